Background: an optimization exercise with open tools, aiming at a short achievable clock period and few clock cycles. Do not read the settings as production practice.
In this exercise RTL edits were held to simulation tests only and were not proved equivalent to the original.
Runs are listed by start time; runs that overlapped did not see each other's results, and the first one shown may already differ from the original design.
The series may have gaps, and a smaller design here may also do less where the tests do not look.
No activity file was given, so power comes from the tool's default toggle rates.

$ cat flow/config.mk
export PLATFORM = sky130hd
export DESIGN_NAME = fox_core
export DESIGN_NICKNAME = fox_core
export VERILOG_FILES = /design/flow/design.v
export SDC_FILE = /design/flow/constraint.sdc
export NUM_CORES = 4
export LEC_CHECK = 0
export ABC_CLOCK_PERIOD_IN_PS = 4000
export CAP_MARGIN = 20
export CORE_MARGIN = 2
export CORE_UTILIZATION = 45
export SLEW_MARGIN = 20
export TNS_END_PERCENT = 5
$ cat flow/constraint.sdc
create_clock -name core_clock -period 20.0 [get_ports {clk}]
set_input_delay 4.0000 -clock core_clock [delete_from_list [all_inputs] [get_ports {clk}]]
set_output_delay 4.0000 -clock core_clock [all_outputs]
set_load 0.01 [all_outputs]
$ cat flow/design.v
module fox_core (
    input  wire        clk,
    input  wire        rst,
    input  wire        start,
    input  wire [13:0] start_pc,      
    input  wire [3:0]  engine_id,
    input  wire [31:0] arg0,
    input  wire [31:0] arg1,
    input  wire [31:0] arg2,
    input  wire [31:0] arg3,
    output wire [13:0] imem_addr,
    input  wire [31:0] imem_rdata,
    output reg         dmem_en,
    output reg         dmem_we,
    output reg  [3:0]  dmem_be,
    output reg  [12:0] dmem_addr,
    output reg  [31:0] dmem_wdata,
    input  wire [31:0] dmem_rdata,
    output wire [2:0]  state,
    output reg  [3:0]  cause,
    output wire [15:0] fault_pc
);
    localparam [2:0] ST_IDLE    = 3'd0;
    localparam [2:0] ST_RUNNING = 3'd1;
    localparam [2:0] ST_HALTED  = 3'd3;
    localparam [2:0] ST_FAULTED = 3'd4;
    localparam [3:0] C_ILLEGAL  = 4'd1;
    localparam [3:0] C_ALIGN    = 4'd2;
    localparam [3:0] C_ADDRESS  = 4'd3;
    localparam [3:0] C_PC_RANGE = 4'd7;
    reg [2:0]  state_r;
    reg [13:0] fault_w;
    reg [31:0] epoch;
    reg [31:0] sreg [1:15];
    assign state    = state_r;
    assign fault_pc = {fault_w, 2'b00};
    wire running = (state_r == ST_RUNNING);
    reg        fe_on;          
    reg [13:0] fpc;            
    reg        bus_v;          
    reg [13:0] bus_pc;         
    reg        sk_v;           
    reg [31:0] sk_ir;
    reg [13:0] sk_pc;
    reg [13:0] sk_pred;
    reg        e_v;            
    reg [31:0] ir;
    reg [13:0] e_pc;
    reg [13:0] e_pred;
    assign imem_addr = fpc;
    localparam integer NBTB = 8;
    reg [NBTB-1:0] btb_v;
    reg [13:0]     btb_tag [0:NBTB-1];
    reg [13:0]     btb_tgt [0:NBTB-1];
    reg [2:0]      btb_rr;
    reg            bu_v, bu_j;
    reg [13:0]     bu_pc, bu_tgt;
    reg        f_hit;
    reg [13:0] f_tgt;
    integer bi;
    always @(*) begin
        f_hit = 1'b0;
        f_tgt = 14'd0;
        for (bi = 0; bi < NBTB; bi = bi + 1)
            if (btb_v[bi] && btb_tag[bi] == fpc) begin
                f_hit = 1'b1;
                f_tgt = btb_tgt[bi];
            end
    end
    wire [13:0] fpc_pred = f_hit ? f_tgt : fpc + 14'd1;
    wire [31:0] nw    = sk_v ? sk_ir : imem_rdata;
    wire [5:0]  n_op  = nw[31:26];
    wire [3:0]  n_fx  = nw[25:22];
    wire [3:0]  n_fy  = nw[21:18];
    wire [3:0]  n_fz  = nw[17:14];
    wire [13:0] n_fn  = nw[13:0];
    wire n_is_sys    = (n_op == 6'h00);
    wire n_is_alu    = (n_op == 6'h01);
    wire n_is_immop  = (n_op >= 6'h02) && (n_op <= 6'h08);
    wire n_is_load   = (n_op >= 6'h10) && (n_op <= 6'h14);
    wire n_is_store  = (n_op >= 6'h15) && (n_op <= 6'h17);
    wire n_is_branch = (n_op >= 6'h20) && (n_op <= 6'h25);
    wire n_is_call   = (n_op == 6'h26);
    wire n_is_callr  = (n_op == 6'h27);
    wire n_sys_plain = (n_fx == 4'd0) && (n_fy == 4'd0) && (n_fz == 4'd0) && (n_fn[13:8] == 6'd0);
    wire n_gets_ok   = (n_fn[13:8] == 6'd0) || (n_fn[13:8] == 6'd1) ||
                       (n_fn[13:8] >= 6'd8 && n_fn[13:8] <= 6'd11);
    wire n_is_halt   = n_is_sys && (n_fn[7:0] == 8'd0);
    wire n_is_nop    = n_is_sys && ((n_fn[7:0] == 8'd1) || (n_fn[7:0] == 8'd2));
    wire n_is_gets   = n_is_sys && (n_fn[7:0] == 8'd3);
    reg n_legal;
    always @(*) begin
        if (n_is_halt || n_is_nop)
            n_legal = n_sys_plain;
        else if (n_is_gets)
            n_legal = (n_fy == 4'd0) && (n_fz == 4'd0) && n_gets_ok;
        else if (n_is_alu)
            n_legal = (n_fn <= 14'd14);
        else if (n_op == 6'h06)
            n_legal = (n_fn[13:7] == 7'd0) && (nw[17:14] == 4'd0) && (n_fn[6:5] != 2'd3);
        else
            n_legal = n_is_immop || n_is_load || n_is_store || n_is_branch || n_is_call || n_is_callr;
    end
    wire n_is_mul = n_is_alu && n_legal && (n_fn[3:0] == 4'd10 || n_fn[3:0] == 4'd11);
    wire n_is_div = n_is_alu && n_legal && (n_fn[3:0] == 4'd14);
    wire [3:0] n_fb = n_is_alu ? n_fz : n_fx;
    wire n_uses_y = n_is_alu || (n_is_immop && n_op != 6'h08) || n_is_load || n_is_store ||
                    n_is_branch || n_is_callr;
    wire n_uses_b = n_is_alu || n_is_store || n_is_branch;
    wire n_wa = n_legal && ((n_is_alu && !n_is_mul) || n_is_immop || n_is_gets ||
                            n_is_call || n_is_callr);
    reg        is_alu, is_immop, is_load, is_store, is_mem, is_branch, is_call, is_callr;
    reg        is_halt, is_gets, legal, is_mul, is_div, uses_y, uses_b, wa_want;
    reg [3:0]  fb;
    reg [15:1] sel_y, sel_b;
    wire [5:0]  op    = ir[31:26];
    wire [3:0]  fx    = ir[25:22];
    wire [3:0]  fy    = ir[21:18];
    wire [3:0]  fz    = ir[17:14];
    wire [13:0] fn    = ir[13:0];
    wire [17:0] imm18 = ir[17:0];
    wire [21:0] imm22 = ir[21:0];
    wire [31:0] imm_s  = {{14{imm18[17]}}, imm18};
    wire [31:0] imm_z  = {14'b0, imm18};
    reg  [31:0] ry, rb;
    integer rr;
    always @(*) begin
        ry = 32'd0;
        rb = 32'd0;
        for (rr = 1; rr <= 15; rr = rr + 1) begin
            ry = ry | ({32{sel_y[rr]}} & sreg[rr]);
            rb = rb | ({32{sel_b[rr]}} & sreg[rr]);
        end
    end
    wire [31:0] rx = rb;
    wire [31:0] rz = rb;
    reg        l1_v, l2_v;         
    reg [3:0]  l1_dst, l2_dst;
    reg        l1_ld, l2_ld;       
    reg [2:0]  l1_lop, l2_lop;
    reg [1:0]  l1_off, l2_off;
    reg        l1_hi, l2_hi;
    wire hz = (uses_y && ((l1_v && l1_dst == fy) || (l2_v && l2_dst == fy))) ||
              (uses_b && ((l1_v && l1_dst == fb) || (l2_v && l2_dst == fb)));
    wire [31:0] sum_yz = ry + rz;
    wire [31:0] dif_yz = ry - rz;
    wire        lt_s   = ($signed(ry) < $signed(rz));
    wire        lt_u   = (ry < rz);
    reg  [31:0] alu_r;
    always @(*) begin
        case (fn[3:0])
            4'd0:  alu_r = sum_yz;
            4'd1:  alu_r = dif_yz;
            4'd2:  alu_r = ry & rz;
            4'd3:  alu_r = ry | rz;
            4'd4:  alu_r = ry ^ rz;
            4'd5:  alu_r = ry << rz[4:0];
            4'd6:  alu_r = ry >> rz[4:0];
            4'd7:  alu_r = $signed(ry) >>> rz[4:0];
            4'd8:  alu_r = {31'd0, lt_s};
            4'd9:  alu_r = {31'd0, lt_u};
            4'd12: alu_r = lt_s ? ry : rz;
            4'd13: alu_r = lt_s ? rz : ry;
            default: alu_r = 32'd0;
        endcase
    end
    reg [31:0] immop_r;
    always @(*) begin
        case (op)
            6'h02: immop_r = ry + imm_s;
            6'h03: immop_r = ry & imm_z;
            6'h04: immop_r = ry | imm_z;
            6'h05: immop_r = ry ^ imm_z;
            6'h06: begin
                case (imm18[6:5])
                    2'd0:    immop_r = ry << imm18[4:0];
                    2'd1:    immop_r = ry >> imm18[4:0];
                    default: immop_r = $signed(ry) >>> imm18[4:0];
                endcase
            end
            6'h07: immop_r = {31'd0, $signed(ry) < $signed(imm_s)};
            default: immop_r = {imm22, 10'd0};     
        endcase
    end
    reg [31:0] gets_r;
    always @(*) begin
        case (fn[13:8])
            6'd0:    gets_r = {28'd0, engine_id};
            6'd1:    gets_r = epoch;
            6'd8:    gets_r = arg0;
            6'd9:    gets_r = arg1;
            6'd10:   gets_r = arg2;
            default: gets_r = arg3;
        endcase
    end
    wire [31:0] ea = ry + imm_s;
    reg  [1:0]  size_code;    
    always @(*) begin
        case (op)
            6'h10, 6'h15:        size_code = 2'd2;
            6'h11, 6'h12, 6'h16: size_code = 2'd1;
            default:             size_code = 2'd0;
        endcase
    end
    wire misaligned = (size_code == 2'd2) ? (ea[1:0] != 2'b00) :
                      (size_code == 2'd1) ? ea[0] : 1'b0;
    wire out_of_range = (ea[31:15] != 17'd0);
    reg [3:0]  st_be;
    reg [31:0] st_data;
    always @(*) begin
        case (size_code)
            2'd2:    begin st_be = 4'b1111;                st_data = rx; end
            2'd1:    begin st_be = 4'b0011 << ea[1:0];     st_data = {2{rx[15:0]}}; end
            default: begin st_be = 4'b0001 << ea[1:0];     st_data = {4{rx[7:0]}}; end
        endcase
    end
    wire br_eq  = (rx == ry);
    wire br_lt  = ($signed(rx) < $signed(ry));
    wire br_lo  = (rx < ry);
    reg br_taken;
    always @(*) begin
        case (op)
            6'h20:   br_taken = br_eq;
            6'h21:   br_taken = !br_eq;
            6'h22:   br_taken = br_lt;
            6'h23:   br_taken = !br_lt;
            6'h24:   br_taken = br_lo;
            default: br_taken = !br_lo;
        endcase
    end
    wire [31:0] pc_w      = {18'd0, e_pc};
    wire [31:0] br_tgt    = pc_w + imm_s;
    wire [31:0] call_tgt  = pc_w + {{10{imm22[21]}}, imm22};
    wire [31:0] callr_b   = ry + imm_s;
    wire [31:0] callr_tgt = {2'b00, callr_b[31:2]};
    wire [31:0] link      = {16'd0, e_pc, 2'b00} + 32'd4;
    wire [13:0] pc_inc    = e_pc + 14'd1;
    wire last_word = (e_pc == 14'h3FFF);
    wire br_range_bad    = (br_tgt[31:14] != 18'd0);
    wire call_range_bad  = (call_tgt[31:14] != 18'd0);
    wire callr_range_bad = (callr_tgt[31:14] != 18'd0);
    reg [1:0]  dv_st;        
    reg [31:0] dv_n, dv_d, dv_q, dv_r;
    reg [33:0] dv_d3;
    reg [4:0]  dv_cnt;
    reg        dv_neg, dv_zero;
    function [5:0] clz32(input [31:0] v);
        integer i;
        begin
            clz32 = 6'd32;
            for (i = 0; i <= 31; i = i + 1)
                if (v[i]) clz32 = 6'd31 - i[5:0];
        end
    endfunction
    wire [5:0]  dv_lzn   = clz32(dv_n);
    wire [5:0]  dv_lzd   = clz32(dv_d);
    wire [5:0]  dv_k     = dv_lzd - dv_lzn + 6'd1;           
    wire [5:0]  dv_k2    = dv_k + {5'd0, dv_k[0]};           
    wire [63:0] dv_nsh   = {32'd0, dv_n} << (6'd32 - dv_k2);
    wire        dv_small = dv_zero || (dv_n < dv_d);
    wire [33:0] dv_rr = {dv_r, dv_q[31:30]};
    wire [34:0] dv_s1 = {1'b0, dv_rr} - {3'b0, dv_d};
    wire [34:0] dv_s2 = {1'b0, dv_rr} - {2'b0, dv_d, 1'b0};
    wire [34:0] dv_s3 = {1'b0, dv_rr} - {1'b0, dv_d3};
    reg  [1:0]  dv_dig;
    reg  [31:0] dv_rn;
    always @(*) begin
        if (!dv_s3[34])      begin dv_dig = 2'd3; dv_rn = dv_s3[31:0]; end
        else if (!dv_s2[34]) begin dv_dig = 2'd2; dv_rn = dv_s2[31:0]; end
        else if (!dv_s1[34]) begin dv_dig = 2'd1; dv_rn = dv_s1[31:0]; end
        else                 begin dv_dig = 2'd0; dv_rn = dv_rr[31:0]; end
    end
    wire [31:0] dv_res = dv_neg ? (32'd0 - dv_q) : dv_q;
    reg  [31:0] mul_a, mul_b;
    reg  [63:0] pp [0:16];
    reg  [63:0] t1 [0:11];
    reg  [63:0] t2 [0:7];
    reg  [63:0] t3 [0:5];
    reg  [63:0] t4 [0:3];
    reg  [63:0] t5 [0:2];
    reg  [63:0] mul_s, mul_c;
    reg  [63:0] mul_s2, mul_c2;
    integer mi;
    reg [2:0]  bw;
    reg [63:0] ma64, msel;
    always @(*) begin
        ma64 = {{32{mul_a[31]}}, mul_a};
        pp[16] = 64'd0;
        for (mi = 0; mi < 16; mi = mi + 1) begin
            bw = {mul_b[2*mi+1], mul_b[2*mi], (mi == 0) ? 1'b0 : mul_b[2*mi-1]};
            case (bw)
                3'b001, 3'b010, 3'b101, 3'b110: msel = ma64;
                3'b011, 3'b100:                 msel = ma64 << 1;
                default:                        msel = 64'd0;
            endcase
            pp[mi] = (bw[2] ? ~msel : msel) << (2 * mi);
            pp[16][2*mi] = bw[2];
        end
        for (mi = 0; mi < 5; mi = mi + 1) begin
            t1[2*mi]   = pp[3*mi] ^ pp[3*mi+1] ^ pp[3*mi+2];
            t1[2*mi+1] = ((pp[3*mi] & pp[3*mi+1]) | (pp[3*mi] & pp[3*mi+2]) | (pp[3*mi+1] & pp[3*mi+2])) << 1;
        end
        t1[10] = pp[15];
        t1[11] = pp[16];
        for (mi = 0; mi < 4; mi = mi + 1) begin
            t2[2*mi]   = t1[3*mi] ^ t1[3*mi+1] ^ t1[3*mi+2];
            t2[2*mi+1] = ((t1[3*mi] & t1[3*mi+1]) | (t1[3*mi] & t1[3*mi+2]) | (t1[3*mi+1] & t1[3*mi+2])) << 1;
        end
        for (mi = 0; mi < 2; mi = mi + 1) begin
            t3[2*mi]   = t2[3*mi] ^ t2[3*mi+1] ^ t2[3*mi+2];
            t3[2*mi+1] = ((t2[3*mi] & t2[3*mi+1]) | (t2[3*mi] & t2[3*mi+2]) | (t2[3*mi+1] & t2[3*mi+2])) << 1;
        end
        t3[4] = t2[6];
        t3[5] = t2[7];
        for (mi = 0; mi < 2; mi = mi + 1) begin
            t4[2*mi]   = t3[3*mi] ^ t3[3*mi+1] ^ t3[3*mi+2];
            t4[2*mi+1] = ((t3[3*mi] & t3[3*mi+1]) | (t3[3*mi] & t3[3*mi+2]) | (t3[3*mi+1] & t3[3*mi+2])) << 1;
        end
        t5[0] = t4[0] ^ t4[1] ^ t4[2];
        t5[1] = ((t4[0] & t4[1]) | (t4[0] & t4[2]) | (t4[1] & t4[2])) << 1;
        t5[2] = t4[3];
        mul_s = t5[0] ^ t5[1] ^ t5[2];
        mul_c = ((t5[0] & t5[1]) | (t5[0] & t5[2]) | (t5[1] & t5[2])) << 1;
    end
    wire [63:0] mul_p = mul_s2 + mul_c2;
    wire [31:0] ld_sh = dmem_rdata >> {l2_off, 3'b000};
    reg  [31:0] ld_val;
    always @(*) begin
        case (l2_lop)
            3'd0:    ld_val = dmem_rdata;
            3'd1:    ld_val = {{16{ld_sh[15]}}, ld_sh[15:0]};
            3'd2:    ld_val = {16'd0, ld_sh[15:0]};
            3'd3:    ld_val = {{24{ld_sh[7]}}, ld_sh[7:0]};
            default: ld_val = {24'd0, ld_sh[7:0]};
        endcase
    end
    wire [31:0] wb_val = l2_ld ? ld_val : (l2_hi ? mul_p[63:32] : mul_p[31:0]);
    reg        cr_st;            
    reg [13:0] cr_tgt;
    reg        cr_bad;
    wire e_go = e_v && !hz;       
    wire div_done = (dv_st == 2'd1 && dv_small) || (dv_st == 2'd3);
    wire e_done = e_go && (is_div ? div_done : (is_callr && legal) ? cr_st : 1'b1);
    wire f_illegal = !legal;
    wire f_align   = legal && is_mem && misaligned;
    wire f_addr    = legal && is_mem && !misaligned && out_of_range;
    wire br_do     = legal && is_branch && br_taken;
    wire call_bad  = legal && ((is_call && call_range_bad) || (is_callr && cr_bad));
    wire f_brange  = (br_do && br_range_bad) || call_bad;
    wire jumps     = br_do || (legal && (is_call || is_callr));
    wire f_seq     = legal && !is_halt && !jumps && !f_align && !f_addr && last_word;
    wire e_halt    = legal && is_halt;
    wire e_fault   = f_illegal || f_align || f_addr || f_brange;
    wire e_end     = e_done && (e_halt || e_fault || f_seq);
    wire mem_ok    = e_done && legal && is_mem && !misaligned && !out_of_range;
    wire [13:0] tgt14 = is_callr ? cr_tgt :
                        is_call  ? call_tgt[13:0]  : br_tgt[13:0];
    wire mp_seq = (pc_inc != e_pred);
    wire mp_tgt = (tgt14 != e_pred) || is_callr;
    wire e_redirect = e_done && !e_end && (jumps ? mp_tgt : mp_seq);
    wire [13:0] redirect_pc = jumps ? tgt14 : pc_inc;
    reg [31:0] wa_val;
    always @(*) begin
        if (is_alu)
            wa_val = is_div ? ((dv_st == 2'd3) ? dv_res : 32'd0) : alu_r;
        else if (is_immop)
            wa_val = immop_r;
        else if (is_gets)
            wa_val = gets_r;
        else
            wa_val = link;
    end
    wire wa_en = e_done && wa_want && !call_bad && (fx != 4'd0);
    wire wb_en = l2_v;
    integer ri;
    always @(posedge clk) begin
        for (ri = 1; ri <= 15; ri = ri + 1) begin
            if (wa_en && fx == ri[3:0])
                sreg[ri] <= wa_val;
            else if (wb_en && l2_dst == ri[3:0])
                sreg[ri] <= wb_val;
        end
    end
    wire start_ok = start && !running;
    wire e_adv    = !e_v || e_done;
    wire lost     = !e_adv && sk_v && bus_v;
    reg  end_pend;
    always @(posedge clk) begin
        l2_v   <= l1_v && !(wa_en && fx == l1_dst);
        l2_dst <= l1_dst;
        l2_ld  <= l1_ld;
        l2_lop <= l1_lop;
        l2_off <= l1_off;
        l2_hi  <= l1_hi;
        mul_s2 <= mul_s;
        mul_c2 <= mul_c;
        l1_v   <= 1'b0;
        l1_dst <= fx;
        l1_ld  <= is_load;
        l1_lop <= op[2:0];
        l1_off <= ea[1:0];
        l1_hi  <= fn[0];
        mul_a  <= ry;
        mul_b  <= rz;
        dmem_en    <= 1'b0;
        dmem_we    <= is_store;
        dmem_be    <= is_store ? st_be : 4'b0000;
        dmem_addr  <= ea[14:2];
        dmem_wdata <= st_data;
        if (mem_ok) begin
            dmem_en <= 1'b1;
            if (is_load && fx != 4'd0) l1_v <= 1'b1;
        end
        if (e_done && legal && is_mul && fx != 4'd0) l1_v <= 1'b1;
        if (e_v && legal && is_div) begin
            case (dv_st)
                2'd0: if (e_go) begin
                    dv_n    <= ry[31] ? (32'd0 - ry) : ry;
                    dv_d    <= rz[31] ? (32'd0 - rz) : rz;
                    dv_neg  <= ry[31] ^ rz[31];
                    dv_zero <= (rz == 32'd0);
                    dv_st   <= 2'd1;
                end
                2'd1: begin
                    if (dv_small) dv_st <= 2'd0;
                    else begin
                        dv_r   <= dv_nsh[63:32];
                        dv_q   <= dv_nsh[31:0];
                        dv_d3  <= {2'b0, dv_d} + {1'b0, dv_d, 1'b0};
                        dv_cnt <= dv_k2[5:1];
                        dv_st  <= 2'd2;
                    end
                end
                2'd2: begin
                    dv_r   <= dv_rn;
                    dv_q   <= {dv_q[29:0], dv_dig};
                    dv_cnt <= dv_cnt - 5'd1;
                    if (dv_cnt == 5'd1) dv_st <= 2'd3;
                end
                default: dv_st <= 2'd0;
            endcase
        end
        if (rst || e_done)
            cr_st <= 1'b0;
        else if (e_go && legal && is_callr) begin
            cr_st  <= 1'b1;
            cr_tgt <= callr_tgt[13:0];
            cr_bad <= callr_range_bad;
        end
        bu_v   <= e_redirect && !is_callr;
        bu_j   <= jumps;
        bu_pc  <= e_pc;
        bu_tgt <= tgt14;
        if (bu_v) begin
            for (bi = 0; bi < NBTB; bi = bi + 1)
                if (btb_tag[bi] == bu_pc) btb_v[bi] <= 1'b0;
            if (bu_j) begin
                for (bi = 0; bi < NBTB; bi = bi + 1)
                    if (bi[2:0] == btb_rr) begin
                        btb_v[bi]   <= 1'b1;
                        btb_tag[bi] <= bu_pc;
                        btb_tgt[bi] <= bu_tgt;
                    end
                btb_rr <= btb_rr + 3'd1;
            end
        end
        if (e_adv) begin
            ir <= nw;
            if (sk_v) begin
                e_pc <= sk_pc; e_pred <= sk_pred;
            end else begin
                e_pc <= bus_pc; e_pred <= fpc;
            end
            is_alu    <= n_is_alu;
            is_immop  <= n_is_immop;
            is_load   <= n_is_load;
            is_store  <= n_is_store;
            is_mem    <= n_is_load || n_is_store;
            is_branch <= n_is_branch;
            is_call   <= n_is_call;
            is_callr  <= n_is_callr;
            is_halt   <= n_is_halt;
            is_gets   <= n_is_gets;
            legal     <= n_legal;
            is_mul    <= n_is_mul;
            is_div    <= n_is_div;
            uses_y    <= n_uses_y;
            uses_b    <= n_uses_b;
            wa_want   <= n_wa;
            fb        <= n_fb;
            for (bi = 1; bi <= 15; bi = bi + 1) begin
                sel_y[bi] <= (n_fy == bi[3:0]);
                sel_b[bi] <= (n_fb == bi[3:0]);
            end
        end
        if (e_adv ? sk_v : !sk_v) begin
            sk_ir   <= imem_rdata;
            sk_pc   <= bus_pc;
            sk_pred <= fpc;
        end
        if (start_ok) begin
            fpc   <= start_pc;
            fe_on <= 1'b1;
            bus_v <= 1'b0;
            sk_v  <= 1'b0;
            e_v   <= 1'b0;
        end else if (!fe_on || e_end) begin
            fe_on <= 1'b0;
            bus_v <= 1'b0;
            sk_v  <= 1'b0;
            e_v   <= 1'b0;
        end else if (e_redirect) begin
            fpc   <= redirect_pc;
            bus_v <= 1'b0;
            sk_v  <= 1'b0;
            e_v   <= 1'b0;
        end else begin
            if (e_adv)
                e_v <= sk_v | bus_v;
            if (e_adv ? sk_v : !sk_v)
                sk_v <= bus_v;
            if (lost) begin
                fpc   <= bus_pc;
                bus_v <= 1'b0;
            end else begin
                bus_v  <= 1'b1;
                bus_pc <= fpc;
                fpc    <= fpc_pred;
            end
        end
        end_pend <= 1'b0;
        if (start_ok) begin
            state_r <= ST_RUNNING;
            cause   <= 4'd0;
            epoch   <= epoch + 32'd1;
        end else if (e_end) begin
            fault_w <= e_pc;
            if (e_fault) begin
                state_r <= ST_FAULTED;
                cause   <= f_illegal ? C_ILLEGAL : f_align ? C_ALIGN :
                           f_addr ? C_ADDRESS : C_PC_RANGE;
            end else if (e_halt) begin
                state_r <= ST_HALTED;
            end else if (mem_ok) begin
                end_pend <= 1'b1;      
            end else begin
                state_r <= ST_FAULTED;
                cause   <= C_PC_RANGE;
            end
        end else if (end_pend) begin
            state_r <= ST_FAULTED;
            cause   <= C_PC_RANGE;
        end
        if (rst) begin
            state_r  <= ST_IDLE;
            cause    <= 4'd0;
            epoch    <= 32'd0;
            fe_on    <= 1'b0;
            bus_v    <= 1'b0;
            sk_v     <= 1'b0;
            e_v      <= 1'b0;
            end_pend <= 1'b0;
            dmem_en  <= 1'b0;
            l1_v     <= 1'b0;
            l2_v     <= 1'b0;
            dv_st    <= 2'd0;
            btb_v    <= {NBTB{1'b0}};
            btb_rr   <= 3'd0;
            bu_v     <= 1'b0;
        end
    end
endmodule
$ cat flow/flow/run.sh
#!/bin/bash
set -euo pipefail
bash standard.sh SETUP_SLACK_MARGIN=13.5 finish > standard_flow.log 2>&1
$ cat flow/standard.sh
#!/bin/bash
# synth_recipe.tcl (not shown) runs the flow's synth.tcl, then flattens the netlist and writes it again
# the make line also repeats each setting of config.mk as NAME=value (left out here)
make -C /OpenROAD-flow-scripts/flow DESIGN_CONFIG=/design/flow/config.mk WORK_HOME=/design/flow/orfs CLKGATE_MAP_FILE= SYNTH_SCRIPT=/design/flow/synth_recipe.tcl "${@:-finish}"
==> results of run 1 <==
==> final timing paths <==
kind	startpoint	end	slack, ns
setup / recovery	sel_y[13]	sreg[6][26]	13.38
hold / removal	l1_hi	l2_hi	0.33
setup reg to reg	sel_y[13]	sreg[6][26]	13.38
hold reg to reg	l1_hi	l2_hi	0.33
==> per-stage QoR <==
stage	util [%]	setup slack (ns)	area, um2	std cells
floorplan	-	13.39	123000	12800
global placement	47.8	11.60	130000	16100
detailed placement	47.8	11.78	130000	16100
CTS	50.2	13.38	136000	16400
global route	50.5	13.40	137000	16400
finish	50.6	13.38	137000	16500
==> layout make-up <==
type | count | area [um2] | area share (%)
timing repair buffer | 777 | 6990 | 5.10
tap | 3570 | 4470 | 3.26
clock inverter | 73 | 817 | 0.596
sequential | 1441 | 39900 | 29.1
clock buffer | 236 | 4900 | 3.58
antenna | 31 | 77.6 | 0.0566
multi-input combinational | 9480 | 76600 | 55.9
inverter | 867 | 3280 | 2.39
==> flip-flops by register name, indices dropped and copies added (netlist names), 32 cells and up <==
signal and cells:
btb_tag 112, sreg 480, epoch 32, dv_n 32
mul_b 32, sk_ir 32, dv_d 32, dv_r 32
dv_d3 34, mul_c2 59, btb_tgt 112, mul_s2 64
mul_a 32, dv_q 32, ir 32
==> cells in the mapped netlist, drive strengths merged (44+ instances only) <==
cell    number
a211oi     132
a21o       137
a21oi      662
a221oi      66
a222oi      67
a22oi      869
a311oi      44
a31oi       94
and3        64
buf        298
clkbuf     729
dfxtp      341
edfxtp    1100
fa         536
ha         612
inv        856
mux2       129
mux2i      632
mux4        70
nand2      794
nand2b      82
nand3      231
nand4      162
nor2       804
nor2b       65
nor3       234
nor4        59
o211ai      96
o21a        66
o21ai      701
o21bai      66
o22ai       88
o31ai       98
or2         60
or3         62
xnor2      976
xor2       176
==> per-layer routing <==
metal	wire, um	track usage, %	up-vias
met5	355	0	-
met4	40900	23.7	46
met3	71600	11.0	1933
met2	243000	59.1	8652
met1	225000	53.7	55800
li1	-	-	46700
==> timing repair <==
action	CTS	global route
setup endpoints to repair	648	596
gates resized for setup	111	109
cloned	2	2
pin swaps	12	17
endpoints found under the hold margin	0	0
setup buffers	20	20
hold buffers	0	0
==> kinds of logic after synthesis <==
group,Yosys count
compound gates,3574
other cells,1
buf+inv,1894
fa+ha+maj,1148
mux,831
xor+xnor,1154
simple gates,2769
flops,1441
==> results.sh, run 1 <==
export IMPL_worst_path_stages=22
export IMPL_final_nets=14100
export IMPL_cts_tree="done"
export IMPL_clkSinkCount=1441
export IMPL_die_area_mm2=0.277
export IMPL_clock_fmax_ghz=0.151
export IMPL_status="timing/DRC/antenna clean"
export IMPL_synth_avg_cell_area_um2=9.58
export IMPL_hold_ws_ns=0.332
export IMPL_synth_xor_area_share_pct=8.26
export IMPL_avgViaCountPerCell=6.87
export IMPL_crit_type="register to register"
export IMPL_cp_top_family="compound AO/OA/AOI/OAI gates"
export IMPL_endpoint_kind="register"
export IMPL_critPathMaxFanout=32
export IMPL_crit_path_top_delay_cell="o211ai_1"
export IMPL_post_route_period_util_pct=33.1
export IMPL_synth_comb_area_leader="compound AO/OA/AOI/OAI gates"
export IMPL_core_mm2=0.271
export IMPL_synth_distinct_cells=120
export IMPL_finalMaxSlewViolations=0
export IMPL_min_period_ns=6.62
export IMPL_synthSimpleGateAreaFrac_pct=10.6
export IMPL_n_fill_cell=24800
export IMPL_synth_area_mm2=0.123
export IMPL_drv_cap=0
export IMPL_synth_fa_ha_area_share_pct=15.0
export IMPL_cts_root_buffer="clkbuf_16"
export IMPL_io_buffers=297
export IMPL_drive_above_1_share_pct=10.1
export IMPL_hp_class="register to register"
export IMPL_dp_final_hpwl_mm=400
export IMPL_synth_edf_count=1100
export IMPL_io_pin_count=301
export IMPL_ys_ff_latch=1441
export IMPL_min_path_cells=0
export IMPL_grt_pass1_vias=109000
export IMPL_wire_per_inst_um=35.2
export IMPL_rsz0062_at_grt="true"
export IMPL_numCtsBuffers=172
export IMPL_finalWeightedCongestion=1.07
export IMPL_crit_path_max_incr_delay_ns=0.52
export IMPL_cts_path_max_buffers=4
export IMPL_skew_ns=0.0884
export IMPL_tns_ns=0
export IMPL_cp_num_buf_inv=6
export IMPL_synth_top_cells_by_area="edfxtp_1, fa_1, xnor2_1"
export IMPL_final_cell_mix="edfxtp_1, xnor2_1, a22oi_1"
export IMPL_worstPathCellList="buf_6 -> a222oi_1 -> nand3_1 -> nor2_4 -> buf_8 -> clkinvlp_4 -> buf_4 -> buf_4 -> ha_1 -> or2_2 -> o221ai_2 -> a2111oi_2 -> o311a_1 -> o221a_2 -> o31ai_2 -> a31oi_1 -> or2_1 -> xnor2_1 -> o211ai_1 -> o2111ai_2 -> buf_6 -> o21ai_0"
export IMPL_setup_worst_path_start_class="register"
export IMPL_seq_area_frac_synth_pct=32.5
export IMPL_grt_max_degree=121
export IMPL_groute_usage_overall_pct=40.5
export IMPL_insertion_delay_ns=0.92
export IMPL_reg2reg_depth=22
export IMPL_grt_pass1_wl_mm=816
export IMPL_hold_viol=0
export IMPL_first_iter_violations=17600
export IMPL_postRouteAntennaNets=0
export IMPL_die_w_um=526
export IMPL_drt_pre_antenna_iters=10
export IMPL_cts_clk_slew_worst_paths_ns=0.06
export IMPL_worstPathRequired_ns=20.72
export IMPL_start_util_pct=45.3
export IMPL_max_slew_worst_pin_slew_ns=1.31
export IMPL_overflow=0
export IMPL_synth_compound_area_share_pct=19.8
export IMPL_num_vias=113000
export IMPL_syn_to_final_growth_pct=11.6
export IMPL_synth_top_cell_area_share_pct=26.9
export IMPL_muxShareOfSynthArea_pct=7.62
export IMPL_worst_ep_arrival_time_ns=7.34
export IMPL_syn_inst=12800
export IMPL_layout_cells_most_common="edfxtp_1"
export IMPL_drcViolationCount=0
export IMPL_antenna_found_initial=49
export IMPL_yosys_warnings=10
export IMPL_htree_num_levels=4
export IMPL_maxSlewHeadroom_pct=12.1
export IMPL_ys_flop_type="edfxtp_1"
export IMPL_synth_area_leader_cell="edfxtp_1"
export IMPL_synthArstFlopShare_pct=0
export IMPL_setup_violations_final=0
export IMPL_die_h_um=526
export IMPL_placementRows=191
export IMPL_wl_mm=581
Testbench counts, summed over its fixed seeds: cycles 106,395.
Power of run 1 is not shown: the default activity estimate is doubtful for this run.
==> run 2: changes to the inputs <==
--- a/flow/design.v
+++ b/flow/design.v
@@ -35,5 +35,6 @@
     assign state    = state_r;
     assign fault_pc = {fault_w, 2'b00};
-    wire running = (state_r == ST_RUNNING);
+    reg  run_q;                 
+    wire running = run_q;
     reg        fe_on;          
     reg [13:0] fpc;            
@@ -44,9 +45,18 @@
     reg [13:0] sk_pc;
     reg [13:0] sk_pred;
+    reg        bus_hit, sk_hit, r_hit, e_hit;    
+    reg        r_sp;           
+    wire       dv_pend;        
+    wire       dv_fin;         
+    reg        r_v;            
+    reg [31:0] r_ir;
+    reg [13:0] r_pc;
+    reg [13:0] r_pred;
     reg        e_v;            
     reg [31:0] ir;
     reg [13:0] e_pc;
     reg [13:0] e_pred;
-    assign imem_addr = fpc;
+    reg  [13:0] ia_q;           
+    assign imem_addr = ia_q;
     localparam integer NBTB = 8;
     reg [NBTB-1:0] btb_v;
@@ -58,12 +68,12 @@
     reg        f_hit;
     reg [13:0] f_tgt;
-    integer bi;
+    integer bi, fi;
     always @(*) begin
         f_hit = 1'b0;
         f_tgt = 14'd0;
-        for (bi = 0; bi < NBTB; bi = bi + 1)
-            if (btb_v[bi] && btb_tag[bi] == fpc) begin
+        for (fi = 0; fi < NBTB; fi = fi + 1)
+            if (btb_v[fi] && btb_tag[fi] == fpc) begin
                 f_hit = 1'b1;
-                f_tgt = btb_tgt[bi];
+                f_tgt = btb_tgt[fi];
             end
     end
@@ -108,10 +118,17 @@
                     n_is_branch || n_is_callr;
     wire n_uses_b = n_is_alu || n_is_store || n_is_branch;
-    wire n_wa = n_legal && ((n_is_alu && !n_is_mul) || n_is_immop || n_is_gets ||
+    wire n_sp = n_is_call || (n_is_branch && (n_op == 6'h21 || nw[17]));
+    wire n_wa = n_legal && ((n_is_alu && !n_is_mul && !n_is_div) || n_is_immop || n_is_gets ||
                             n_is_call || n_is_callr);
+    reg        r_is_alu, r_is_immop, r_is_load, r_is_store, r_is_branch, r_is_call, r_is_callr;
+    reg        r_is_halt, r_is_gets, r_legal, r_is_mul, r_is_div, r_uses_y, r_uses_b, r_wa_want;
+    reg [3:0]  r_fb;
+    reg [15:1] r_sel_y, r_sel_b;
     reg        is_alu, is_immop, is_load, is_store, is_mem, is_branch, is_call, is_callr;
-    reg        is_halt, is_gets, legal, is_mul, is_div, uses_y, uses_b, wa_want;
-    reg [3:0]  fb;
-    reg [15:1] sel_y, sel_b;
+    reg        is_halt, is_gets, legal, is_mul, is_div, wa_want;
+    reg        e_isadd;       
+    reg        e_tgt_ok;      
+    reg        e_seq_ok;      
+    reg [31:0] e_addb;        
     wire [5:0]  op    = ir[31:26];
     wire [3:0]  fx    = ir[25:22];
@@ -124,23 +141,31 @@
     wire [31:0] imm_z  = {14'b0, imm18};
     reg  [31:0] ry, rb;
+    wire [31:0] rx = rb;
+    wire [31:0] rz = rb;
+    reg  [31:0] r_ry, r_rb;
     integer rr;
     always @(*) begin
-        ry = 32'd0;
-        rb = 32'd0;
+        r_ry = 32'd0;
+        r_rb = 32'd0;
         for (rr = 1; rr <= 15; rr = rr + 1) begin
-            ry = ry | ({32{sel_y[rr]}} & sreg[rr]);
-            rb = rb | ({32{sel_b[rr]}} & sreg[rr]);
+            r_ry = r_ry | ({32{r_sel_y[rr]}} & sreg[rr]);
+            r_rb = r_rb | ({32{r_sel_b[rr]}} & sreg[rr]);
         end
     end
-    wire [31:0] rx = rb;
-    wire [31:0] rz = rb;
+    wire [3:0] r_fy = r_ir[21:18];
     reg        l1_v, l2_v;         
     reg [3:0]  l1_dst, l2_dst;
     reg        l1_ld, l2_ld;       
-    reg [2:0]  l1_lop, l2_lop;
-    reg [1:0]  l1_off, l2_off;
+    reg [2:0]  l1_lop;
+    reg [1:0]  l1_off;
     reg        l1_hi, l2_hi;
-    wire hz = (uses_y && ((l1_v && l1_dst == fy) || (l2_v && l2_dst == fy))) ||
-              (uses_b && ((l1_v && l1_dst == fb) || (l2_v && l2_dst == fb)));
+    wire e_late = e_v && (is_load || is_mul || is_div) && (fx != 4'd0);
+    wire [3:0] r_fx = r_ir[25:22];
+    wire r_hz = (r_uses_y && ((e_late && fx == r_fy) || (l1_v && l1_dst == r_fy) ||
+                              (dv_pend && dv_dst == r_fy))) ||
+                (r_uses_b && ((e_late && fx == r_fb) || (l1_v && l1_dst == r_fb) ||
+                              (dv_pend && dv_dst == r_fb))) ||
+                (r_is_div && ((e_late && fx == r_fx) || (l1_v && l1_dst == r_fx) ||
+                              (dv_st != 3'd0 && !dv_fin) || (e_v && is_div)));
     wire [31:0] sum_yz = ry + rz;
     wire [31:0] dif_yz = ry - rz;
@@ -183,13 +208,22 @@
         endcase
     end
+    reg [3:0]  eid_q;
+    reg [31:0] arg0_q, arg1_q, arg2_q, arg3_q;
+    always @(posedge clk) begin
+        eid_q  <= engine_id;
+        arg0_q <= arg0;
+        arg1_q <= arg1;
+        arg2_q <= arg2;
+        arg3_q <= arg3;
+    end
     reg [31:0] gets_r;
     always @(*) begin
         case (fn[13:8])
-            6'd0:    gets_r = {28'd0, engine_id};
+            6'd0:    gets_r = {28'd0, eid_q};
             6'd1:    gets_r = epoch;
-            6'd8:    gets_r = arg0;
-            6'd9:    gets_r = arg1;
-            6'd10:   gets_r = arg2;
-            default: gets_r = arg3;
+            6'd8:    gets_r = arg0_q;
+            6'd9:    gets_r = arg1_q;
+            6'd10:   gets_r = arg2_q;
+            default: gets_r = arg3_q;
         endcase
     end
@@ -218,15 +252,6 @@
     wire br_lt  = ($signed(rx) < $signed(ry));
     wire br_lo  = (rx < ry);
-    reg br_taken;
-    always @(*) begin
-        case (op)
-            6'h20:   br_taken = br_eq;
-            6'h21:   br_taken = !br_eq;
-            6'h22:   br_taken = br_lt;
-            6'h23:   br_taken = !br_lt;
-            6'h24:   br_taken = br_lo;
-            default: br_taken = !br_lo;
-        endcase
-    end
+    reg  [5:0] e_bc;
+    wire br_taken = |(e_bc & {!br_lo, br_lo, !br_lt, br_lt, !br_eq, br_eq});
     wire [31:0] pc_w      = {18'd0, e_pc};
     wire [31:0] br_tgt    = pc_w + imm_s;
@@ -240,5 +265,8 @@
     wire call_range_bad  = (call_tgt[31:14] != 18'd0);
     wire callr_range_bad = (callr_tgt[31:14] != 18'd0);
-    reg [1:0]  dv_st;        
+    reg [2:0]  dv_st;        
+    reg [3:0]  dv_dst;
+    reg        dv_wen;       
+    reg [5:0]  dv_sh;
     reg [31:0] dv_n, dv_d, dv_q, dv_r;
     reg [33:0] dv_d3;
@@ -257,5 +285,5 @@
     wire [5:0]  dv_k     = dv_lzd - dv_lzn + 6'd1;           
     wire [5:0]  dv_k2    = dv_k + {5'd0, dv_k[0]};           
-    wire [63:0] dv_nsh   = {32'd0, dv_n} << (6'd32 - dv_k2);
+    wire [63:0] dv_nsh   = {32'd0, dv_n} << dv_sh;
     wire        dv_small = dv_zero || (dv_n < dv_d);
     wire [33:0] dv_rr = {dv_r, dv_q[31:30]};
@@ -272,5 +300,17 @@
     end
     wire [31:0] dv_res = dv_neg ? (32'd0 - dv_q) : dv_q;
-    reg  [31:0] mul_a, mul_b;
+    reg  [31:0] mul_a;
+    reg  [15:0] md_neg, md_one, md_two;
+    reg  [15:0] e_neg, e_one, e_two;
+    integer di;
+    reg [2:0] dw;
+    always @(*) begin
+        for (di = 0; di < 16; di = di + 1) begin
+            dw = {rz[2*di+1], rz[2*di], (di == 0) ? 1'b0 : rz[2*di-1]};
+            e_neg[di] = dw[2];
+            e_one[di] = dw[1] ^ dw[0];
+            e_two[di] = (dw == 3'b011) || (dw == 3'b100);
+        end
+    end
     reg  [63:0] pp [0:16];
     reg  [63:0] t1 [0:11];
@@ -279,8 +319,6 @@
     reg  [63:0] t4 [0:3];
     reg  [63:0] t5 [0:2];
-    reg  [63:0] mul_s, mul_c;
-    reg  [63:0] mul_s2, mul_c2;
+    reg  [63:0] mul_s2, mul_c2, mul_d2;
     integer mi;
-    reg [2:0]  bw;
     reg [63:0] ma64, msel;
     always @(*) begin
@@ -288,12 +326,7 @@
         pp[16] = 64'd0;
         for (mi = 0; mi < 16; mi = mi + 1) begin
-            bw = {mul_b[2*mi+1], mul_b[2*mi], (mi == 0) ? 1'b0 : mul_b[2*mi-1]};
-            case (bw)
-                3'b001, 3'b010, 3'b101, 3'b110: msel = ma64;
-                3'b011, 3'b100:                 msel = ma64 << 1;
-                default:                        msel = 64'd0;
-            endcase
-            pp[mi] = (bw[2] ? ~msel : msel) << (2 * mi);
-            pp[16][2*mi] = bw[2];
+            msel = md_one[mi] ? ma64 : md_two[mi] ? (ma64 << 1) : 64'd0;
+            pp[mi] = (md_neg[mi] ? ~msel : msel) << (2 * mi);
+            pp[16][2*mi] = md_neg[mi];
         end
         for (mi = 0; mi < 5; mi = mi + 1) begin
@@ -320,26 +353,49 @@
         t5[1] = ((t4[0] & t4[1]) | (t4[0] & t4[2]) | (t4[1] & t4[2])) << 1;
         t5[2] = t4[3];
-        mul_s = t5[0] ^ t5[1] ^ t5[2];
-        mul_c = ((t5[0] & t5[1]) | (t5[0] & t5[2]) | (t5[1] & t5[2])) << 1;
     end
-    wire [63:0] mul_p = mul_s2 + mul_c2;
-    wire [31:0] ld_sh = dmem_rdata >> {l2_off, 3'b000};
-    reg  [31:0] ld_val;
-    always @(*) begin
-        case (l2_lop)
-            3'd0:    ld_val = dmem_rdata;
-            3'd1:    ld_val = {{16{ld_sh[15]}}, ld_sh[15:0]};
-            3'd2:    ld_val = {16'd0, ld_sh[15:0]};
-            3'd3:    ld_val = {{24{ld_sh[7]}}, ld_sh[7:0]};
-            default: ld_val = {24'd0, ld_sh[7:0]};
+    wire [63:0] mul_s3 = mul_s2 ^ mul_c2 ^ mul_d2;
+    wire [63:0] mul_c3 = ((mul_s2 & mul_c2) | (mul_s2 & mul_d2) | (mul_c2 & mul_d2)) << 1;
+    wire [63:0] mul_p  = mul_s3 + mul_c3;
+    reg [15:0] l1_bsel, l2_bsel;      
+    reg [3:0]  l1_fill, l2_fill;      
+    reg [3:0]  l1_ssel, l2_ssel;      
+    integer lk;
+    always @(*) begin
+        l1_bsel = 16'd0;
+        l1_fill = 4'd0;
+        l1_ssel = 4'd0;
+        case (l1_lop)
+            3'd0: l1_bsel = 16'b1000_0100_0010_0001;
+            3'd1, 3'd2: begin
+                for (lk = 0; lk < 2; lk = lk + 1)
+                    l1_bsel[4*lk + l1_off + lk] = 1'b1;
+                l1_fill = 4'b1100;
+                if (l1_lop == 3'd1) l1_ssel[l1_off + 1] = 1'b1;
+            end
+            default: begin
+                l1_bsel[l1_off] = 1'b1;
+                l1_fill = 4'b1110;
+                if (l1_lop == 3'd3) l1_ssel[l1_off] = 1'b1;
+            end
         endcase
     end
-    wire [31:0] wb_val = l2_ld ? ld_val : (l2_hi ? mul_p[63:32] : mul_p[31:0]);
+    wire ld_sign = |(l2_ssel & {dmem_rdata[31], dmem_rdata[23], dmem_rdata[15], dmem_rdata[7]});
+    reg [31:0] ld_val;
+    integer lb, lj;
+    always @(*) begin
+        for (lb = 0; lb < 4; lb = lb + 1) begin
+            ld_val[8*lb +: 8] = {8{l2_fill[lb] & ld_sign}};
+            for (lj = 0; lj < 4; lj = lj + 1)
+                ld_val[8*lb +: 8] = ld_val[8*lb +: 8] | ({8{l2_bsel[4*lb+lj]}} & dmem_rdata[8*lj +: 8]);
+        end
+    end
+    wire [31:0] mul_res = l2_hi ? mul_p[63:32] : mul_p[31:0];
     reg        cr_st;            
     reg [13:0] cr_tgt;
     reg        cr_bad;
-    wire e_go = e_v && !hz;       
-    wire div_done = (dv_st == 2'd1 && dv_small) || (dv_st == 2'd3);
-    wire e_done = e_go && (is_div ? div_done : (is_callr && legal) ? cr_st : 1'b1);
+    wire e_go = e_v;
+    assign dv_pend = (dv_st != 3'd0) && dv_wen;
+    assign dv_fin  = (dv_st == 3'd1 && dv_small) || (dv_st == 3'd4);
+    wire e_done = e_go && ((is_callr && legal) ? cr_st : 1'b1);
     wire f_illegal = !legal;
     wire f_align   = legal && is_mem && misaligned;
@@ -356,12 +412,12 @@
     wire [13:0] tgt14 = is_callr ? cr_tgt :
                         is_call  ? call_tgt[13:0]  : br_tgt[13:0];
-    wire mp_seq = (pc_inc != e_pred);
-    wire mp_tgt = (tgt14 != e_pred) || is_callr;
-    wire e_redirect = e_done && !e_end && (jumps ? mp_tgt : mp_seq);
+    wire mp_seq = !e_seq_ok;
+    wire mp_tgt = !e_tgt_ok || is_callr;
+    wire e_redirect = e_done && (jumps ? mp_tgt : mp_seq);
     wire [13:0] redirect_pc = jumps ? tgt14 : pc_inc;
     reg [31:0] wa_val;
     always @(*) begin
         if (is_alu)
-            wa_val = is_div ? ((dv_st == 2'd3) ? dv_res : 32'd0) : alu_r;
+            wa_val = alu_r;
         else if (is_immop)
             wa_val = immop_r;
@@ -372,5 +428,10 @@
     end
     wire wa_en = e_done && wa_want && !call_bad && (fx != 4'd0);
+    wire l1_ins = ((mem_ok && is_load) || (e_done && legal && is_mul)) && (fx != 4'd0);
     wire wb_en = l2_v;
+    wire wc_en = dv_wen && dv_fin;    
+    wire [31:0] wc_val = (dv_st == 3'd4) ? dv_res : 32'd0;
+    wire wl_en = l2_v && l2_ld;       
+    wire wm_en = l2_v && !l2_ld;      
     integer ri;
     always @(posedge clk) begin
@@ -378,21 +439,86 @@
             if (wa_en && fx == ri[3:0])
                 sreg[ri] <= wa_val;
-            else if (wb_en && l2_dst == ri[3:0])
-                sreg[ri] <= wb_val;
+            else if (wl_en && l2_dst == ri[3:0])
+                sreg[ri] <= ld_val;
+            else if (wm_en && l2_dst == ri[3:0])
+                sreg[ri] <= mul_res;
+            else if (wc_en && dv_dst == ri[3:0])
+                sreg[ri] <= wc_val;
         end
     end
     wire start_ok = start && !running;
-    wire e_adv    = !e_v || e_done;
-    wire lost     = !e_adv && sk_v && bus_v;
+    wire e_adv    = !e_v || e_done;               
+    wire r_go     = r_v && !r_hz && e_adv;          
+    wire r_adv    = !r_v || r_go;                   
+    wire lost     = !r_adv && sk_v && bus_v;
+    reg  [13:0] fpc_next;
+    wire wa_y = wa_en && (fx == r_fy);
+    wire wa_b = wa_en && (fx == r_fb);
+    wire wl_y = wl_en && (l2_dst == r_fy) && !wa_y;
+    wire wl_b = wl_en && (l2_dst == r_fb) && !wa_b;
+    wire wm_y = wm_en && (l2_dst == r_fy);
+    wire wm_b = wm_en && (l2_dst == r_fb);
+    wire [31:0] r_opy = wl_y ? ld_val : wa_y ? wa_val : wm_y ? mul_res : r_ry;
+    wire [31:0] r_opb = wl_b ? ld_val : wa_b ? wa_val : wm_b ? mul_res : r_rb;
+    wire [13:0] r_tgt = r_pc + r_ir[13:0];
+    wire [13:0] r_pc1 = r_pc + 14'd1;
+    wire r_rdy = r_is_branch && !r_hz && e_adv && !(wa_y || wa_b || wl_y || wl_b || wm_y || wm_b);
+    wire r_beq = (r_rb == r_ry);
+    wire r_blt = ($signed(r_rb) < $signed(r_ry));
+    wire r_blo = (r_rb < r_ry);
+    reg  r_tk;
+    always @(*) begin
+        case (r_ir[28:26])
+            3'd0:    r_tk = r_beq;
+            3'd1:    r_tk = !r_beq;
+            3'd2:    r_tk = r_blt;
+            3'd3:    r_tk = !r_blt;
+            3'd4:    r_tk = r_blo;
+            default: r_tk = !r_blo;
+        endcase
+    end
+    wire e_add = e_v && e_isadd;
+    wire [31:0] ea_b = e_addb;
+    wire r_eqne = r_is_branch && (r_ir[28:27] == 2'b00);
+    wire r_ay = e_add && (fx == r_fy) && (fx != r_fb) && !(wl_b || wm_b);
+    wire r_ab = e_add && (fx == r_fb) && (fx != r_fy) && !(wl_y || wm_y);
+    wire [31:0] r_ac = r_ay ? r_rb : r_ry;
+    wire [31:0] r_ak = ((ry & ea_b) | ((ry | ea_b) & ~r_ac));
+    wire r_aeq = ((ry ^ ea_b ^ r_ac) == {r_ak[30:0], 1'b0});
+    wire r_rdy2 = r_eqne && !r_hz && (r_ay || r_ab);
+    wire r_tk2  = r_ir[26] ? !r_aeq : r_aeq;
+    wire r_res  = r_rdy || r_rdy2;
+    wire r_tkr  = r_rdy ? r_tk : r_tk2;
+    wire r_tgt_ok = (r_tgt == r_pred);
+    wire r_seq_ok = (r_pc1 == r_pred);
+    wire r_redir  = r_v && (r_res ? (r_tkr ? !r_tgt_ok : !r_seq_ok) : (r_sp && !r_hit && !r_tgt_ok));
+    wire r_nsel = r_res ? r_tkr : (r_sp && !r_hit);      
+    wire [13:0] r_next = r_nsel ? r_tgt : r_pc1;
+    always @(*) begin
+        if (start_ok)
+            fpc_next = start_pc;
+        else if (e_redirect)
+            fpc_next = redirect_pc;
+        else if (r_redir)
+            fpc_next = r_next;
+        else if (lost)
+            fpc_next = bus_pc;
+        else
+            fpc_next = fpc_pred;
+    end
     reg  end_pend;
+    reg [2:0] fin_st;
+    reg [3:0] fin_cause;
     always @(posedge clk) begin
         l2_v   <= l1_v && !(wa_en && fx == l1_dst);
         l2_dst <= l1_dst;
         l2_ld  <= l1_ld;
-        l2_lop <= l1_lop;
-        l2_off <= l1_off;
+        l2_bsel <= l1_bsel;
+        l2_fill <= l1_fill;
+        l2_ssel <= l1_ssel;
         l2_hi  <= l1_hi;
-        mul_s2 <= mul_s;
-        mul_c2 <= mul_c;
+        mul_s2 <= t5[0];
+        mul_c2 <= t5[1];
+        mul_d2 <= t5[2];
         l1_v   <= 1'b0;
         l1_dst <= fx;
@@ -402,41 +528,50 @@
         l1_hi  <= fn[0];
         mul_a  <= ry;
-        mul_b  <= rz;
+        md_neg <= e_neg;
+        md_one <= e_one;
+        md_two <= e_two;
         dmem_en    <= 1'b0;
         dmem_we    <= is_store;
         dmem_be    <= is_store ? st_be : 4'b0000;
         dmem_addr  <= ea[14:2];
-        dmem_wdata <= st_data;
-        if (mem_ok) begin
+        dmem_wdata <= is_store ? st_data : 32'd0;
+        if (mem_ok)
             dmem_en <= 1'b1;
-            if (is_load && fx != 4'd0) l1_v <= 1'b1;
-        end
-        if (e_done && legal && is_mul && fx != 4'd0) l1_v <= 1'b1;
-        if (e_v && legal && is_div) begin
+        if (l1_ins) l1_v <= 1'b1;
+        if (dv_st != 3'd0 && ((wa_en && fx == dv_dst) || (l1_ins && fx == dv_dst)))
+            dv_wen <= 1'b0;
+        begin
             case (dv_st)
-                2'd0: if (e_go) begin
+                3'd0: if (e_done && is_div) begin
+                    dv_dst  <= fx;
+                    dv_wen  <= (fx != 4'd0);
                     dv_n    <= ry[31] ? (32'd0 - ry) : ry;
                     dv_d    <= rz[31] ? (32'd0 - rz) : rz;
                     dv_neg  <= ry[31] ^ rz[31];
                     dv_zero <= (rz == 32'd0);
-                    dv_st   <= 2'd1;
+                    dv_st   <= 3'd1;
                 end
-                2'd1: begin
-                    if (dv_small) dv_st <= 2'd0;
-                    else begin
-                        dv_r   <= dv_nsh[63:32];
-                        dv_q   <= dv_nsh[31:0];
-                        dv_d3  <= {2'b0, dv_d} + {1'b0, dv_d, 1'b0};
-                        dv_cnt <= dv_k2[5:1];
-                        dv_st  <= 2'd2;
-                    end
+                3'd1: begin
+                    dv_sh  <= 6'd32 - dv_k2;
+                    dv_cnt <= dv_k2[5:1];
+                    dv_st  <= dv_small ? 3'd0 : 3'd2;
+                    if (dv_small) dv_wen <= 1'b0;
+                end
+                3'd2: begin
+                    dv_r   <= dv_nsh[63:32];
+                    dv_q   <= dv_nsh[31:0];
+                    dv_d3  <= {2'b0, dv_d} + {1'b0, dv_d, 1'b0};
+                    dv_st  <= 3'd3;
                 end
-                2'd2: begin
+                3'd3: begin
                     dv_r   <= dv_rn;
                     dv_q   <= {dv_q[29:0], dv_dig};
                     dv_cnt <= dv_cnt - 5'd1;
-                    if (dv_cnt == 5'd1) dv_st <= 2'd3;
+                    if (dv_cnt == 5'd1) dv_st <= 3'd4;
+                end
+                default: begin
+                    dv_st  <= 3'd0;
+                    dv_wen <= 1'b0;
                 end
-                default: dv_st <= 2'd0;
             endcase
         end
@@ -448,5 +583,5 @@
             cr_bad <= callr_range_bad;
         end
-        bu_v   <= e_redirect && !is_callr;
+        bu_v   <= e_done && !e_end && !is_callr && (e_redirect || (jumps && !e_hit));
         bu_j   <= jumps;
         bu_pc  <= e_pc;
@@ -465,43 +600,85 @@
             end
         end
+        if (start_ok)
+            btb_v <= {NBTB{1'b0}};
+        ry <= r_opy;
+        rb <= r_opb;
+        e_addb <= r_is_immop ? {{14{r_ir[17]}}, r_ir[17:0]} : r_opb;
         if (e_adv) begin
-            ir <= nw;
+            ir        <= r_ir;
+            e_pc      <= r_pc;
+            e_pred    <= r_redir ? r_next : r_pred;
+            e_hit     <= r_hit;
+            is_alu    <= r_is_alu;
+            is_immop  <= r_is_immop;
+            is_load   <= r_is_load;
+            is_store  <= r_is_store;
+            is_mem    <= r_is_load || r_is_store;
+            is_branch <= r_is_branch;
+            is_call   <= r_is_call;
+            is_callr  <= r_is_callr;
+            is_halt   <= r_is_halt;
+            is_gets   <= r_is_gets;
+            legal     <= r_legal;
+            is_mul    <= r_is_mul;
+            is_div    <= r_is_div;
+            wa_want   <= r_wa_want;
+            for (bi = 0; bi < 6; bi = bi + 1)
+                e_bc[bi] <= (r_ir[28:26] == bi[2:0]);
+            e_tgt_ok  <= r_redir ? (r_nsel || r_tgt == r_pc1) : r_tgt_ok;
+            e_seq_ok  <= r_redir ? (!r_nsel || r_tgt == r_pc1) : r_seq_ok;
+            e_isadd   <= r_legal && (r_ir[25:22] != 4'd0) &&
+                         ((r_is_alu && r_ir[13:0] == 14'd0) || (r_ir[31:26] == 6'h02));
+        end
+        if (r_adv) begin
+            r_ir <= nw;
             if (sk_v) begin
-                e_pc <= sk_pc; e_pred <= sk_pred;
+                r_pc <= sk_pc; r_pred <= sk_pred; r_hit <= sk_hit;
             end else begin
-                e_pc <= bus_pc; e_pred <= fpc;
+                r_pc <= bus_pc; r_pred <= fpc; r_hit <= bus_hit;
             end
-            is_alu    <= n_is_alu;
-            is_immop  <= n_is_immop;
-            is_load   <= n_is_load;
-            is_store  <= n_is_store;
-            is_mem    <= n_is_load || n_is_store;
-            is_branch <= n_is_branch;
-            is_call   <= n_is_call;
-            is_callr  <= n_is_callr;
-            is_halt   <= n_is_halt;
-            is_gets   <= n_is_gets;
-            legal     <= n_legal;
-            is_mul    <= n_is_mul;
-            is_div    <= n_is_div;
-            uses_y    <= n_uses_y;
-            uses_b    <= n_uses_b;
-            wa_want   <= n_wa;
-            fb        <= n_fb;
+            r_sp        <= n_sp;
+            r_is_alu    <= n_is_alu;
+            r_is_immop  <= n_is_immop;
+            r_is_load   <= n_is_load;
+            r_is_store  <= n_is_store;
+            r_is_branch <= n_is_branch;
+            r_is_call   <= n_is_call;
+            r_is_callr  <= n_is_callr;
+            r_is_halt   <= n_is_halt;
+            r_is_gets   <= n_is_gets;
+            r_legal     <= n_legal;
+            r_is_mul    <= n_is_mul;
+            r_is_div    <= n_is_div;
+            r_uses_y    <= n_uses_y;
+            r_uses_b    <= n_uses_b;
+            r_wa_want   <= n_wa;
+            r_fb        <= n_fb;
             for (bi = 1; bi <= 15; bi = bi + 1) begin
-                sel_y[bi] <= (n_fy == bi[3:0]);
-                sel_b[bi] <= (n_fb == bi[3:0]);
+                r_sel_y[bi] <= (n_fy == bi[3:0]);
+                r_sel_b[bi] <= (n_fb == bi[3:0]);
             end
         end
-        if (e_adv ? sk_v : !sk_v) begin
+        if (r_adv ? sk_v : !sk_v) begin
             sk_ir   <= imem_rdata;
             sk_pc   <= bus_pc;
             sk_pred <= fpc;
+            sk_hit  <= bus_hit;
+        end
+        if (r_redir && !r_go) begin
+            r_pred <= r_next;
+            r_hit  <= 1'b1;
+        end
+        fpc  <= fpc_next;
+        ia_q <= rst ? 14'd0 : fpc_next;
+        if (!lost) begin
+            bus_pc  <= fpc;
+            bus_hit <= f_hit;
         end
         if (start_ok) begin
-            fpc   <= start_pc;
             fe_on <= 1'b1;
             bus_v <= 1'b0;
             sk_v  <= 1'b0;
+            r_v   <= 1'b0;
             e_v   <= 1'b0;
         end else if (!fe_on || e_end) begin
@@ -509,48 +686,55 @@
             bus_v <= 1'b0;
             sk_v  <= 1'b0;
+            r_v   <= 1'b0;
             e_v   <= 1'b0;
         end else if (e_redirect) begin
-            fpc   <= redirect_pc;
             bus_v <= 1'b0;
             sk_v  <= 1'b0;
+            r_v   <= 1'b0;
             e_v   <= 1'b0;
         end else begin
             if (e_adv)
-                e_v <= sk_v | bus_v;
-            if (e_adv ? sk_v : !sk_v)
-                sk_v <= bus_v;
-            if (lost) begin
-                fpc   <= bus_pc;
+                e_v <= r_go;
+            if (r_redir) begin
                 bus_v <= 1'b0;
+                sk_v  <= 1'b0;
+                if (r_go) r_v <= 1'b0;
             end else begin
-                bus_v  <= 1'b1;
-                bus_pc <= fpc;
-                fpc    <= fpc_pred;
+                if (r_adv)
+                    r_v <= sk_v | bus_v;
+                if (r_adv ? sk_v : !sk_v)
+                    sk_v <= bus_v;
+                bus_v <= !lost;
             end
         end
         end_pend <= 1'b0;
         if (start_ok) begin
+            run_q   <= 1'b1;
             state_r <= ST_RUNNING;
             cause   <= 4'd0;
             epoch   <= epoch + 32'd1;
         end else if (e_end) begin
-            fault_w <= e_pc;
-            if (e_fault) begin
-                state_r <= ST_FAULTED;
-                cause   <= f_illegal ? C_ILLEGAL : f_align ? C_ALIGN :
-                           f_addr ? C_ADDRESS : C_PC_RANGE;
-            end else if (e_halt) begin
-                state_r <= ST_HALTED;
-            end else if (mem_ok) begin
-                end_pend <= 1'b1;      
+            fault_w   <= e_pc;
+            fin_st    <= e_halt ? ST_HALTED : ST_FAULTED;
+            fin_cause <= f_illegal ? C_ILLEGAL : f_align ? C_ALIGN : f_addr ? C_ADDRESS :
+                         e_halt ? 4'd0 : C_PC_RANGE;
+            if (mem_ok || is_div || dv_st != 3'd0) begin
+                end_pend <= 1'b1;
             end else begin
-                state_r <= ST_FAULTED;
-                cause   <= C_PC_RANGE;
+                run_q   <= 1'b0;
+                state_r <= e_halt ? ST_HALTED : ST_FAULTED;
+                cause   <= f_illegal ? C_ILLEGAL : f_align ? C_ALIGN : f_addr ? C_ADDRESS :
+                           e_halt ? 4'd0 : C_PC_RANGE;
             end
         end else if (end_pend) begin
-            state_r <= ST_FAULTED;
-            cause   <= C_PC_RANGE;
+            if (dv_st == 3'd0) begin
+                run_q   <= 1'b0;
+                state_r <= fin_st;
+                cause   <= fin_cause;
+            end else
+                end_pend <= 1'b1;
         end
         if (rst) begin
+            run_q    <= 1'b0;
             state_r  <= ST_IDLE;
             cause    <= 4'd0;
@@ -559,4 +743,5 @@
             bus_v    <= 1'b0;
             sk_v     <= 1'b0;
+            r_v      <= 1'b0;
             e_v      <= 1'b0;
             end_pend <= 1'b0;
@@ -564,5 +749,6 @@
             l1_v     <= 1'b0;
             l2_v     <= 1'b0;
-            dv_st    <= 2'd0;
+            dv_st    <= 3'd0;
+            dv_wen   <= 1'b0;
             btb_v    <= {NBTB{1'b0}};
             btb_rr   <= 3'd0;
==> flow/flow/run.sh (replaced) <==
#!/bin/bash
set -euo pipefail
bash standard.sh SETUP_SLACK_MARGIN=14.5 finish > standard_flow.log 2>&1
--- a/flow/config.mk
+++ b/flow/config.mk
@@ -6,8 +6,8 @@
 export NUM_CORES = 4
 export LEC_CHECK = 0
-export ABC_CLOCK_PERIOD_IN_PS = 4000
-export CAP_MARGIN = 20
+export ABC_CLOCK_PERIOD_IN_PS = 2000
+export CAP_MARGIN = 30
 export CORE_MARGIN = 2
 export CORE_UTILIZATION = 45
-export SLEW_MARGIN = 20
+export SLEW_MARGIN = 30
 export TNS_END_PERCENT = 5
==> run 2 against run 1 <==
  * Critical endpoint is now dmem_addr[2]
  * Critical path depth down 21
  * Non-clock buffer count up 81
  * First-iteration DRC count up 20%
  * Core utilization up 0.47 points
  * Fmax up 13%
==> results.sh, run 2 <==
export IMPL_dp_cells=18800
export IMPL_rsz0062_at_grt="true"
export IMPL_syn_inst=15100
export IMPL_start_util_pct=45.1
export IMPL_crit_type="register to output port"
export IMPL_finalWeightedCongestion=1.11
export IMPL_numCtsBuffers=217
export IMPL_p_int_w=0.0138
export IMPL_sw_frac_of_total_pct=48.5
export IMPL_io_buffers=297
export IMPL_cts_tree="done"
export IMPL_critPathLaunch="dmem_addr[2]"
export IMPL_final_nets=16400
export IMPL_avgViaCountPerCell=6.69
export IMPL_cp_top_family="buffers and inverters"
export IMPL_grt_pass1_vias=121000
export IMPL_cp_num_buf_inv=1
export IMPL_power_frac_seq_pct=19.5
export IMPL_finalMaxSlewViolations=0
export IMPL_worst_path_stages=1
export IMPL_synth_top_cell_area_share_pct=25.1
export IMPL_drt_pre_antenna_iters=17
export IMPL_die_w_um=563
export IMPL_top_regs="sreg: 480 flops, btb_tag: 112 flops, btb_tgt: 112 flops"
export IMPL_power_switching_w=0.0130
export IMPL_io_pin_count=301
export IMPL_combPwrFrac_pct=64.3
export IMPL_synth_edf_count=1172
export IMPL_clkSinkCount=1855
export IMPL_power_leakage_nw=60.4
export IMPL_fin_cells=19300
export IMPL_ys_flop_type="edfxtp_1"
export IMPL_grt_max_degree=84
export IMPL_postRouteAntennaNets=0
export IMPL_cts_path_max_buffers=4
export IMPL_hold_viol=0
export IMPL_largest_reg_flops=480
export IMPL_setup_worst_path_start_class="register"
export IMPL_insertion_delay_ns=1.02
export IMPL_worstPathRequired_ns=16.00
export IMPL_min_period_ns=5.87
export IMPL_skew_ns=0.105
export IMPL_cts_hold_fix_buffers=0
export IMPL_core_mm2=0.311
export IMPL_crit_path_max_incr_delay_ns=0.56
export IMPL_timing_rr_start="e_pc[0]"
export IMPL_grt_pass1_wl_mm=906
export IMPL_synth_most_common_cell="nor2_1"
export IMPL_layout_cells_most_common="nor2_1"
export IMPL_max_slew_worst_pin_slew_ns=1.20
export IMPL_dp_final_hpwl_mm=447
export IMPL_die_h_um=563
export IMPL_multi_input_area_mm2=0.0859
export IMPL_synth_area_leader_cell="edfxtp_1"
export IMPL_yosys_warnings=10
export IMPL_first_iter_violations=21100
export IMPL_ys_ff_latch=1855
export IMPL_power_density_mw_per_mm2=168
export IMPL_post_route_period_util_pct=29.4
export IMPL_worstPathCellList="clkdlybuf4s50_1"
export IMPL_tns_ns=0
export IMPL_reg2reg_depth=15
export IMPL_hp_class="register to register"
export IMPL_num_vias=129000
export IMPL_cts_clk_slew_worst_paths_ns=0.06
export IMPL_status="timing/DRC/antenna clean"
export IMPL_groute_usage_overall_pct=39.4
export IMPL_seq_area_frac_synth_pct=34.8
export IMPL_ff2ff_setup_slack_ns=14.26
export IMPL_worstSetupEndpoint="dmem_addr[2]"
export IMPL_die_area_mm2=0.317
export IMPL_setup_violations_final=0
export IMPL_synth_top_cells_by_area="edfxtp_1, dfxtp_1, fa_1"
export IMPL_r2r_end="sreg[7][26]"
export IMPL_largest_register="sreg"
export IMPL_cts_root_buffer="clkbuf_16"
export IMPL_crit_path_top_delay_cell="clkdlybuf4s50_1"
export IMPL_antenna_found_initial=45
export IMPL_placementRows=205
export IMPL_overflow=0
export IMPL_final_cell_mix="nor2_1, edfxtp_1, a21oi_1"
export IMPL_irDropWorstVdd_mv=0.223
export IMPL_hold_ws_ns=0.329
export IMPL_synth_distinct_cells=115
export IMPL_wl_mm=645
export IMPL_ff_latch_area_mm2=0.0490
export IMPL_clock_fmax_ghz=0.170
export IMPL_synth_avg_cell_area_um2=9.31
export IMPL_critPathMaxFanout=1
export IMPL_htree_num_levels=4
export IMPL_worst_ep_arrival_time_ns=1.87
export IMPL_wire_per_inst_um=33.4
export IMPL_syn_to_final_growth_pct=13.1
export IMPL_synth_area_mm2=0.140
export IMPL_synthArstFlopShare_pct=0
export IMPL_endpoint_kind="output port"
export IMPL_drcViolationCount=0
export IMPL_n_fill_cell=28700
export IMPL_drv_cap=0
export IMPL_drive_above_1_share_pct=11.0
export IMPL_synth_common_cells="nor2_1, edfxtp_1, a21oi_1"
export IMPL_maxSlewHeadroom_pct=19.7
export IMPL_p_clk_share_pct=16.3
==> run 2: routing by layer <==
layer | share of wire [%] | vias to the layer above | track usage, %
met5 | 0.088 | - | 0.557
met1 | 38 | 62700 | 50.5
li1 | - | 54600 | -
met4 | 7.1 | 36 | 22.9
met2 | 41 | 9470 | 57.0
met3 | 14 | 2341 | 14.2
==> run 2: cells by family after synthesis <==
logic type                 share of synthesized area, %
AOI/OAI and AO/OA                                  21.0
and+or+nand+nor                                    11.9
buffers and inverters                              5.64
DFF                                                34.8
xor gates and xnor gates                           7.74
adders and majority gates                          14.0
muxes                                              4.87
other                                           0.00267
==> run 2: cell type report <==
| cell class | instances | area share, % |
|---|---|---|
| Multi-Input combinational cell | 11200 | 54.1 |
| Inverter | 862 | 2.08 |
| Clock inverter | 121 | 0.947 |
| Tap cell | 4140 | 3.26 |
| Clock buffer | 285 | 3.89 |
| Timing Repair Buffer | 858 | 4.81 |
| Antenna cell | 29 | 0.0457 |
| Sequential cell | 1855 | 30.8 |
==> run 2: power groups by stage <==
stage	combinational, W	sequential, W	clock [W]
final	0.0172	0.00520	0.00435
after floorplan	0.0106	0.00508	0
after detailed placement	0.0164	0.00527	0
after CTS	0.0168	0.00519	0.00436
after global placement	0.0164	0.00527	0
after global routing	0.0192	0.00523	0.00452
==> run 2: worst min-delay path by stage <==
| stage | cells past startpoint | slack, ns | to | startpoint |
|---|---|---|---|---|
| 2_1_floorplan | 0 | 0.31 | l2_hi | l1_hi |
| 3_3_place_gp | 0 | 0.31 | l2_ld | l1_ld |
| 3_5_place_dp | 0 | 0.31 | l2_hi | l1_hi |
| 4_1_cts | 0 | 0.33 | l2_hi | l1_hi |
| 5_1_grt | 0 | 0.33 | l2_hi | l1_hi |
| 6_report | 0 | 0.33 | l2_ld | l1_ld |
==> run 2: repair_timing <==
action                                  in CTS  in global routing
endpoints found under the setup margin    1189                992
gates resized for setup                    251                133
setup buffers                               66                 40
cloned                                       5                  2
pin swaps                                   24                 32
==> run 2: stage by stage <==
step                      area, um2  util [%]  total power [W]  setup slack (ns)
after floorplan              140000         -           0.0156             13.63
after global placement       148000      47.6           0.0217             12.76
after detailed placement     148000      47.7           0.0217             12.73
after CTS                    158000      50.7           0.0263             14.12
after global routing         159000      51.0           0.0290             14.11
final                        159000      51.0           0.0267             14.13
Testbench counts for the RTL of run 2, summed over its fixed seeds: cycles 103,255.
==> run 3: changes to the inputs <==
--- a/flow/design.v
+++ b/flow/design.v
@@ -453,4 +453,10 @@
     wire lost     = !r_adv && sk_v && bus_v;
     reg  [13:0] fpc_next;
+    wire [5:0]  d_op    = imem_rdata[31:26];
+    wire        d_sp    = (d_op == 6'h26) || (d_op == 6'h21) ||
+                          (d_op[5:3] == 3'b100 && d_op[2:0] <= 3'd5 && imem_rdata[17]);
+    wire [13:0] d_tgt   = bus_pc + imem_rdata[13:0];
+    wire        d_redir = bus_v && !lost && !bus_hit && d_sp;
+    wire [13:0] d_pred  = d_redir ? d_tgt : fpc;
     wire wa_y = wa_en && (fx == r_fy);
     wire wa_b = wa_en && (fx == r_fb);
@@ -504,4 +510,6 @@
         else if (lost)
             fpc_next = bus_pc;
+        else if (d_redir)
+            fpc_next = d_tgt;
         else
             fpc_next = fpc_pred;
@@ -636,5 +644,5 @@
                 r_pc <= sk_pc; r_pred <= sk_pred; r_hit <= sk_hit;
             end else begin
-                r_pc <= bus_pc; r_pred <= fpc; r_hit <= bus_hit;
+                r_pc <= bus_pc; r_pred <= d_pred; r_hit <= bus_hit;
             end
             r_sp        <= n_sp;
@@ -663,5 +671,5 @@
             sk_ir   <= imem_rdata;
             sk_pc   <= bus_pc;
-            sk_pred <= fpc;
+            sk_pred <= d_pred;
             sk_hit  <= bus_hit;
         end
@@ -705,5 +713,5 @@
                 if (r_adv ? sk_v : !sk_v)
                     sk_v <= bus_v;
-                bus_v <= !lost;
+                bus_v <= !lost && !d_redir;
             end
         end
==> run 3 against run 2 <==
  * Highest routed layer unchanged
  * Total power down 22%
  * Still clean
  * Flip-flop and latch count unchanged
  * Worst setup slack worse by 0.18 ns
  * First-iteration DRC count up 12%
  * Fmax down 3.0%
  * Clock power down 5.7%
  * Synthesized area about the same
  * Count of clock-buffer cells in the layout down 5
  * Hold slack better by 0.00097 ns
  * Sequential share of layout area down 0.33 points
  * Critical path depth up 15
==> results.sh, run 3 <==
export IMPL_io_buffers=297
export IMPL_rsz0062_at_grt="true"
export IMPL_num_vias=132000
export IMPL_postRouteAntennaNets=0
export IMPL_io_pin_count=301
export IMPL_finalWeightedCongestion=1.07
export IMPL_synth_distinct_cells=100
export IMPL_cts_root_buffer="clkbuf_16"
export IMPL_endpoint_kind="register"
export IMPL_syn_to_final_growth_pct=14.2
export IMPL_route_met3_wl_mm=97.3
export IMPL_combPwrFrac_pct=56.2
export IMPL_top_layer_used="met5"
export IMPL_top_regs="sreg: 480 flops, btb_tag: 112 flops, btb_tgt: 112 flops"
export IMPL_power_frac_seq_pct=24.1
export IMPL_syn_inst=15100
export IMPL_drt_pre_antenna_iters=15
export IMPL_post_route_period_util_pct=30.3
export IMPL_placementRows=205
export IMPL_synth_edf_count=1172
export IMPL_cts_path_max_buffers=4
export IMPL_sw_frac_of_total_pct=46.2
export IMPL_status="timing/DRC/antenna clean"
export IMPL_finalMaxSlewViolations=0
export IMPL_largest_register="sreg"
export IMPL_grt_max_degree=67
export IMPL_cts_clk_slew_worst_paths_ns=0.06
export IMPL_die_area_mm2=0.317
export IMPL_numCtsBuffers=217
export IMPL_p_clk_share_pct=19.7
export IMPL_power_density_mw_per_mm2=129
export IMPL_tns_ns=0
export IMPL_synth_area_mm2=0.141
export IMPL_worstPathRequired_ns=20.73
export IMPL_met1Wirelength_mm=246
export IMPL_critPathMaxFanout=17
export IMPL_seq_area_frac_synth_pct=34.8
export IMPL_synth_most_common_cell="nor2_1"
export IMPL_final_nets=16600
export IMPL_dp_final_hpwl_mm=457
export IMPL_insertion_delay_ns=0.97
export IMPL_ys_flop_type="edfxtp_1"
export IMPL_power_leakage_nw=61.5
export IMPL_antenna_found_initial=59
export IMPL_start_util_pct=45.1
export IMPL_irDropWorstVdd_mv=0.138
export IMPL_power_switching_w=0.00959
export IMPL_final_cell_mix="edfxtp_1, nor2_1, a21oi_1"
export IMPL_grt_pass1_wl_mm=942
export IMPL_grt_pass1_vias=123000
export IMPL_overflow=0
export IMPL_drive_above_1_share_pct=11.8
export IMPL_hold_viol=0
export IMPL_core_mm2=0.311
export IMPL_synth_top_cell_area_share_pct=25.0
export IMPL_first_iter_violations=23600
export IMPL_groute_usage_overall_pct=41.2
export IMPL_synth_area_leader_cell="edfxtp_1"
export IMPL_synth_top_cells_by_area="edfxtp_1, dfxtp_1, fa_1"
export IMPL_synthArstFlopShare_pct=0
export IMPL_avgViaCountPerCell=6.78
export IMPL_hp_class="register to register"
export IMPL_setup_violations_final=0
export IMPL_drv_cap=0
export IMPL_cts_hold_fix_buffers=0
export IMPL_multi_input_area_mm2=0.0870
export IMPL_crit_type="register to register"
export IMPL_skew_ns=0.0904
export IMPL_layout_cells_most_common="edfxtp_1"
export IMPL_wl_mm=676
export IMPL_drcViolationCount=0
export IMPL_htree_num_levels=4
export IMPL_clkSinkCount=1855
export IMPL_n_fill_cell=28600
export IMPL_wire_per_inst_um=34.7
export IMPL_max_slew_worst_pin_slew_ns=1.18
export IMPL_die_w_um=563
export IMPL_synth_common_cells="nor2_1, edfxtp_1, a21oi_1"
export IMPL_largest_reg_flops=480
export IMPL_die_h_um=563
export IMPL_yosys_warnings=10
export IMPL_cts_tree="done"
export IMPL_ys_ff_latch=1855
export IMPL_power_total_w=0.0208
export IMPL_maxSlewHeadroom_pct=21.1
export IMPL_p_int_w=0.0112
export IMPL_synth_avg_cell_area_um2=9.28
export IMPL_setup_worst_path_start_class="register"
export IMPL_min_period_ns=6.06
export IMPL_wl_met2_mm=277
export IMPL_worst_ep_arrival_time_ns=6.78
export IMPL_clock_fmax_ghz=0.165
export IMPL_ff_latch_area_mm2=0.0490
==> run 3: power groups by stage <==
stage                     combinational [W]  clock (W)  sequential (W)
final                                0.0117    0.00410         0.00499
after global routing                 0.0128    0.00425         0.00502
after CTS                            0.0112    0.00411         0.00498
after detailed placement             0.0109          0         0.00506
after global placement               0.0109          0         0.00506
after floorplan                     0.00702          0         0.00486
==> run 3: path summary, 6_finish.rpt <==
kind | startpoint | to | slack [ns] | cells after the start
max | mul_s2[3] | rb[21] | 13.94 | 16
min | l1_hi | l2_hi | 0.33 | 0
max reg2reg | mul_s2[3] | rb[21] | 13.94 | 16
min reg2reg | l1_hi | l2_hi | 0.33 | 0
==> run 3: layer usage <==
metal	up-vias	track usage, %
met5	-	0.452
li1	55000	-
met3	2855	15.4
met2	10500	58.9
met1	63800	52.0
met4	40	26.8
==> run 3: logic make-up after synthesis <==
family | share of synthesized area [%]
AOI/OAI and AO/OA | 21.1
and+or+nand+nor | 11.7
buffers and inverters | 5.55
DFF | 34.8
xor gates and xnor gates | 8.01
adders and majority gates | 14.2
muxes | 4.71
other | 0.00267
==> run 3: cell type report <==
type,count,area share [%]
tap,4140,3.23
inverter,877,2.08
multi-input combinational,11200,54.2
clock buffer,280,3.76
timing repair buffer,935,5.47
sequential,1855,30.5
antenna,33,0.0515
clock inverter,120,0.685
==> run 3: repair_timing <==
item / 4_1_cts / 5_1_grt
setup buffers: 46 / 111
setup endpoints to repair: 1319 / 1282
gates resized for setup: 261 / 385
cloned: 10 / 8
pin swaps: 28 / 103
==> run 3: through the flow <==
step / util (%) / instances / setup WS, ns / hold slack (ns) / instance area, um2
finish: 51.5 / 19500 / 13.94 / 0.330 / 160000
global route: 51.5 / 19500 / 14.00 / 0.339 / 160000
CTS: 50.6 / 19300 / 14.00 / 0.331 / 157000
detailed placement: 47.8 / 18900 / 12.54 / 0.318 / 149000
global placement: 47.7 / 18900 / 12.52 / 0.313 / 149000
floorplan: - / 15200 / 13.51 / 0.310 / 141000
==> run 3: worst max-delay path: stages (launching register included) <==
cell       delay (ns)
dfxtp_1          0.30
ha_1             0.19
ha_1             0.31
a31oi_1          0.61
a2111oi_2        0.16
buf_4            0.22
o22a_1           0.32
a31o_2           0.31
a21o_1           0.18
a21o_1           0.20
a31oi_1          0.32
xor2_1           0.66
nor2_1           0.14
a211oi_1         0.81
a41oi_4          0.29
o21ai_0          0.65
mux2i_1          0.20
Testbench counts for the RTL of run 3, summed over its fixed seeds: cycles 101,715.

==> re-timing with driven ports <==
In the flow no input, the clock included, has a driving cell. The finished layouts below were timed again as built, in two steps. Step 1: set_driving_cell puts a clkbuf_16 on clk and a buf_2 on each other input, an assumption about the parent block. Step 2 also shifts input and output timing later by t, the mid clock arrival at the registers, as if the neighbouring blocks saw the same clock. a / b / c = ideal / step 1 / step 2; a / b = the first two.
| run | t, ns | setup WS [ns] | hold WS [ns] | worst slew at a driven data input, ns | pins driven straight from the clock port |
|---|---|---|---|---|---|
| run 1 | 0.960 | 13.381 / 13.381 / 12.501 | 0.332 / 0.332 / 0.332 | 0.05 | 1 |
| run 2 | 1.052 | 14.125 / 14.031 / 13.314 | 0.329 / 0.329 / 0.329 | 0.08 | 1 |
| run 3 | 1.031 | 13.944 / 13.886 / 13.012 | 0.330 / 0.330 / 0.330 | 0.10 | 1 |
After both steps every run listed still meets setup and hold. The setup slack of run 3, which loses most, moves by -0.058 ns with the drivers and by -0.932 ns with both steps.
